What follows belongs to an exercise in optimizing a design on an open flow for small area, a short achievable clock period and few clock cycles per item; a production flow would make more cautious choices.
At most, simulation tests tie the RTL to the original design; equivalence was not proved.
The runs stand in the order in which they began. Some may have run side by side, so a run need not build on the results above it, and the first need not be the original design.
Not every run is shown, and edits may drop behaviour that the tests do not exercise.
For run 2, only the layout was checked, not whether the RTL still works.

--- flow/run.sh ---
#!/bin/bash
# synth_recipe.tcl (not shown) runs the flow's synth.tcl, then flattens the netlist and writes it again
# the make line also repeats each setting of config.mk as NAME=value (left out here)
make -C /OpenROAD-flow-scripts/flow DESIGN_CONFIG=/design/flow/config.mk WORK_HOME=/design/flow/orfs CLKGATE_MAP_FILE= SYNTH_SCRIPT=/design/flow/synth_recipe.tcl finish
--- flow/config.mk ---
export PLATFORM = sky130hd
export DESIGN_NAME = lcr_ageing
export DESIGN_NICKNAME = lcr_ageing
export VERILOG_FILES = /design/flow/design.v
export SDC_FILE = /design/flow/constraint.sdc
export NUM_CORES = 4
export LEC_CHECK = 0
export CAP_MARGIN = 20
export CORE_MARGIN = 2
export CORE_UTILIZATION = 40
export SLEW_MARGIN = 20
--- flow/constraint.sdc ---
create_clock -name core_clock -period 115.0 [get_ports {clk}]
set_input_delay 23.0000 -clock core_clock [delete_from_list [all_inputs] [get_ports {clk}]]
set_output_delay 23.0000 -clock core_clock [all_outputs]
set_load 0.01 [all_outputs]
--- flow/design.v ---
module lcr_ageing (
    input  wire         clk,
    input  wire         rst,           
    input  wire         in_valid,
    output wire         in_ready,
    input  wire [511:0] in_curve,      
    input  wire [15:0]  in_dose,       
    input  wire [15:0]  in_scale,      
    input  wire [15:0]  in_target,     
    input  wire         in_age,        
    output reg          out_valid,
    output reg  [16:0]  out_e,         
    output reg  [16:0]  out_a          
);
    assign in_ready = 1'b1;
    reg  [15:0] eff0, eff1, dose0, dose1;
    reg         beyond;
    reg         found;
    integer     j;
    always @(*) begin
        eff0   = in_curve[15*32+31 -: 16];
        eff1   = in_curve[15*32+31 -: 16];
        dose0  = 16'd0;
        dose1  = 16'd1;
        beyond = 1'b1;
        found  = 1'b0;
        for (j = 0; j < 15; j = j + 1) begin
            if (!found && in_curve[32*j +: 16] <= in_dose && in_dose <= in_curve[32*(j+1) +: 16]) begin
                found  = 1'b1;
                beyond = 1'b0;
                eff0   = in_curve[32*j+16 +: 16];
                eff1   = in_curve[32*(j+1)+16 +: 16];
                dose0  = in_curve[32*j +: 16];
                dose1  = in_curve[32*(j+1) +: 16];
            end
        end
    end
    reg         s1_valid;
    reg  [15:0] s1_eff0, s1_eff1, s1_dose0, s1_dose1, s1_dose;
    reg         s1_beyond;
    reg  [15:0] s1_scale, s1_target;
    reg         s1_age;
    always @(posedge clk) begin
        if (rst)
            s1_valid <= 1'b0;
        else
            s1_valid <= in_valid;
        s1_eff0   <= eff0;
        s1_eff1   <= eff1;
        s1_dose0  <= dose0;
        s1_dose1  <= dose1;
        s1_dose   <= in_dose;
        s1_beyond <= beyond;
        s1_scale  <= in_scale;
        s1_target <= in_target;
        s1_age    <= in_age;
    end
    wire signed [16:0] eff_diff = $signed({1'b0, s1_eff1}) - $signed({1'b0, s1_eff0});
    wire        [15:0] dd       = s1_dose - s1_dose0;
    wire        [15:0] span     = s1_dose1 - s1_dose0;
    wire signed [33:0] num      = eff_diff * $signed({1'b0, dd});
    wire        [32:0] num_mag  = num[33] ? -num[32:0] : num[32:0];
    wire        [32:0] quo      = num_mag / {17'd0, span};            
    wire signed [17:0] interp   = $signed({2'b00, s1_eff0}) + (num[33] ? -$signed({1'b0, quo[16:0]}) : $signed({1'b0, quo[16:0]}));
    wire signed [17:0] e_raw    = s1_beyond ? $signed({2'b00, s1_eff1}) : interp;
    wire signed [17:0] loss     = 18'sd32768 - e_raw;
    wire signed [34:0] loss_s   = loss * $signed({1'b0, s1_scale});
    wire signed [34:0] shrink   = loss_s >>> 15;                      
    wire signed [34:0] e_full   = 35'sd32768 - shrink;
    wire        [16:0] e        = (e_full < 35'sd1) ? 17'd1 : e_full[16:0];
    reg         s2_valid;
    reg  [16:0] s2_e;
    reg  [15:0] s2_target;
    reg         s2_age;
    always @(posedge clk) begin
        if (rst)
            s2_valid <= 1'b0;
        else
            s2_valid <= s1_valid;
        s2_e      <= e;
        s2_target <= s1_target;
        s2_age    <= s1_age;
    end
    wire [31:0] a_num = {s2_target, 16'd0};
    wire [31:0] a_quo = a_num / {15'd0, s2_e};
    wire [16:0] a     = !s2_age ? 17'd65536 :
                        (a_quo > 32'd65536) ? 17'd65536 : a_quo[16:0];
    always @(posedge clk) begin
        if (rst)
            out_valid <= 1'b0;
        else
            out_valid <= s2_valid;
        out_e <= s2_e;
        out_a <= a;
    end
endmodule
==> results of run 1 <==
-- metrics by stage --
stage               TNS, ns  setup WS, ns    util  instance area (um^2)  cells
floorplan                 0       0.01147       -                 91640  12680
global placement          0       0.04371  0.4558                103600  16340
detailed placement   -35.50        -2.219  0.4559                103600  16340
CTS                       0       0.01683  0.4595                104400  16380
global route         -12.20       -0.7554  0.4691                106600  16500
finish                    0         6.178  0.4692                106600  16510
-- placed cells by master (no fill, tap or decap), types with 151 or more instances in the layout --
cell	instances
ha_1	1284
and2_1	207
nand4_1	159
o31ai_1	211
nand2_1	1225
buf_4	571
clkdlybuf4s50_1	598
dfxtp_1	183
nor3_1	432
fa_1	565
xnor2_1	354
o21a_1	405
nand3_1	211
nor2_1	1231
inv_1	1017
nand2b_1	214
mux2_2	163
a21o_1	317
o21ai_0	629
xor2_1	214
a21oi_1	1066
nor2b_1	156
o211ai_1	151
-- repair_timing --
action | in CTS | in global routing
gates cloned | 0 | 6
pin swaps | 3 | 103
gates resized for setup | 26 | 362
setup buffers | 9 | 70
setup endpoints to repair | 17 | 17
-- cells by family (layout without fill, tap and decap cells) --
kind of cell	count (synthesis)	count (layout)	share of synthesized area
compound gates	3800	3800	0.2717
buf+inv	1484	2248	0.06182
mux	250	250	0.02972
flops	185	185	0.04051
other cells	1	57	0.00004102
fa+ha+maj	1873	1873	0.3029
simple gates	4500	4504	0.2375
xor+xnor	582	582	0.05584
-- per-layer routing --
layer,wire length (um),vias up,share of wire,track usage
met5,138,-,0.00038,0
met3,22730,595,0.062,0.03769
met2,168900,3010,0.46,0.5023
met4,16580,22,0.046,0.1321
met1,155500,45700,0.43,0.3916
li1,-,47040,-,-
-- layout make-up --
cell class                 instances  area (um^2)  share of cell area
multi-input combinational      11010        83950              0.7872
timing repair buffer            1189        10570             0.09914
inverter                        1027         3859             0.03618
tap                             3009         3765             0.03530
sequential                       185         3706             0.03475
clock buffer                      17        425.4            0.003989
clock inverter                    15        229.0            0.002147
antenna                           56        140.1            0.001314
==> results_dict.tcl, run 1 <==
set metrics [dict create \
    cp_max_fo 15 \
    drt_iter0_markers 7983 \
    cpPeakStageDelay_ns 0.62 \
    critical_path_class "flop to flop" \
    syn_inst 12680 \
    core_um2 227300 \
    viasPerCell 5.837 \
    worst_pin_slew_ns 1.283 \
    grt_overflow 0 \
    cts_made_buffers 17 \
    cts_root_buffer "clkbuf_16" \
    outcome "no timing/DRC/antenna violations" \
    setup_viol_count_final 0 \
    skew_ns 0.02893 \
    ys_ff_latch 185 \
    drive_gt1_frac 0.1009 \
    synth_edf_count 0 \
    synth.top_cells.by_area "ha_1, fa_1, a21oi_1, nor2_1, nand2_1" \
    grt_pass1_wl_mm 547.5 \
    async_flop_share 0 \
    crit_path_end_kind "flop" \
    layout.nets 15860 \
    slew_headroom 0.1395 \
    ys_types 136 \
    worstSetupStartpointType "flop" \
    dp_hpwl_mm 300.6 \
    htree_levels 4 \
    r2r_cells 598 \
    ys_warn_count 1 \
    drv_slew 0 \
    place.gp.congestion 1.035 \
    cts_hold_buf 0 \
    num_rows 175 \
    crit_slowest_cell "or4b_2" \
    hp-start "s1_target[12]" \
    worstHoldEndpoint "s2_target[12]" \
    drc_errors 0 \
    holdWs_ns 0.3296 \
    synth.most_common_cell "ha_1" \
    r2r_setup_slack_ns 6.18 \
    period_minus_slack_ns 108.82 \
    yosys.area.top_type "ha_1" \
    crit_cells 598 \
    first_pass_iters 10 \
    crit_top_cell "o21a_1" \
    yosysSeqAreaShare 0.04051 \
    grt_max_degree 85 \
    cts.reportedPaths.clkPinSlew_ns 0.12 \
    antenna_left 0 \
    whs_path_depth 0 \
    grt_pass1_vias 91030 \
    crit_start "s1_eff1[0]" \
    synth.top_cells.by_count "ha_1, nor2_1, nand2_1" \
    clock_latency_ns 0.56 \
    vias 96360 \
    grt.total_usage 0.3022 \
    routed_wl_mm 363.8 \
    ys.flop_type "dfxtp_1" \
    io_buffers 598 \
    crit_arrival_ns 109.28 \
    dieWidth_um 482.1 \
    fillCellCount 23300 \
    avgSynthCellArea_um2 7.213 \
    r2r-end "s2_e[14]" \
    wl_per_cell_um 22.04 \
    path_buf_inv 40 \
    initial_core_util 0.4023 \
    timing.rr.start "s1_eff1[0]" \
    cts_buffer_depth 2 \
    antenna_found_initial 77 \
    syn_to_final_growth_pct 16.65 \
    synth_top_area_share 0.1778 \
    crit_end "s2_e[14]" \
    die-area_um2 232400 \
    fp.dieH_um 482.1 \
    max_cap_viol_count 0 \
    max_freq_mhz 9.189 \
    syn_area_um2 91430 \
    fin_crit_sh 0.9463 \
    cts_tree "built" \
    required_ns 115.46 \
    min_path_type "flop to flop" \
    clock_sinks 185 \
    pin_count 600 \
    path_delay_family "compound AO/OA/AOI/OAI gates" \
    hold_viol_final 0 \
]
Testbench counts, summed over its fixed seeds: cycles 8,216, items 8,192.
Power of run 1 is not shown: the default activity estimate is doubtful for this run.
==> run 2: changes to the inputs <==
==> flow/design.v (replaced) <==
module lcr_ageing (
    input  wire         clk,
    input  wire         rst,           
    input  wire         in_valid,
    output wire         in_ready,
    input  wire [511:0] in_curve,      
    input  wire [15:0]  in_dose,       
    input  wire [15:0]  in_scale,      
    input  wire [15:0]  in_target,     
    input  wire         in_age,        
    output reg          out_valid,
    output reg  [16:0]  out_e,         
    output reg  [16:0]  out_a          
);
    localparam integer K1 = 8;         
    localparam integer K2 = 9;         
    assign in_ready = 1'b1;
    integer j;
    reg  [15:0] le;                    
    reg  [15:0] sel;                   
    reg  [15:0] m_eff0, m_eff1, m_dose0, m_dose1;
    always @(*) begin
        le[0] = 1'b1;
        for (j = 1; j < 16; j = j + 1)
            le[j] = in_curve[32*j +: 16] <= in_dose;
        for (j = 0; j < 15; j = j + 1)
            sel[j] = le[j] & ~le[j+1];
        sel[15] = le[15];
        m_eff0  = 16'd0;
        m_eff1  = 16'd0;
        m_dose0 = 16'd0;
        m_dose1 = 16'd0;
        for (j = 0; j < 16; j = j + 1) begin
            m_eff0 = m_eff0 | ({16{sel[j]}} & in_curve[32*j+16 +: 16]);
            if (j < 15) begin
                m_eff1  = m_eff1  | ({16{sel[j]}} & in_curve[32*(j+1)+16 +: 16]);
                m_dose0 = m_dose0 | ({16{sel[j]}} & in_curve[32*j +: 16]);
                m_dose1 = m_dose1 | ({16{sel[j]}} & in_curve[32*(j+1) +: 16]);
            end else begin
                m_eff1  = m_eff1  | ({16{sel[j]}} & in_curve[32*j+16 +: 16]);
                m_dose1 = m_dose1 | ({16{sel[j]}} & in_curve[32*j +: 16]);
            end
        end
    end
    reg         v0;
    reg  [15:0] r0_eff0, r0_eff1, r0_dose0, r0_dose1, r0_dose, r0_scale, r0_target;
    reg         r0_age;
    always @(posedge clk) begin
        if (rst) v0 <= 1'b0;
        else     v0 <= in_valid;
        r0_eff0   <= m_eff0;
        r0_eff1   <= m_eff1;
        r0_dose0  <= m_dose0;
        r0_dose1  <= m_dose1;
        r0_dose   <= in_dose;
        r0_scale  <= in_scale;
        r0_target <= in_target;
        r0_age    <= in_age;
    end
    wire [16:0] s1_diff = {1'b0, r0_eff1} - {1'b0, r0_eff0};
    wire        s1_neg  = s1_diff[16];
    wire [15:0] s1_mag  = s1_neg ? (r0_eff0 - r0_eff1) : s1_diff[15:0];
    wire [15:0] s1_dd   = r0_dose - r0_dose0;
    wire [15:0] s1_span = r0_dose1 - r0_dose0;
    wire [31:0] s1_num  = s1_mag * s1_dd;
    reg  [15:0] s1_rem;
    reg  [16:0] s1_t;
    reg  [15:0] s1_q;
    always @(*) begin
        s1_rem = s1_num[31:16];
        s1_q   = 16'd0;
        for (j = 15; j >= 16 - K1; j = j - 1) begin
            s1_t = {s1_rem, s1_num[j]} - {1'b0, s1_span};
            s1_q[j] = ~s1_t[16];
            s1_rem = s1_t[16] ? {s1_rem[14:0], s1_num[j]} : s1_t[15:0];
        end
    end
    reg         v1;
    reg  [15:0] r1_rem, r1_low, r1_q, r1_span, r1_eff0, r1_scale, r1_target;
    reg         r1_neg, r1_age;
    always @(posedge clk) begin
        if (rst) v1 <= 1'b0;
        else     v1 <= v0;
        r1_rem    <= s1_rem;
        r1_low    <= s1_num[15:0];
        r1_q      <= s1_q;
        r1_span   <= s1_span;
        r1_eff0   <= r0_eff0;
        r1_neg    <= s1_neg;
        r1_scale  <= r0_scale;
        r1_target <= r0_target;
        r1_age    <= r0_age;
    end
    reg  [15:0] s2_rem;
    reg  [16:0] s2_t;
    reg  [15:0] s2_q;
    always @(*) begin
        s2_rem = r1_rem;
        s2_q   = r1_q;
        for (j = 15 - K1; j >= 0; j = j - 1) begin
            s2_t = {s2_rem, r1_low[j]} - {1'b0, r1_span};
            s2_q[j] = ~s2_t[16];
            s2_rem = s2_t[16] ? {s2_rem[14:0], r1_low[j]} : s2_t[15:0];
        end
    end
    wire [15:0] s2_eraw = r1_neg ? (r1_eff0 - s2_q) : (r1_eff0 + s2_q);
    wire [31:0] s2_x    = s2_eraw * r1_scale;
    reg         v2;
    reg  [31:0] r2_x;
    reg  [15:0] r2_scale, r2_target;
    reg         r2_age;
    always @(posedge clk) begin
        if (rst) v2 <= 1'b0;
        else     v2 <= v1;
        r2_x      <= s2_x;
        r2_scale  <= r1_scale;
        r2_target <= r1_target;
        r2_age    <= r1_age;
    end
    wire [17:0] s3_up   = r2_x[31:15] + {16'd0, |r2_x[14:0]};
    wire [17:0] s3_full = 18'd32768 - {2'b00, r2_scale} + s3_up;    
    wire        s3_low  = s3_full[17] | (s3_full == 18'd0);
    wire [16:0] s3_e    = s3_low ? 17'd1 : s3_full[16:0];
    wire        s3_sat  = ~r2_age | ({1'b0, r2_target} >= s3_e);
    reg  [16:0] s3_rem;
    reg  [17:0] s3_t;
    reg  [15:0] s3_q;
    always @(*) begin
        s3_rem = {1'b0, r2_target};
        s3_q   = 16'd0;
        for (j = 15; j >= 16 - K2; j = j - 1) begin
            s3_t = {s3_rem, 1'b0} - {1'b0, s3_e};
            s3_q[j] = ~s3_t[17];
            s3_rem = s3_t[17] ? {s3_rem[15:0], 1'b0} : s3_t[16:0];
        end
    end
    reg         v3;
    reg  [16:0] r3_e, r3_rem;
    reg  [15:0] r3_q;
    reg         r3_sat;
    always @(posedge clk) begin
        if (rst) v3 <= 1'b0;
        else     v3 <= v2;
        r3_e   <= s3_e;
        r3_rem <= s3_rem;
        r3_q   <= s3_q;
        r3_sat <= s3_sat;
    end
    reg  [16:0] s4_rem;
    reg  [17:0] s4_t;
    reg  [15:0] s4_q;
    always @(*) begin
        s4_rem = r3_rem;
        s4_q   = r3_q;
        for (j = 15 - K2; j >= 0; j = j - 1) begin
            s4_t = {s4_rem, 1'b0} - {1'b0, r3_e};
            s4_q[j] = ~s4_t[17];
            s4_rem = s4_t[17] ? {s4_rem[15:0], 1'b0} : s4_t[16:0];
        end
    end
    always @(posedge clk) begin
        if (rst) out_valid <= 1'b0;
        else     out_valid <= v3;
        out_e <= r3_e;
        out_a <= r3_sat ? 17'd65536 : {1'b0, s4_q};
    end
endmodule
==> results_dict.tcl, run 2 <==
set metrics [dict create \
    period_minus_slack_ns 41.61 \
    crit_slowest_cell "nor3_1" \
    clock_latency_ns 0.66 \
    syn_to_final_growth_pct 16.09 \
    cts_made_buffers 49 \
    clock_sinks 359 \
    syn_area_um2 65600 \
    r2r_setup_slack_ns 73.39 \
    worstSetupStartpointType "flop" \
    cts_root_buffer "clkbuf_16" \
    routed_wl_mm 276.2 \
    outcome "no timing/DRC/antenna violations" \
    cts_resized 0 \
    final_common_cell "ha_1" \
    antenna_left 0 \
    fin_cells 10890 \
    cpPeakStageDelay_ns 0.79 \
    synth_compound_area_frac 0.2225 \
    dp.cells 10740 \
    ys_warn_count 1 \
    grt_max_degree 65 \
    cts_tree "built" \
    r2r_cells 204 \
    synthAdderAreaFrac 0.3298 \
    pin_count 600 \
    grt.total_usage 0.3244 \
    required_ns 115.52 \
    fin_crit_sh 0.3619 \
    first_pass_iters 15 \
    antenna_found_initial 82 \
    hold_viol_final 0 \
    synth_top_area_share 0.2041 \
    synth.most_common_cell "ha_1" \
    synth_comb_area_leader "adder cells" \
    whs_path_depth 0 \
    place.gp.congestion 1.112 \
    drv_slew 0 \
    skew_ns 0.03269 \
    wl_per_cell_um 25.36 \
    rsz0062_at_grt "false" \
    min_path_type "flop to flop" \
    worstHoldEndpoint "r1_scale[2]" \
    drt_iter0_markers 5895 \
    max_freq_mhz 24.03 \
    crit_path_end_kind "flop" \
    max_cap_viol_count 0 \
    fp.dieH_um 409.0 \
    cts.reportedPaths.clkPinSlew_ns 0.06 \
    syn_inst 8125 \
    postCtsSetupBuffers 0 \
    ys_types 115 \
    r2r-end "r2_x[31]" \
    num_rows 148 \
    core_um2 162800 \
    synthXorXnorAreaFrac 0.06410 \
    cts_hold_buf 0 \
    crit_arrival_ns 42.13 \
    dieWidth_um 409.0 \
    cts_buffer_depth 3 \
    timing.rr.start "r1_span[1]" \
    grt_pass1_wl_mm 408.4 \
    setup_viol_count_final 0 \
    io_buffers 598 \
    slew_headroom 0.2291 \
    ys.flop_type "dfxtp_1" \
    worst_pin_slew_ns 1.141 \
    avgSynthCellArea_um2 8.074 \
    drc_errors 0 \
    async_flop_share 0 \
    grt_pass1_vias 63140 \
    hp-start "r0_scale[2]" \
    holdWs_ns 0.3201 \
    drive_gt1_frac 0.05629 \
    setup_tns_ns 0 \
    final_area_um2 76150 \
    grt_overflow 0 \
    htree_levels 2 \
    layout.nets 10660 \
    cp_max_fo 32 \
    synth-simple-area-share 0.1649 \
    yosysSeqAreaShare 0.1096 \
    synth.top_cells.by_count "ha_1, inv_1, nand2_1" \
    die-area_um2 167300 \
    vias 63110 \
    dp_hpwl_mm 227.3 \
    ys_ff_latch 359 \
    final_cell_mix "ha_1, inv_1, nand2_1" \
    dpl_cell_area_um2 74320 \
    critical_path_class "flop to flop" \
    synthMuxAreaShare 0.04110 \
    largest_reg_flops 32 \
    yosys.area.top_type "ha_1" \
    crit_top_cell "o21ai_0" \
    viasPerCell 5.795 \
    synth.top_cells.by_area "ha_1, fa_1, dfxtp_1, inv_1, nand2_1" \
    synth_edf_count 0 \
    initial_core_util 0.4030 \
]
-- run 2: cell families (layout without fill, tap and decap cells) --
kind of cell | Yosys count | after routing
xor+xnor | 475 | 475
other cells | 1 | 64
mux | 238 | 238
compound gates | 2161 | 2161
buf+inv | 1173 | 1699
simple gates | 2236 | 2236
fa+ha+maj | 1482 | 1482
flops | 359 | 359
-- run 2: final cells by class --
class                   count  area [um^2]
diodes                     63        157.7
fillers                 15890        86620
repair buffers            688         6665
flip-flops and latches    359         7187
well taps                2175         2721
clock inverters            32        334.1
clock buffers              58         1320
inverters                 921         3460
multi-input cells        6593        54310
-- run 2: worst max-delay path: cells and delay by family, from the launching register on --
| kind | cells | cell delay [ns] |
|---|---|---|
| DFF | 1 | 0.64 |
| AOI/OAI and AO/OA | 120 | 22.71 |
| adders and majority gates | 17 | 6.63 |
| muxes | 6 | 1.90 |
| and+or+nand+nor | 41 | 6.04 |
| xor gates and xnor gates | 7 | 1.08 |
| buffers and inverters | 13 | 2.44 |
-- run 2: per-layer routing --
metal	vias to the layer above	track usage	share of wire
met4	40	0.2277	0.082
met2	2518	0.5307	0.45
met5	-	0.004310	0.0013
met1	30080	0.3595	0.38
met3	793	0.09710	0.087
li1	29680	-	-
-- run 2: worst max path at each step --
stage                     startpoint        to  slack (ns)  cells after the start
final                     r1_span[1]  r2_x[31]       73.39                    204
after global placement    r1_span[1]  r2_x[29]       74.30                    204
after CTS                 r1_span[1]  r2_x[31]       73.23                    204
after floorplan           r1_span[1]  r2_x[29]       77.11                    211
after detailed placement  r1_span[1]  r2_x[31]       73.51                    205
after global routing      r1_span[1]  r2_x[31]       68.93                    205
-- run 2: through the flow --
| stage | utilization | worst slack (ns) |
|---|---|---|
| floorplan | - | 77.11 |
| global placement | 0.4566 | 74.30 |
| detailed placement | 0.4566 | 73.51 |
| CTS | 0.4668 | 73.23 |
| global route | 0.4673 | 68.93 |
| finish | 0.4679 | 73.39 |
Power of run 2 is left out: the tool's default activity adds up to more than one toggle a clock period on the data nets, which glitch-free logic cannot reach.
==> run 3: changes to the inputs <==
==> flow/design.v (replaced) <==
module lcr_ageing (
    input  wire         clk,
    input  wire         rst,           
    input  wire         in_valid,
    output wire         in_ready,
    input  wire [511:0] in_curve,      
    input  wire [15:0]  in_dose,       
    input  wire [15:0]  in_scale,      
    input  wire [15:0]  in_target,     
    input  wire         in_age,        
    output wire         out_valid,
    output wire [16:0]  out_e,         
    output wire [16:0]  out_a          
);
    assign in_ready = 1'b1;
    localparam integer F_EFF0  = 0;      
    localparam integer F_EFF1  = 16;     
    localparam integer F_DOSE0 = 32;     
    localparam integer F_DOSE1 = 48;     
    localparam integer F_DOSE  = 64;     
    localparam integer F_S     = 80;     
    localparam integer F_T     = 96;     
    localparam integer F_AGE   = 112;    
    localparam integer F_NEG   = 113;    
    localparam integer F_MAG   = 114;    
    localparam integer F_DD    = 130;    
    localparam integer F_SPAN  = 146;    
    localparam integer F_RL    = 162;    
    localparam integer F_ERAW  = 194;    
    localparam integer F_X     = 210;    
    localparam integer F_E     = 242;    
    localparam integer F_SAT   = 259;    
    localparam integer F_R2    = 260;    
    localparam integer F_Q2    = 277;    
    localparam integer F_A     = 293;    
    localparam integer W       = 310;
    localparam integer NSTEP = 37;
    localparam [NSTEP-1:0] CUT = (37'd1 << 36) | (37'd1 << 29) | (37'd1 << 20)
                               | (37'd1 << 14) | (37'd1 << 6);
    integer j, m;
    reg  [15:0] le;                    
    reg  [15:0] sel;                   
    reg  [7:0]  so;                    
    reg  [8:0]  se;                    
    reg         kodd;
    reg  [15:0] oe, ee, od, ed;
    always @(*) begin
        le[0] = 1'b1;
        for (j = 1; j < 16; j = j + 1)
            le[j] = in_curve[32*j +: 16] <= in_dose;
        for (j = 0; j < 15; j = j + 1)
            sel[j] = le[j] & ~le[j+1];
        sel[15] = le[15];
        kodd = 1'b0;
        for (m = 0; m < 8; m = m + 1) begin
            so[m] = sel[2*m] | sel[2*m+1];
            kodd  = kodd | sel[2*m+1];
        end
        se[0] = sel[0];
        for (m = 1; m < 8; m = m + 1)
            se[m] = sel[2*m] | sel[2*m-1];
        se[8] = sel[15];
        oe = 16'd0; ee = 16'd0; od = 16'd0; ed = 16'd0;
        for (m = 0; m < 8; m = m + 1) begin
            oe = oe | ({16{so[m]}} & in_curve[32*(2*m+1)+16 +: 16]);
            od = od | ({16{so[m]}} & in_curve[32*(2*m+1) +: 16]);
            ee = ee | ({16{se[m]}} & in_curve[32*(2*m)+16 +: 16]);
            ed = ed | ({16{se[m]}} & in_curve[32*(2*m) +: 16]);
        end
        ee = ee | ({16{se[8]}} &  in_curve[32*15+16 +: 16]);
        ed = ed | ({16{se[8]}} & ~in_curve[32*15 +: 16]);
    end
    reg  [W-1:0] st0;
    reg          v0;
    always @(posedge clk) begin
        if (rst) v0 <= 1'b0;
        else     v0 <= in_valid;
        st0 <= {W{1'b0}};
        st0[F_EFF0 +: 16]  <= kodd ? oe : ee;
        st0[F_EFF1 +: 16]  <= kodd ? ee : oe;
        st0[F_DOSE0 +: 16] <= kodd ? od : ed;
        st0[F_DOSE1 +: 16] <= kodd ? ed : od;
        st0[F_DOSE +: 16]  <= in_dose;
        st0[F_S +: 16]     <= in_scale;
        st0[F_T +: 16]     <= in_target;
        st0[F_AGE]         <= in_age;
    end
    wire [W-1:0] st [0:NSTEP];
    wire         vv [0:NSTEP];
    assign st[0] = st0;
    assign vv[0] = v0;
    genvar g;
    generate
        for (g = 0; g < NSTEP; g = g + 1) begin : step
            wire [W-1:0] nx;
            lcr_ageing_step #(.I(g)) u (.s(st[g]), .o(nx));
            if (CUT[g]) begin : cut
                reg [W-1:0] r;
                reg         v;
                always @(posedge clk) begin
                    if (rst) v <= 1'b0;
                    else     v <= vv[g];
                    r <= nx;
                end
                assign st[g+1] = r;
                assign vv[g+1] = v;
            end else begin : comb
                assign st[g+1] = nx;
                assign vv[g+1] = vv[g];
            end
        end
    endgenerate
    assign out_valid = vv[NSTEP];
    assign out_e     = st[NSTEP][F_E +: 17];
    assign out_a     = st[NSTEP][F_A +: 17];
endmodule
module lcr_ageing_step #(parameter integer I = 0) (
    input  wire [309:0] s,
    output reg  [309:0] o
);
    localparam integer F_EFF0  = 0;      
    localparam integer F_EFF1  = 16;     
    localparam integer F_DOSE0 = 32;     
    localparam integer F_DOSE1 = 48;     
    localparam integer F_DOSE  = 64;     
    localparam integer F_S     = 80;     
    localparam integer F_T     = 96;     
    localparam integer F_AGE   = 112;    
    localparam integer F_NEG   = 113;    
    localparam integer F_MAG   = 114;    
    localparam integer F_DD    = 130;    
    localparam integer F_SPAN  = 146;    
    localparam integer F_RL    = 162;    
    localparam integer F_ERAW  = 194;    
    localparam integer F_X     = 210;    
    localparam integer F_E     = 242;    
    localparam integer F_SAT   = 259;    
    localparam integer F_R2    = 260;    
    localparam integer F_Q2    = 277;    
    localparam integer F_A     = 293;    
    localparam integer W       = 310;
    localparam integer NSTEP = 37;
    reg [16:0]  diff, t1;
    reg [15:0]  rem1;
    reg [17:0]  t2, full, up;
    always @(*) begin
            o    = s;
            diff = 17'd0;
            t1   = 17'd0;
            rem1 = 16'd0;
            t2   = 18'd0;
            full = 18'd0;
            up   = 18'd0;
            if (I == 0) begin
                diff = {1'b0, s[F_EFF1 +: 16]} - {1'b0, s[F_EFF0 +: 16]};
                o[F_NEG] = diff[16];
                o[F_MAG +: 16]  = diff[16] ? s[F_EFF0 +: 16] - s[F_EFF1 +: 16] : diff[15:0];
                o[F_DD +: 16]   = s[F_DOSE +: 16] - s[F_DOSE0 +: 16];
                o[F_SPAN +: 16] = s[F_DOSE1 +: 16] - s[F_DOSE0 +: 16];
                o[F_EFF1 +: 16] = 16'd0;
                o[F_DOSE0 +: 16] = 16'd0;
                o[F_DOSE1 +: 16] = 16'd0;
                o[F_DOSE +: 16] = 16'd0;
            end else if (I == 1) begin
                o[F_RL +: 32] = s[F_MAG +: 16] * s[F_DD +: 16];
                o[F_MAG +: 16] = 16'd0;
                o[F_DD +: 16] = 16'd0;
            end else if (I <= 17) begin
                rem1 = s[F_RL + 16 +: 16];
                t1 = {rem1, s[F_RL + 15]} - {1'b0, s[F_SPAN +: 16]};
                o[F_RL +: 32] = t1[16] ? {s[F_RL +: 31], 1'b0} : {t1[15:0], s[F_RL +: 15], 1'b1};
                if (I == 17) o[F_SPAN +: 16] = 16'd0;
            end else if (I == 18) begin
                o[F_ERAW +: 16] = s[F_NEG] ? s[F_EFF0 +: 16] - s[F_RL +: 16] : s[F_EFF0 +: 16] + s[F_RL +: 16];
                o[F_EFF0 +: 16] = 16'd0;
                o[F_NEG] = 1'b0;
                o[F_RL +: 32] = 32'd0;
            end else if (I == 19) begin
                o[F_X +: 32] = s[F_ERAW +: 16] * s[F_S +: 16];
                o[F_ERAW +: 16] = 16'd0;
            end else if (I == 20) begin
                up   = {1'b0, s[F_X + 15 +: 17]} + {17'd0, |s[F_X +: 15]};
                full = 18'd32768 - {2'b00, s[F_S +: 16]} + up;
                o[F_E +: 17] = (full[17] | (full == 18'd0)) ? 17'd1 : full[16:0];
                o[F_SAT] = ~s[F_AGE] | ({1'b0, s[F_T +: 16]} >= o[F_E +: 17]);
                o[F_R2 +: 17] = {1'b0, s[F_T +: 16]};
                o[F_Q2 +: 16] = 16'd0;
                o[F_X +: 32] = 32'd0;
                o[F_S +: 16] = 16'd0;
                o[F_T +: 16] = 16'd0;
                o[F_AGE] = 1'b0;
            end else begin
                t2 = {s[F_R2 +: 17], 1'b0} - {1'b0, s[F_E +: 17]};
                o[F_R2 +: 17] = t2[17] ? {s[F_R2 +: 16], 1'b0} : t2[16:0];
                o[F_Q2 +: 16] = {s[F_Q2 +: 15], ~t2[17]};
                if (I == NSTEP - 1) begin
                    o[F_R2 +: 17] = 17'd0;
                    o[F_Q2 +: 16] = 16'd0;
                    o[F_SAT] = 1'b0;
                    o[F_A +: 17] = s[F_SAT] ? 17'd65536 : {1'b0, s[F_Q2 +: 15], ~t2[17]};
                end
            end
        end
endmodule
==> results_dict.tcl, run 3 <==
set metrics [dict create \
    outcome "no timing/DRC/antenna violations" \
    crit_start "st[21][243]" \
    yosys.area.top_type "ha_1" \
    setup_tns_ns 0 \
    io_buffers 598 \
    syn_area_um2 67330 \
    grtUsageMet1 0.3952 \
    fin_crit_sh 0.2651 \
    crit_path_end_kind "flop" \
    hold_viol_final 0 \
    cts_root_buffer "clkbuf_16" \
    crit_top_cell "o21ai_0" \
    async_flop_share 0 \
    layout.nets 10910 \
    vias 63530 \
    postCtsSetupBuffers 0 \
    syn_inst 8362 \
    dp_hpwl_mm 223.2 \
    grt.total_usage 0.3015 \
    clock_latency_ns 0.70 \
    ys_ff_latch 427 \
    cts_made_buffers 53 \
    avgSynthCellArea_um2 8.052 \
    synth.most_common_cell "ha_1" \
    drv_slew 0 \
    cts_tree "built" \
    pin_count 600 \
    grt_max_degree 68 \
    largest_reg_flops 274 \
    num_rows 150 \
    syn_to_final_growth_pct 15.84 \
    use_met2 0.4976 \
    worstSetupStartpointType "flop" \
    dieWidth_um 414.3 \
    grt_use_met3 0.04784 \
    clock_sinks 427 \
    rsz0062_at_grt "false" \
    synth.top_cells.by_count "ha_1, inv_1, nand2_1" \
    core_um2 167200 \
    first_pass_iters 11 \
    antenna_left 0 \
    wl_per_cell_um 23.72 \
    die-area_um2 171600 \
    fin_cells 11150 \
    cts_hold_buf 0 \
    cts_resized 0 \
    min_path_type "flop to flop" \
    r2r-end "st[30][261]" \
    ys_types 120 \
    period_minus_slack_ns 30.48 \
    ys.flop_type "dfxtp_1" \
    max_cap_viol_count 0 \
    drt_iter0_markers 5160 \
    critical_path_class "flop to flop" \
    worst_pin_slew_ns 1.299 \
    slew_headroom 0.1339 \
    cpPeakStageDelay_ns 0.77 \
    r2r_setup_slack_ns 84.52 \
    synth_top_area_share 0.1987 \
    htree_levels 2 \
    dp.cells 11020 \
    ys_warn_count 38 \
    top_usage_layer "met2" \
    max_freq_mhz 32.81 \
    crit_end "st[30][261]" \
    grt_pass1_vias 63500 \
    skew_ns 0.05573 \
    r2r_cells 122 \
    crit_slowest_cell "o311ai_0" \
    fp.dieH_um 414.3 \
    required_ns 115.57 \
    synth_edf_count 0 \
    drc_errors 0 \
    yosysSeqAreaShare 0.1270 \
    timing.rr.start "st[21][243]" \
    grt_pass1_wl_mm 396.7 \
    synth.top_cells.by_area "ha_1, dfxtp_1, fa_1, inv_1, nand2_1" \
    routed_wl_mm 264.4 \
    antenna_found_initial 59 \
    viasPerCell 5.698 \
    final_cell_mix "ha_1, inv_1, nand2_1" \
    setup_viol_count_final 0 \
    cp_max_fo 25 \
    grt_overflow 0 \
    crit_arrival_ns 31.05 \
    drive_gt1_frac 0.05532 \
    final_common_cell "ha_1" \
    cts.reportedPaths.clkPinSlew_ns 0.07 \
    place.gp.congestion 1.059 \
    cts_buffer_depth 3 \
    initial_core_util 0.4026 \
]
[run 3: per-layer routing]
layer,vias to the layer above,share of wire
met1,30740,0.44
met2,2031,0.46
met3,406,0.065
li1,30330,-
met5,-,0.00082
met4,28,0.040
[run 3: area by class of cell]
cell class,instances,area (um^2)
sequential,427,8548
antenna,34,85.08
tap,2204,2758
timing repair buffer,693,6694
inverter,957,3595
multi-input combinational,6735,54410
fill,16300,89230
clock inverter,40,505.5
clock buffer,59,1399
[run 3: worst max-delay path: cells and delay by family (launching register included)]
kind	cells	cell delay [ns]
XOR/XNOR	3	0.61
AND/OR/NAND/NOR	25	6.51
flip-flops	1	0.57
buffers and inverters	8	2.41
AO/OA/AOI/OAI	74	16.05
multiplexers	3	1.20
adder cells (fa/ha/maj)	9	2.94
[run 3: metrics by stage]
stage | worst slack, ns | area [um^2] | utilization | hold WS [ns]
5_1_grt | 81.32 | 77960 | 0.4662 | 0.3048
3_3_place_gp | 85.55 | 76000 | 0.4545 | 0.3102
3_5_place_dp | 84.84 | 76000 | 0.4545 | 0.3121
2_1_floorplan | 88.48 | 67330 | - | 0.3096
4_1_cts | 84.71 | 77910 | 0.4659 | 0.3167
6_report | 84.52 | 78000 | 0.4664 | 0.3090
[run 3: logic make-up (layout without fill, tap and decap cells)]
| family | Yosys count | count (layout) | share of synthesized area |
|---|---|---|---|
| xor gates and xnor gates | 502 | 502 | 0.06606 |
| and+or+nand+nor | 2410 | 2410 | 0.1698 |
| adders and majority gates | 1481 | 1481 | 0.3212 |
| buffers and inverters | 1200 | 1749 | 0.06757 |
| DFF | 427 | 427 | 0.1270 |
| other | 1 | 35 | 0.00005570 |
| AOI/OAI and AO/OA | 2089 | 2089 | 0.2078 |
| muxes | 252 | 252 | 0.04055 |
[run 3: worst min path at each step]
stage                              to  slack [ns]        start  depth (start not counted)
after global placement      st[15][1]        0.31    st[10][1]                          0
after floorplan           st[10][100]        0.31     st0[100]                          0
after detailed placement   st[10][80]        0.31      st0[80]                          0
after global routing      st[15][112]        0.30  st[10][112]                          0
final                     st[15][112]        0.31  st[10][112]                          0
after CTS                  st[15][15]        0.32   st[10][15]                          0
Testbench counts for the RTL of run 3, summed over its fixed seeds: cycles 8,240, items 8,192.
Power of run 3 is left out for the same reason.
==> run 4: changes to the inputs <==
==> flow/design.v (replaced) <==
module lcr_ageing (
    input  wire         clk,
    input  wire         rst,           
    input  wire         in_valid,
    output wire         in_ready,
    input  wire [511:0] in_curve,      
    input  wire [15:0]  in_dose,       
    input  wire [15:0]  in_scale,      
    input  wire [15:0]  in_target,     
    input  wire         in_age,        
    output wire         out_valid,
    output wire [16:0]  out_e,         
    output wire [16:0]  out_a          
);
    localparam integer F_OE    = 0;      
    localparam integer F_EE    = 16;     
    localparam integer F_OD    = 32;     
    localparam integer F_ED    = 48;     
    localparam integer F_KODD  = 64;     
    localparam integer F_DOSE  = 65;     
    localparam integer F_S     = 81;     
    localparam integer F_T     = 97;     
    localparam integer F_AGE   = 113;    
    localparam integer F_EFF0  = 114;    
    localparam integer F_NEG   = 130;    
    localparam integer F_MAG   = 131;    
    localparam integer F_DD    = 147;    
    localparam integer F_SPAN  = 163;    
    localparam integer F_RL    = 179;    
    localparam integer F_ERAW  = 211;    
    localparam integer F_X     = 227;    
    localparam integer F_E     = 259;    
    localparam integer F_SAT   = 276;    
    localparam integer F_R2    = 277;    
    localparam integer F_Q2    = 294;    
    localparam integer F_A     = 310;    
    localparam integer W       = 327;
    localparam integer NSTEP   = 37;
    localparam [NSTEP-1:0] CUT = (37'd1 << 36) | (37'd1 << 31) | (37'd1 << 24) | (37'd1 << 18)
                               | (37'd1 << 12) | (37'd1 << 5);
    assign in_ready = 1'b1;
    wire [15:0] oe, ee, od, ed;
    wire        kodd;
    lcr_ageing_pick u_pick (.curve(in_curve), .dose(in_dose), .kodd(kodd),
                            .oe(oe), .ee(ee), .od(od), .ed(ed));
    reg  [W-1:0] st0;
    reg          v0;
    always @(posedge clk) begin
        if (rst) v0 <= 1'b0;
        else     v0 <= in_valid;
        st0 <= {W{1'b0}};
        st0[F_OE +: 16]   <= oe;
        st0[F_EE +: 16]   <= ee;
        st0[F_OD +: 16]   <= od;
        st0[F_ED +: 16]   <= ed;
        st0[F_KODD]       <= kodd;
        st0[F_DOSE +: 16] <= in_dose;
        st0[F_S +: 16]    <= in_scale;
        st0[F_T +: 16]    <= in_target;
        st0[F_AGE]        <= in_age;
    end
    wire [W-1:0] st [0:NSTEP];
    wire         vv [0:NSTEP];
    assign st[0] = st0;
    assign vv[0] = v0;
    genvar g;
    generate
        for (g = 0; g < NSTEP; g = g + 1) begin : step
            wire [W-1:0] sin = st[g];
            reg  [W-1:0] nx;
            reg  [15:0]  e0, e1, d0, d1;
            reg  [16:0]  diff, t1;
            reg  [17:0]  full, up;
            reg          b;
            always @(*) begin
                nx   = sin;
                e0   = 16'd0; e1 = 16'd0; d0 = 16'd0; d1 = 16'd0;
                diff = 17'd0; t1 = 17'd0;
                full = 18'd0; up = 18'd0;
                b    = 1'b0;
                if (g == 0) begin
                    e0 = sin[F_KODD] ? sin[F_OE +: 16] : sin[F_EE +: 16];
                    e1 = sin[F_KODD] ? sin[F_EE +: 16] : sin[F_OE +: 16];
                    d0 = sin[F_KODD] ? sin[F_OD +: 16] : sin[F_ED +: 16];
                    d1 = sin[F_KODD] ? sin[F_ED +: 16] : sin[F_OD +: 16];
                    diff = {1'b0, e1} - {1'b0, e0};
                    nx[F_EFF0 +: 16] = e0;
                    nx[F_NEG]        = diff[16];
                    nx[F_MAG +: 16]  = diff[16] ? e0 - e1 : diff[15:0];
                    nx[F_DD +: 16]   = sin[F_DOSE +: 16] - d0;
                    nx[F_SPAN +: 16] = d1 - d0;
                    nx[F_OE +: 16]   = 16'd0;
                    nx[F_EE +: 16]   = 16'd0;
                    nx[F_OD +: 16]   = 16'd0;
                    nx[F_ED +: 16]   = 16'd0;
                    nx[F_KODD]       = 1'b0;
                    nx[F_DOSE +: 16] = 16'd0;
                end else if (g == 1 || g == 19) begin
                    if (g == 1) begin
                        nx[F_RL +: 32]  = sin[F_MAG +: 16] * sin[F_DD +: 16];
                        nx[F_MAG +: 16] = 16'd0;
                        nx[F_DD +: 16]  = 16'd0;
                    end else begin
                        nx[F_X +: 32]    = sin[F_ERAW +: 16] * sin[F_S +: 16];
                        nx[F_ERAW +: 16] = 16'd0;
                    end
                end else if (g <= 17) begin
                    t1 = {sin[F_RL + 16 +: 16], sin[F_RL + 15]} - {1'b0, sin[F_SPAN +: 16]};
                    nx[F_RL +: 32] = t1[16] ? {sin[F_RL +: 31], 1'b0} : {t1[15:0], sin[F_RL +: 15], 1'b1};
                    if (g == 17) nx[F_SPAN +: 16] = 16'd0;
                end else if (g == 18) begin
                    nx[F_ERAW +: 16] = sin[F_NEG] ? sin[F_EFF0 +: 16] - sin[F_RL +: 16] : sin[F_EFF0 +: 16] + sin[F_RL +: 16];
                    nx[F_EFF0 +: 16] = 16'd0;
                    nx[F_NEG]        = 1'b0;
                    nx[F_RL +: 32]   = 32'd0;
                end else if (g == 20) begin
                    up   = {1'b0, sin[F_X + 15 +: 17]} + {17'd0, |sin[F_X +: 15]};
                    full = 18'd32768 - {2'b00, sin[F_S +: 16]} + up;
                    nx[F_E +: 17] = (full[17] | (full == 18'd0)) ? 17'd1 : full[16:0];
                    nx[F_SAT]      = ~sin[F_AGE] | ({1'b0, sin[F_T +: 16]} >= nx[F_E +: 17]);
                    nx[F_R2 +: 17] = {1'b0, sin[F_T +: 16]};
                    nx[F_Q2 +: 16] = 16'd0;
                    nx[F_X +: 32]  = 32'd0;
                    nx[F_S +: 16]  = 16'd0;
                    nx[F_T +: 16]  = 16'd0;
                    nx[F_AGE]      = 1'b0;
                end else begin
                    full = {1'b0, sin[F_R2 +: 16], 1'b0} - {1'b0, sin[F_E +: 17]};
                    b    = full[17] & ~sin[F_R2 + 16];          
                    nx[F_R2 +: 17] = b ? {sin[F_R2 +: 16], 1'b0} : full[16:0];
                    nx[F_Q2 +: 16] = {sin[F_Q2 +: 15], ~b};
                    if (g == NSTEP - 1) begin
                        nx[F_A +: 17]  = sin[F_SAT] ? 17'd65536 : {1'b0, sin[F_Q2 +: 15], ~b};
                        nx[F_R2 +: 17] = 17'd0;
                        nx[F_Q2 +: 16] = 16'd0;
                        nx[F_SAT]      = 1'b0;
                    end
                end
            end
            if (CUT[g]) begin : cut
                reg [W-1:0] r;
                reg         v;
                always @(posedge clk) begin
                    if (rst) v <= 1'b0;
                    else     v <= vv[g];
                    r <= nx;
                end
                assign st[g+1] = r;
                assign vv[g+1] = v;
            end else begin : comb
                assign st[g+1] = nx;
                assign vv[g+1] = vv[g];
            end
        end
    endgenerate
    assign out_valid = vv[NSTEP];
    assign out_e     = st[NSTEP][F_E +: 17];
    assign out_a     = st[NSTEP][F_A +: 17];
endmodule
module lcr_ageing_lt16 (
    input  wire [15:0] a,
    input  wire [15:0] b,
    output wire        lt
);
    wire [15:0] l0 = ~a & b;
    wire [15:0] g0 = a & ~b;
    wire [7:0]  l1, g1;
    wire [3:0]  l2, g2;
    wire [1:0]  l3, g3;
    genvar i;
    generate
        for (i = 0; i < 8; i = i + 1) begin : t1
            assign l1[i] = l0[2*i+1] | (~g0[2*i+1] & l0[2*i]);
            assign g1[i] = g0[2*i+1] | (~l0[2*i+1] & g0[2*i]);
        end
        for (i = 0; i < 4; i = i + 1) begin : t2
            assign l2[i] = l1[2*i+1] | (~g1[2*i+1] & l1[2*i]);
            assign g2[i] = g1[2*i+1] | (~l1[2*i+1] & g1[2*i]);
        end
        for (i = 0; i < 2; i = i + 1) begin : t3
            assign l3[i] = l2[2*i+1] | (~g2[2*i+1] & l2[2*i]);
            assign g3[i] = g2[2*i+1] | (~l2[2*i+1] & g2[2*i]);
        end
    endgenerate
    assign lt = l3[1] | (~g3[1] & l3[0]);
endmodule
module lcr_ageing_pick (
    input  wire [511:0] curve,
    input  wire [15:0]  dose,
    output reg          kodd,
    output reg  [15:0]  oe,             
    output reg  [15:0]  ee,             
    output reg  [15:0]  od,             
    output reg  [15:0]  ed              
);
    integer j, m;
    wire [15:0] lt;                    
    reg  [15:0] le;                    
    assign lt[0] = 1'b0;
    genvar c;
    generate
        for (c = 1; c < 16; c = c + 1) begin : cmp
            lcr_ageing_lt16 u (.a(dose), .b(curve[32*c +: 16]), .lt(lt[c]));
        end
    endgenerate
    reg  [15:0] sel;                   
    reg  [7:0]  so;                    
    reg  [8:0]  se;                    
    always @(*) begin
        le = ~lt;
        for (j = 0; j < 15; j = j + 1)
            sel[j] = le[j] & ~le[j+1];
        sel[15] = le[15];
        kodd = 1'b0;
        for (m = 0; m < 8; m = m + 1) begin
            so[m] = sel[2*m] | sel[2*m+1];
            kodd  = kodd | sel[2*m+1];
        end
        se[0] = sel[0];
        for (m = 1; m < 8; m = m + 1)
            se[m] = sel[2*m] | sel[2*m-1];
        se[8] = sel[15];
        oe = 16'd0; ee = 16'd0; od = 16'd0; ed = 16'd0;
        for (m = 0; m < 8; m = m + 1) begin
            oe = oe | ({16{so[m]}} & curve[32*(2*m+1)+16 +: 16]);
            od = od | ({16{so[m]}} & curve[32*(2*m+1) +: 16]);
            ee = ee | ({16{se[m]}} & curve[32*(2*m)+16 +: 16]);
            ed = ed | ({16{se[m]}} & curve[32*(2*m) +: 16]);
        end
        ee = ee | ({16{se[8]}} &  curve[32*15+16 +: 16]);
        ed = ed | ({16{se[8]}} & ~curve[32*15 +: 16]);
    end
endmodule
--- a/flow/config.mk
+++ b/flow/config.mk
@@ -11 +11,2 @@
 export SLEW_MARGIN = 20
+export SYNTH_HIERARCHICAL = 1
==> results_dict.tcl, run 4 <==
set metrics [dict create \
    outcome "no timing/DRC/antenna violations" \
    ys_ff_latch 485 \
    period_minus_slack_ns 26.86 \
    syn_to_final_growth_pct 15.60 \
    routed_wl_mm 273.8 \
    antenna_left 0 \
    ys.flop_type "dfxtp_1" \
    yosysSeqAreaShare 0.1416 \
    skew_ns 0.06412 \
    cpPeakStageDelay_ns 0.95 \
    grt_pass1_wl_mm 407.4 \
    yosys.area.top_type "ha_1" \
    grt_pass1_vias 63490 \
    largest_reg_flops 330 \
    cts_made_buffers 59 \
    cts.reportedPaths.clkPinSlew_ns 0.07 \
    fin_cells 11280 \
    max_freq_mhz 37.23 \
    place.gp.congestion 1.059 \
    num_rows 151 \
    holdWs_ns 0.3138 \
    ys_warn_count 8 \
    crit_arrival_ns 27.53 \
    layout_setup_ws_ns 88.14 \
    crit_slowest_cell "or2_1" \
    whs_path_depth 0 \
    place_ws_ns 87.62 \
    final_cell_mix "inv_1, ha_1, nand2_1" \
    cts_root_buffer "clkbuf_16" \
    clock_latency_ns 0.74 \
    drive_gt1_frac 0.06270 \
    cts_resized 0 \
    synth_edf_count 0 \
    cp_max_fo 32 \
    setup_viol_count_final 0 \
    crit_top_cell "buf_4" \
    postCtsSetupBuffers 0 \
    rsz0062_at_grt "false" \
    synth.most_common_cell "inv_1" \
    async_flop_share 0 \
    grt_overflow 0 \
    drt_iter0_markers 4957 \
    first_pass_iters 10 \
    slew_headroom 0.2169 \
    grt.total_usage 0.3084 \
    synth.top_cells.by_area "ha_1, dfxtp_1, fa_1, inv_1, xnor2_1" \
    required_ns 115.67 \
    drc_errors 0 \
    synth.top_cells.by_count "inv_1, ha_1, nand2_1" \
    viasPerCell 5.686 \
    ys_types 103 \
    die-area_um2 174800 \
    grt_max_degree 56 \
    setup_tns_ns 0 \
    crit_path_end_kind "flop" \
    worst_pin_slew_ns 1.175 \
    synth_top_area_share 0.1511 \
    dp.cells 11150 \
    syn_area_um2 68580 \
    cp_cell_sequence "clkdlybuf4s50_1, buf_4, inv_1, maj3_1, maj3_1, a221oi_1, a31oi_1, nor2b_2, buf_4, or2_1, buf_4, a222oi_1, nand3_1" \
    r2r_cells 99 \
    critical_path_class "input pin to flop" \
    vias 64160 \
    hold_viol_final 0 \
    fin_crit_sh 0.2336 \
    initial_core_util 0.4038 \
    cts_buffer_depth 3 \
    syn_inst 8491 \
    pin_count 600 \
    cts_hold_buf 0 \
    final_common_cell "inv_1" \
    dieWidth_um 418.1 \
    clock_sinks 485 \
    min_path_type "flop to flop" \
    fp.dieH_um 418.1 \
    cts_tree "built" \
    wl_per_cell_um 24.27 \
    drv_slew 0 \
    max_cap_viol_count 0 \
    worstSetupStartpointType "input pin" \
    layout.nets 10800 \
    antenna_found_initial 44 \
    dp_hpwl_mm 228.4 \
    io_buffers 598 \
    avgSynthCellArea_um2 8.077 \
    htree_levels 2 \
    core_um2 169800 \
]
-- run 4: cell types whose count changed after synthesis, moves of 44 or more --
cell      change
nand4_1      -52
nand3_1      +59
a21boi_0     -44
maj3_2       +45
maj3_1      +135
nor2b_1      +56
nor2_1       -81
inv_1        +80
and2_1       +76
ha_1        -241
a22oi_1      +47
nand2_1     -137
dfxtp_1      +58
-- run 4: critical path, delay by kind of cell --
kind | cells | cell delay (ns)
buf+inv | 5 | 1.76
compound gates | 3 | 0.67
simple gates | 3 | 1.27
fa+ha+maj | 2 | 0.74
-- run 4: final timing paths --
check | slack (ns) | start | end
min | 0.31 | st[13][91] | st[19][91]
min reg2reg | 0.31 | st[13][91] | st[19][91]
max reg2reg | 89.72 | st0[0] | st[6][205]
max | 88.14 | in_dose[13] | st0[39]
-- run 4: logic make-up (layout without fill, tap and decap cells) --
family | after synthesis | in the layout | synth area share
other | 1 | 23 | 0.00005468
DFF | 485 | 485 | 0.1416
AOI/OAI and AO/OA | 2065 | 2065 | 0.1993
adders and majority gates | 1421 | 1421 | 0.2987
muxes | 312 | 312 | 0.04990
buffers and inverters | 1309 | 1861 | 0.07322
xor gates and xnor gates | 500 | 500 | 0.06435
and+or+nand+nor | 2398 | 2398 | 0.1729
-- run 4: layout make-up --
cell class              count  area [um^2]
repair buffers            700         6750
diodes                     22        55.05
clock buffers              70         1588
clock inverters            41        422.9
well taps                2218         2775
multi-input cells        6697        54040
inverters                1050         3941
flip-flops and latches    485         9713
fillers                 16600        90570
-- run 4: through the flow --
stage	instance area, um^2	utilization
floorplan	68580	-
global placement	77180	0.4544
detailed placement	77200	0.4545
CTS	79210	0.4663
global route	79250	0.4666
finish	79280	0.4668
-- run 4: routing by layer --
layer	share of wire	vias to the layer above	routed length [um]	GRT usage
li1	-	30560	-	-
met2	0.46	1888	124700	0.5082
met4	0.049	22	13490	0.1348
met1	0.43	31210	118100	0.3902
met3	0.064	483	17410	0.06047
met5	0.00050	-	138	0
-- run 4: per-module statistics from Yosys (local to each module, per instance) --
module | flops+latches | times used
lcr_ageing | 485 | 1
lcr_ageing_pick | 0 | 1
lcr_ageing_lt16 | 0 | 15
Testbench counts for the RTL of run 4, summed over its fixed seeds: cycles 8,248, items 8,192.
Power of run 4 is left out for the same reason.
==> run 5: changes to the inputs <==
--- a/flow/design.v
+++ b/flow/design.v
@@ -38,4 +38,4 @@
     localparam integer NSTEP   = 37;
-    localparam [NSTEP-1:0] CUT = (37'd1 << 36) | (37'd1 << 31) | (37'd1 << 24) | (37'd1 << 18)
-                               | (37'd1 << 12) | (37'd1 << 5);
+    localparam [NSTEP-1:0] CUT = (37'd1 << 36) | (37'd1 << 30) | (37'd1 << 23) | (37'd1 << 18)
+                               | (37'd1 << 11) | (37'd1 << 4);
     assign in_ready = 1'b1;
@@ -70,3 +70,3 @@
             reg  [W-1:0] nx;
-            reg  [15:0]  e0, e1, d0, d1;
+            reg  [15:0]  e0, d0, d1;
             reg  [16:0]  diff, t1;
@@ -74,5 +74,7 @@
             reg          b;
+            reg  [31:0]  ps, pc, pp, ns;
+            integer      k;
             always @(*) begin
                 nx   = sin;
-                e0   = 16'd0; e1 = 16'd0; d0 = 16'd0; d1 = 16'd0;
+                e0   = 16'd0; d0 = 16'd0; d1 = 16'd0;
                 diff = 17'd0; t1 = 17'd0;
@@ -80,13 +82,15 @@
                 b    = 1'b0;
+                ps   = 32'd0; pc = 32'd0; pp = 32'd0; ns = 32'd0;
                 if (g == 0) begin
-                    e0 = sin[F_KODD] ? sin[F_OE +: 16] : sin[F_EE +: 16];
-                    e1 = sin[F_KODD] ? sin[F_EE +: 16] : sin[F_OE +: 16];
-                    d0 = sin[F_KODD] ? sin[F_OD +: 16] : sin[F_ED +: 16];
-                    d1 = sin[F_KODD] ? sin[F_ED +: 16] : sin[F_OD +: 16];
-                    diff = {1'b0, e1} - {1'b0, e0};
-                    nx[F_EFF0 +: 16] = e0;
-                    nx[F_NEG]        = diff[16];
-                    nx[F_MAG +: 16]  = diff[16] ? e0 - e1 : diff[15:0];
-                    nx[F_DD +: 16]   = sin[F_DOSE +: 16] - d0;
-                    nx[F_SPAN +: 16] = d1 - d0;
+                    diff = {1'b0, sin[F_OE +: 16]} - {1'b0, sin[F_EE +: 16]};
+                    e0   = sin[F_EE +: 16] - sin[F_OE +: 16];
+                    nx[F_MAG +: 16]  = diff[16] ? e0 : diff[15:0];
+                    nx[F_NEG]        = sin[F_KODD] ? (~diff[16] & (diff[15:0] != 16'd0)) : diff[16];
+                    nx[F_EFF0 +: 16] = sin[F_KODD] ? sin[F_OE +: 16] : sin[F_EE +: 16];
+                    d0 = sin[F_DOSE +: 16] - sin[F_OD +: 16];
+                    d1 = sin[F_DOSE +: 16] - sin[F_ED +: 16];
+                    nx[F_DD +: 16]   = sin[F_KODD] ? d0 : d1;
+                    d0 = sin[F_ED +: 16] - sin[F_OD +: 16];
+                    d1 = sin[F_OD +: 16] - sin[F_ED +: 16];
+                    nx[F_SPAN +: 16] = sin[F_KODD] ? d0 : d1;
                     nx[F_OE +: 16]   = 16'd0;
@@ -98,4 +102,11 @@
                 end else if (g == 1 || g == 19) begin
+                    for (k = 0; k < 16; k = k + 1) begin
+                        if (g == 1) pp = {16'd0, sin[F_MAG +: 16] & {16{sin[F_DD + k]}}} << k;
+                        else        pp = {16'd0, sin[F_ERAW +: 16] & {16{sin[F_S + k]}}} << k;
+                        ns = ps ^ pc ^ pp;
+                        pc = ((ps & pc) | (ps & pp) | (pc & pp)) << 1;
+                        ps = ns;
+                    end
                     if (g == 1) begin
-                        nx[F_RL +: 32]  = sin[F_MAG +: 16] * sin[F_DD +: 16];
+                        nx[F_RL +: 32]  = ps + pc;
                         nx[F_MAG +: 16] = 16'd0;
@@ -103,3 +114,3 @@
                     end else begin
-                        nx[F_X +: 32]    = sin[F_ERAW +: 16] * sin[F_S +: 16];
+                        nx[F_X +: 32]    = ps + pc;
                         nx[F_ERAW +: 16] = 16'd0;
==> results_dict.tcl, run 5 <==
set metrics [dict create \
    outcome "no timing/DRC/antenna violations" \
    viasPerCell 5.644 \
    cts_hold_buf 0 \
    die-area_um2 165200 \
    cts_buffer_depth 3 \
    r2r_setup_slack_ns 91.20 \
    first_pass_iters 8 \
    grt_max_degree 52 \
    cts_root_buffer "clkbuf_16" \
    dp_hpwl_mm 217.7 \
    antenna_found_initial 22 \
    crit_top_cell "buf_4" \
    path_delay_family "compound AO/OA/AOI/OAI gates" \
    drt_iter0_markers 4157 \
    syn_inst 7836 \
    initial_core_util 0.4031 \
    pin_count 600 \
    ys.flop_type "dfxtp_1" \
    antenna_left 0 \
    synth_edf_count 0 \
    worstSetupStartpointType "input pin" \
    max_freq_mhz 36.72 \
    cp_cell_sequence "clkdlybuf4s50_1, buf_4, nor2b_1, maj3_1, a211oi_1, a221oi_1, a31oi_1, nor2b_2, buf_4, or2_1, buf_4, a222oi_1, nand3_1" \
    synth.most_common_cell "nand2_1" \
    synth.top_cells.by_count "nand2_1, inv_1, ha_1" \
    grt_pass1_wl_mm 378.2 \
    num_rows 147 \
    async_flop_share 0 \
    crit_arrival_ns 27.77 \
    yosysSeqAreaShare 0.1492 \
    drc_errors 0 \
    grt_pass1_vias 59040 \
    crit_path_end_kind "flop" \
    slew_headroom 0.2083 \
    dpl_cell_area_um2 73060 \
    place.gp.congestion 1.094 \
    cts_resized 0 \
    cp_max_fo 32 \
    fin_crit_sh 0.2368 \
    cts_made_buffers 59 \
    max_cap_viol_count 0 \
    final_area_um2 75210 \
    syn_to_final_growth_pct 16.05 \
    worst_pin_slew_ns 1.182 \
    ys_types 111 \
    setup_tns_ns 0 \
    path_buf_inv 4 \
    regArea_um2 9671 \
    core_um2 160800 \
    ys_warn_count 8 \
    syn_area_um2 64800 \
    min_path_type "flop to flop" \
    final_common_cell "nand2_1" \
    vias 59480 \
    synth_top_area_share 0.1492 \
    grt.total_usage 0.3063 \
    period_minus_slack_ns 27.24 \
    avgSynthCellArea_um2 8.270 \
    setup_viol_count_final 0 \
    critical_path_class "input pin to flop" \
    io_buffers 598 \
    hold_viol_final 0 \
    fp.dieH_um 406.5 \
    drv_slew 0 \
    layout.nets 10020 \
    clock_sinks 483 \
    htree_levels 2 \
    cpPeakStageDelay_ns 0.78 \
    required_ns 115.54 \
    wl_per_cell_um 24.40 \
    routed_wl_mm 257.2 \
    clock_latency_ns 0.71 \
    ys_ff_latch 483 \
    fillCellCount 15910 \
    synth.top_cells.by_area "dfxtp_1, fa_1, ha_1, xnor2_1, nand2_1" \
    largest_reg_flops 328 \
    crit_slowest_cell "a222oi_1" \
    cts.reportedPaths.clkPinSlew_ns 0.07 \
    rsz0062_at_grt "false" \
    yosys.area.top_type "dfxtp_1" \
    final_cell_mix "nand2_1, inv_1, ha_1" \
    grt_overflow 0 \
    skew_ns 0.03062 \
    drive_gt1_frac 0.06854 \
    postCtsSetupBuffers 0 \
    cts_tree "built" \
    dieWidth_um 406.5 \
    multi_input_area_um2 51430 \
]
## run 5: changes by cell type after synthesis, sizes merged, moves of 24 or more
cell / change
clkbuf: -31
mux2i: -67
nor2: -40
inv: -307
nand2: +105
o221ai: -27
and2: -81
o21ai: -64
nand3: -41
fa: +35
ha: -132
mux2: +24
## run 5: cell type report
class | instances | share of cell area
sequential | 483 | 0.1286
clock buffer | 68 | 0.02088
multi-input combinational | 6359 | 0.6838
clock inverter | 42 | 0.006721
timing repair buffer | 665 | 0.08628
inverter | 743 | 0.03718
tap | 2160 | 0.03594
antenna | 19 | 0.0006322
## run 5: worst register-to-register path, delay by kind of cell, from the launching register on
kind	cells	cell delay (ns)
AO/OA/AOI/OAI	47	9.69
adder cells (fa/ha/maj)	21	9.20
XOR/XNOR	5	1.89
AND/OR/NAND/NOR	8	1.01
buffers and inverters	5	0.88
flip-flops	1	0.53
multiplexers	1	0.46
## run 5: path summary, 6_finish.rpt
path / start / endpoint / depth (start not counted)
worst max-delay path: in_dose[6] / st0[44] / 13
worst min-delay path: st[10][81] / st[12][81] / 0
worst max register to register: st0[17] / st[5][208] / 87
worst min register to register: st[10][81] / st[12][81] / 0
## run 5: kinds of logic after synthesis
kind of cell | Yosys count | synth area share
flip-flops | 483 | 0.1492
multiplexers | 267 | 0.04555
XOR/XNOR | 486 | 0.06649
other | 1 | 0.00005787
buffers and inverters | 994 | 0.06034
AND/OR/NAND/NOR | 2286 | 0.1704
AO/OA/AOI/OAI | 1995 | 0.2065
adder cells (fa/ha/maj) | 1324 | 0.3014
## run 5: metrics by stage
step	utilization	hold WS [ns]	worst slack, ns	instances
after CTS	0.4674	0.3174	87.92	10520
after global routing	0.4677	0.3299	87.70	10530
final	0.4678	0.3167	87.76	10540
after detailed placement	0.4545	0.3121	87.17	10410
after global placement	0.4543	0.3097	87.21	10410
after floorplan	-	0.3096	89.57	7836
## run 5: layer usage
| metal | global-route usage | wire (um) | share of wire |
|---|---|---|---|
| met1 | 0.3423 | 99080 | 0.39 |
| met5 | 0 | 72 | 0.00028 |
| met3 | 0.04689 | 13980 | 0.054 |
| met2 | 0.5344 | 122600 | 0.48 |
| met4 | 0.2110 | 21420 | 0.083 |
## run 5: modules after synthesis, one instance, submodules excluded
module / cells inside / cell area, um^2 / times used / flops+latches
lcr_ageing: 6660 / 56850 / 1 / 483
lcr_ageing_pick: 501 / 3261 / 1 / 0
lcr_ageing_lt16: 45 / 312.8 / 15 / 0
Testbench counts for the RTL of run 5, summed over its fixed seeds: cycles 8,248, items 8,192.
Power of run 5 is left out for the same reason.
==> run 6: changes to the inputs <==
--- a/flow/design.v
+++ b/flow/design.v
@@ -216,3 +216,2 @@
     endgenerate
-    reg  [15:0] sel;                   
     reg  [7:0]  so;                    
@@ -221,14 +220,13 @@
         le = ~lt;
-        for (j = 0; j < 15; j = j + 1)
-            sel[j] = le[j] & ~le[j+1];
-        sel[15] = le[15];
         kodd = 1'b0;
-        for (m = 0; m < 8; m = m + 1) begin
-            so[m] = sel[2*m] | sel[2*m+1];
-            kodd  = kodd | sel[2*m+1];
-        end
-        se[0] = sel[0];
+        for (m = 0; m < 7; m = m + 1) begin
+            so[m] = le[2*m] & ~le[2*m+2];
+            kodd  = kodd | (le[2*m+1] & ~le[2*m+2]);
+        end
+        so[7] = le[14];
+        kodd  = kodd | le[15];
+        se[0] = ~le[1];
         for (m = 1; m < 8; m = m + 1)
-            se[m] = sel[2*m] | sel[2*m-1];
-        se[8] = sel[15];
+            se[m] = le[2*m-1] & ~le[2*m+1];
+        se[8] = le[15];
         oe = 16'd0; ee = 16'd0; od = 16'd0; ed = 16'd0;
==> flow/flow/run.sh (new file) <==
#!/bin/bash
# The standard layout, with every port buffered by the smallest buffer cell
# (buf_1) instead of the cell buffer_ports picks by itself.
set -e
export BUFFER_PORTS_ARGS="-buffer_cell sky130_fd_sc_hd__buf_1"
bash standard.sh > standard.log 2>&1
==> flow/standard.sh (new file) <==
#!/bin/bash
# synth_recipe.tcl (not shown) runs the flow's synth.tcl, then flattens the netlist and writes it again
# the make line also repeats each setting of config.mk as NAME=value (left out here)
make -C /OpenROAD-flow-scripts/flow DESIGN_CONFIG=/design/flow/config.mk WORK_HOME=/design/flow/orfs CLKGATE_MAP_FILE= SYNTH_SCRIPT=/design/flow/synth_recipe.tcl "${@:-finish}"
removed: flow/run.sh
==> results_dict.tcl, run 6 <==
set metrics [dict create \
    initial_core_util 0.4029 \
    antenna_left 0 \
    max_cap_viol_count 0 \
    ys_ff_latch 483 \
    clock_sinks 483 \
    r2r-end "st[12][209]" \
    htree_levels 2 \
    cts_buffer_depth 3 \
    syn_to_final_growth_pct 10.89 \
    viasPerCell 5.667 \
    cts_made_buffers 61 \
    period_minus_slack_ns 26.11 \
    die-area_um2 165200 \
    ys.flop_type "dfxtp_1" \
    crit_arrival_ns 26.76 \
    ys_types 96 \
    drive_gt1_frac 0.07017 \
    synth_top_area_share 0.1493 \
    r2r_setup_slack_ns 89.50 \
    fillCellCount 16250 \
    fin_cells 10550 \
    grt_max_degree 58 \
    antenna_found_initial 63 \
    synth.most_common_cell "nand2_1" \
    setup_viol_count_final 0 \
    crit_start "in_dose[12]" \
    setup_tns_ns 0 \
    pin_count 600 \
    cts_root_buffer "clkbuf_16" \
    clock_latency_ns 0.74 \
    num_rows 147 \
    dp.cells 10410 \
    holdWs_ns 0.3140 \
    r2r_cells 102 \
    crit_path_end_kind "flop" \
    async_flop_share 0 \
    avgSynthCellArea_um2 8.273 \
    min_path_type "flop to flop" \
    drv_slew 0 \
    final_common_cell "nand2_1" \
    required_ns 115.65 \
    largest_reg_flops 328 \
    worstSetupStartpointType "input pin" \
    dieWidth_um 406.4 \
    yosys.area.top_type "dfxtp_1" \
    postCtsSetupBuffers 0 \
    final_cell_mix "nand2_1, inv_1, ha_1" \
    fin_crit_sh 0.2271 \
    grt_overflow 0 \
    routed_wl_mm 248.6 \
    cts_resized 0 \
    drc_errors 0 \
    dpl_cell_area_um2 69480 \
    critical_path_class "input pin to flop" \
    grt.total_usage 0.2975 \
    syn_area_um2 64770 \
    io_buffers 598 \
    hold_viol_final 0 \
    timing.rr.start "st[10][164]" \
    dp_hpwl_mm 208.5 \
    max_freq_mhz 38.30 \
    vias 59770 \
    drt_iter0_markers 4344 \
    worst_pin_slew_ns 1.157 \
    cts_hold_buf 0 \
    wl_per_cell_um 23.57 \
    crit_end "st0[35]" \
    synth_edf_count 0 \
    ys_warn_count 8 \
    place.gp.congestion 1.095 \
    cts.reportedPaths.clkPinSlew_ns 0.06 \
    syn_inst 7829 \
    synth.top_cells.by_count "nand2_1, inv_1, ha_1" \
    rsz0062_at_grt "false" \
    first_pass_iters 7 \
    yosysSeqAreaShare 0.1493 \
    layout.nets 10020 \
    skew_ns 0.07269 \
    outcome "no timing/DRC/antenna violations" \
    core_um2 160800 \
    cts_tree "built" \
    synth.top_cells.by_area "dfxtp_1, fa_1, ha_1, nand2_1, inv_1" \
    slew_headroom 0.2265 \
    grt_pass1_vias 59780 \
    final_area_um2 71830 \
    grt_pass1_wl_mm 372.6 \
    cp_max_fo 34 \
    fp.dieH_um 406.4 \
]
==> run 6: per-module statistics from Yosys (local to each module, per instance) <==
| module | area (um^2) | cells inside |
|---|---|---|
| lcr_ageing | 56550 | 6692 |
| lcr_ageing_lt16 | 312.8 | 45 |
| lcr_ageing_pick | 3530 | 462 |
==> run 6: area by class of cell <==
| class | instances | area, um^2 | area share |
|---|---|---|---|
| multi-input combinational | 6327 | 51470 | 0.7166 |
| sequential | 483 | 9671 | 0.1346 |
| inverter | 773 | 2902 | 0.04040 |
| timing repair buffer | 669 | 2786 | 0.03879 |
| tap | 2160 | 2703 | 0.03763 |
| clock buffer | 71 | 1634 | 0.02275 |
| clock inverter | 42 | 611.8 | 0.008518 |
| antenna | 21 | 52.55 | 0.0007316 |
==> run 6: metal layers <==
metal  up-vias  global-route usage  share of wire
met5         -                   0        0.00092
li1      28360                   -              -
met1     28950              0.3593           0.42
met4        38              0.1580          0.061
met3       587             0.05584          0.061
met2      1833              0.5000           0.46
==> run 6: how the worst min path moves through the flow <==
stage | from | to | slack (ns) | cells past startpoint
5_1_grt | st[10][88] | st[12][88] | 0.32 | 0
4_1_cts | st[10][88] | st[12][88] | 0.32 | 0
3_3_place_gp | st[12][95] | st[19][95] | 0.31 | 0
6_report | st[5][187] | st[12][194] | 0.31 | 0
2_1_floorplan | st0[100] | st[10][100] | 0.31 | 0
3_5_place_dp | st[10][106] | st[12][106] | 0.31 | 0
==> run 6: metrics by stage <==
| step | util | setup WS, ns |
|---|---|---|
| 3_5_place_dp | 0.4322 | 88.22 |
| 4_1_cts | 0.4462 | 89.00 |
| 6_report | 0.4468 | 88.89 |
| 3_3_place_gp | 0.4318 | 88.35 |
| 5_1_grt | 0.4466 | 87.08 |
| 2_1_floorplan | - | 89.74 |
==> run 6: critical path: stages <==
cell and delay (ns):
clkbuf_2 0.69, nor2b_1 0.11, maj3_1 0.38, maj3_1 0.38
a221oi_1 0.44, a31oi_4 0.04, buf_4 0.34, nor2b_2 0.51
buf_4 0.48, a222oi_1 0.20, nand3_1 0.11
==> run 6: cell families (layout without fill, tap and decap cells) <==
kind of cell    Yosys count  after routing  share of synthesized area
fa+ha+maj              1324           1324                     0.3016
buf+inv                1019           1555                    0.06023
simple gates           2352           2352                     0.1774
mux                     299            299                    0.05100
compound gates         1899           1899                     0.1990
xor+xnor                452            452                    0.06135
other cells               1             22                 0.00005790
flops                   483            483                     0.1493
Testbench counts for the RTL of run 6, summed over its fixed seeds: cycles 8,248, items 8,192.
Power of run 6 is left out for the same reason.
==> run 7: changes to the inputs <==
--- a/flow/design.v
+++ b/flow/design.v
@@ -85,12 +85,9 @@
                     diff = {1'b0, sin[F_OE +: 16]} - {1'b0, sin[F_EE +: 16]};
-                    e0   = sin[F_EE +: 16] - sin[F_OE +: 16];
-                    nx[F_MAG +: 16]  = diff[16] ? e0 : diff[15:0];
+                    nx[F_MAG +: 16]  = (diff[15:0] ^ {16{diff[16]}}) + {15'd0, diff[16]};
                     nx[F_NEG]        = sin[F_KODD] ? (~diff[16] & (diff[15:0] != 16'd0)) : diff[16];
                     nx[F_EFF0 +: 16] = sin[F_KODD] ? sin[F_OE +: 16] : sin[F_EE +: 16];
-                    d0 = sin[F_DOSE +: 16] - sin[F_OD +: 16];
-                    d1 = sin[F_DOSE +: 16] - sin[F_ED +: 16];
-                    nx[F_DD +: 16]   = sin[F_KODD] ? d0 : d1;
-                    d0 = sin[F_ED +: 16] - sin[F_OD +: 16];
+                    d0 = sin[F_KODD] ? sin[F_OD +: 16] : sin[F_ED +: 16];
+                    nx[F_DD +: 16]   = sin[F_DOSE +: 16] - d0;
                     d1 = sin[F_OD +: 16] - sin[F_ED +: 16];
-                    nx[F_SPAN +: 16] = sin[F_KODD] ? d0 : d1;
+                    nx[F_SPAN +: 16] = (d1 ^ {16{sin[F_KODD]}}) + {15'd0, sin[F_KODD]};
                     nx[F_OE +: 16]   = 16'd0;
==> results_dict.tcl, run 7 <==
set metrics [dict create \
    outcome "no timing/DRC/antenna violations" \
    viasPerCell 5.769 \
    period_minus_slack_ns 26.16 \
    crit_slowest_cell "nor2b_2" \
    fin_crit_sh 0.2275 \
    r2r_setup_slack_ns 90.01 \
    dp.cells 10250 \
    final_area_um2 71360 \
    critical_path_class "input pin to flop" \
    cts_buffer_depth 3 \
    place.gp.congestion 1.133 \
    syn_area_um2 64150 \
    ys_ff_latch 483 \
    path_delay_family "buffers and inverters" \
    setup_viol_count_final 0 \
    dieWidth_um 404.5 \
    wl_per_cell_um 24.67 \
    drc_errors 0 \
    cts_made_buffers 67 \
    synth.most_common_cell "nand2_1" \
    fp.dieH_um 404.5 \
    cts.reportedPaths.clkPinSlew_ns 0.06 \
    path_buf_inv 4 \
    initial_core_util 0.4041 \
    slew_headroom 0.1932 \
    yosys.area.top_type "dfxtp_1" \
    regArea_um2 9671 \
    min_path_type "flop to flop" \
    synth.top_cells.by_area "dfxtp_1, fa_1, ha_1, xnor2_1, nand2_1" \
    dpl_cell_area_um2 68870 \
    grt_pass1_wl_mm 382.2 \
    final_common_cell "nand2_1" \
    crit_start "in_dose[13]" \
    required_ns 115.62 \
    skew_ns 0.05109 \
    antenna_found_initial 48 \
    layout.nets 9928 \
    cts_resized 0 \
    ys_warn_count 8 \
    synth_top_area_share 0.1507 \
    setup_tns_ns 0 \
    cp_max_fo 17 \
    fin_cells 10420 \
    r2r-end "st[31][293]" \
    final_util 0.4496 \
    max_cap_viol_count 0 \
    fillCellCount 15920 \
    drt_iter0_markers 4804 \
    htree_levels 3 \
    r2r_cells 87 \
    io_buffers 598 \
    hold_viol_final 0 \
    routed_wl_mm 257.1 \
    syn_to_final_growth_pct 11.25 \
    cp_cell_sequence "clkbuf_2, inv_1, maj3_1, maj3_1, a221oi_1, a31oi_1, buf_4, nor2b_2, buf_4, a222oi_1, nand3_1" \
    grt_pass1_vias 59920 \
    num_rows 146 \
    cts_tree "built" \
    async_flop_share 0 \
    grt_max_degree 65 \
    antenna_left 0 \
    multi_input_area_um2 51030 \
    whs_path_depth 0 \
    crit_arrival_ns 26.78 \
    clock_sinks 483 \
    ys.flop_type "dfxtp_1" \
    synth.top_cells.by_count "nand2_1, inv_1, ha_1" \
    timing.rr.start "st[24][260]" \
    rsz0062_at_grt "false" \
    yosysSeqAreaShare 0.1507 \
    ys_types 94 \
    largest_reg_flops 328 \
    cpPeakStageDelay_ns 0.88 \
    crit_path_end_kind "flop" \
    vias 60130 \
    worstHoldEndpoint "st[19][107]" \
    drv_slew 0 \
    crit_cells 11 \
    dp_hpwl_mm 212.4 \
    core_um2 158700 \
    synth_edf_count 0 \
    grt.total_usage 0.3140 \
    final_cell_mix "nand2_1, inv_1, ha_1" \
    hp-start "st[12][107]" \
    grt_overflow 0 \
    cts_root_buffer "clkbuf_16" \
    avgSynthCellArea_um2 8.286 \
    worstSetupStartpointType "input pin" \
    worst_pin_slew_ns 1.210 \
    max_freq_mhz 38.23 \
    first_pass_iters 10 \
    pin_count 600 \
    postCtsSetupBuffers 0 \
    cts_hold_buf 0 \
    clock_latency_ns 0.70 \
    die-area_um2 163600 \
    drive_gt1_frac 0.06683 \
    syn_inst 7742 \
]
[run 7: cell types whose count changed after synthesis, sizes merged, moves of 25 or more]
| cell | change |
|---|---|
| mux2 | -59 |
| xnor2 | +87 |
| inv | -53 |
| a21oi | +42 |
| o21ai | -49 |
| ha | -28 |
| a21boi | -25 |
| nand2 | -25 |
[run 7: cells by family (layout without fill, tap and decap cells)]
group / Yosys count / count (layout) / synth area share
AND/OR/NAND/NOR: 2347 / 2347 / 0.1795
AO/OA/AOI/OAI: 1872 / 1872 / 0.1989
adder cells (fa/ha/maj): 1294 / 1294 / 0.2985
buffers and inverters: 964 / 1527 / 0.05774
XOR/XNOR: 542 / 542 / 0.07400
flip-flops: 483 / 483 / 0.1507
multiplexers: 239 / 239 / 0.04063
other: 1 / 46 / 0.00005846
[run 7: per-layer routing]
layer	share of wire	wire (um)	global-route usage
met1	0.37	95410	0.3382
met2	0.47	119800	0.5268
met3	0.067	17250	0.07228
met4	0.096	24580	0.2566
met5	0.00032	83	0
[run 7: modules after synthesis, one instance, submodules excluded]
| module | cell area (um^2) | copies in the design | flops+latches | cells inside |
|---|---|---|---|---|
| lcr_ageing_lt16 | 312.8 | 15 | 0 | 45 |
| lcr_ageing | 55920 | 1 | 483 | 6605 |
| lcr_ageing_pick | 3530 | 1 | 0 | 462 |
[run 7: worst reg2reg max path, delay by kind of cell, from the launching register on]
family / cells / cell delay [ns]
muxes: 5 / 2.23
adders and majority gates: 7 / 2.25
DFF: 1 / 0.58
AOI/OAI and AO/OA: 57 / 14.42
buffers and inverters: 8 / 2.19
and+or+nand+nor: 10 / 3.23
[run 7: layout make-up]
| type | instances | area share |
|---|---|---|
| antenna | 45 | 0.001578 |
| clock buffer | 82 | 0.02540 |
| clock inverter | 42 | 0.007679 |
| inverter | 721 | 0.03792 |
| multi-input combinational | 6295 | 0.7151 |
| sequential | 483 | 0.1355 |
| tap | 2072 | 0.03633 |
| timing repair buffer | 682 | 0.04048 |
[run 7: worst max-delay path by stage]
stage / endpoint
after floorplan: st0[29]
after global placement: st0[57]
after detailed placement: st0[57]
after CTS: st0[57]
after global routing: st[12][199]
final: st0[44]
[run 7: metrics by stage]
stage                     setup WS (ns)  hold WS, ns
after floorplan                   89.74       0.3096
after global placement            88.24       0.3101
after detailed placement          88.28       0.3121
after CTS                         89.02       0.3077
after global routing              88.01       0.3154
final                             88.84       0.3147
Testbench counts for the RTL of run 7, summed over its fixed seeds: cycles 8,248, items 8,192.
Power of run 7 is left out for the same reason.
==> run 8: changes to the inputs <==
--- a/flow/config.mk
+++ b/flow/config.mk
@@ -10,2 +10,3 @@
 export CORE_UTILIZATION = 40
+export CTS_BUF_LIST = sky130_fd_sc_hd__clkbuf_4 sky130_fd_sc_hd__clkbuf_8
 export SLEW_MARGIN = 20
==> results_dict.tcl, run 8 <==
set metrics [dict create \
    antenna_left 0 \
    grt_pass1_vias 60050 \
    drive_gt1_frac 0.07350 \
    cts.reportedPaths.clkPinSlew_ns 0.07 \
    grt_max_degree 65 \
    clock_latency_ns 0.88 \
    viasPerCell 5.750 \
    drt_iter0_markers 4967 \
    critical_path_class "input pin to flop" \
    yosysSeqAreaShare 0.1507 \
    largest_reg_flops 328 \
    final_area_um2 71270 \
    fp.dieH_um 404.5 \
    syn_inst 7742 \
    grt.total_usage 0.3159 \
    antenna_found_initial 45 \
    routed_wl_mm 258.9 \
    clock_sinks 483 \
    slew_headroom 0.1712 \
    drc_errors 0 \
    vias 60190 \
    final_common_cell "nand2_1" \
    cts_tree "built" \
    ys_types 94 \
    cp_max_fo 36 \
    first_pass_iters 9 \
    dp_hpwl_mm 212.4 \
    drv_slew 0 \
    dieWidth_um 404.5 \
    yosys.area.top_type "dfxtp_1" \
    ys_warn_count 8 \
    htree_levels 3 \
    ys.flop_type "dfxtp_1" \
    wl_per_cell_um 24.73 \
    synth.most_common_cell "nand2_1" \
    async_flop_share 0 \
    worst_pin_slew_ns 1.243 \
    syn_to_final_growth_pct 11.11 \
    pin_count 600 \
    ys_ff_latch 483 \
    cts_resized 0 \
    io_buffers 598 \
    syn_area_um2 64150 \
    required_ns 115.82 \
    num_rows 146 \
    setup_tns_ns 0 \
    crit_path_end_kind "flop" \
    fillCellCount 15990 \
    place.gp.congestion 1.133 \
    period_minus_slack_ns 25.95 \
    final_cell_mix "nand2_1, inv_1, ha_1" \
    cts_buffer_depth 3 \
    avgSynthCellArea_um2 8.286 \
    synth_edf_count 0 \
    cts_made_buffers 93 \
    worstSetupStartpointType "input pin" \
    layout_setup_ws_ns 89.05 \
    postCtsSetupBuffers 0 \
    outcome "no timing/DRC/antenna violations" \
    place_ws_ns 88.28 \
    max_freq_mhz 38.53 \
    cts_root_buffer "clkbuf_8" \
    layout.nets 9954 \
    setup_viol_count_final 0 \
    dpl_cell_area_um2 68870 \
    synth_top_area_share 0.1507 \
    synth.top_cells.by_area "dfxtp_1, fa_1, ha_1, xnor2_1, nand2_1" \
    min_path_type "flop to flop" \
    core_um2 158700 \
    max_cap_viol_count 0 \
    crit_arrival_ns 26.77 \
    die-area_um2 163600 \
    grt_pass1_wl_mm 384.1 \
    hold_viol_final 0 \
    rsz0062_at_grt "false" \
    synth.top_cells.by_count "nand2_1, inv_1, ha_1" \
    regArea_um2 9671 \
    skew_ns 0.08584 \
    cts_hold_buf 0 \
    multi_input_area_um2 51030 \
    grt_overflow 0 \
    initial_core_util 0.4041 \
    fin_crit_sh 0.2257 \
]
run 8: cell counts after synthesis:
No cell type changed its count.
run 8: kinds of logic (layout without fill, tap and decap cells):
kind of cell | Yosys count | in the layout | synth area share
xor+xnor | 542 | 542 | 0.07400
mux | 239 | 239 | 0.04063
flops | 483 | 483 | 0.1507
compound gates | 1872 | 1872 | 0.1989
buf+inv | 964 | 1576 | 0.05774
simple gates | 2347 | 2347 | 0.1795
other cells | 1 | 42 | 0.00005846
fa+ha+maj | 1294 | 1294 | 0.2985
run 8: through the flow:
| stage | std cells | hold slack, ns | utilization |
|---|---|---|---|
| after global routing | 10440 | 0.2984 | 0.4486 |
| after global placement | 10250 | 0.3101 | 0.4338 |
| after detailed placement | 10250 | 0.3121 | 0.4338 |
| after floorplan | 7742 | 0.3096 | - |
| after CTS | 10430 | 0.2953 | 0.4482 |
| final | 10470 | 0.2673 | 0.4490 |
run 8: final timing paths:
check	start	end	slack [ns]	cells past startpoint
worst max register to register	st[10][164]	st[12][197]	89.98	88
worst min register to register	st[10][114]	st[12][114]	0.27	0
worst min-delay path	st[10][114]	st[12][114]	0.27	0
worst max-delay path	in_dose[13]	st0[57]	89.05	11
run 8: metal layers:
layer,vias up,wire length [um],GRT usage
met2,2125,120400,0.5323
met3,684,18230,0.07769
li1,28280,-,-
met1,29080,95600,0.3390
met4,14,24530,0.2476
met5,-,87,0
run 8: cell type report:
cell class,count,share of cell area
sequential,483,0.1357
tap,2072,0.03637
multi-input combinational,6295,0.7160
inverter,721,0.03797
clock buffer,122,0.02198
clock inverter,51,0.009936
timing repair buffer,682,0.04059
antenna,41,0.001440
run 8: Yosys stat by module, one instance, submodules excluded:
module           times used  flip-flops and latches  cell area, um^2  cells
lcr_ageing                1                     483            55920   6605
lcr_ageing_pick           1                       0             3530    462
lcr_ageing_lt16          15                       0            312.8     45
run 8: worst max-delay path, stage by stage:
cell and delay, ns:
clkbuf_2 0.61, inv_1 0.15, maj3_1 0.39, maj3_1 0.38, a221oi_1 0.45, a31oi_4 0.04, buf_4 0.29, nor2b_2 0.69
buf_4 0.38, a222oi_1 0.17, nand3_1 0.14
Power of run 8 is left out for the same reason.
==> run 9: changes to the inputs <==
--- a/flow/design.v
+++ b/flow/design.v
@@ -197,11 +197,11 @@
     input  wire [15:0]  dose,
-    output reg          kodd,
-    output reg  [15:0]  oe,             
-    output reg  [15:0]  ee,             
-    output reg  [15:0]  od,             
-    output reg  [15:0]  ed              
-);
-    integer j, m;
+    output wire         kodd,
+    output wire [15:0]  oe,             
+    output wire [15:0]  ee,             
+    output wire [15:0]  od,             
+    output wire [15:0]  ed              
+);
     wire [15:0] lt;                    
-    reg  [15:0] le;                    
+    wire [15:0] le = ~lt;              
+    wire [255:0] effs, doses;
     assign lt[0] = 1'b0;
@@ -209,17 +209,28 @@
     generate
-        for (c = 1; c < 16; c = c + 1) begin : cmp
-            lcr_ageing_lt16 u (.a(dose), .b(curve[32*c +: 16]), .lt(lt[c]));
+        for (c = 0; c < 16; c = c + 1) begin : pt
+            if (c > 0) begin : cmp
+                lcr_ageing_lt16 u (.a(dose), .b(curve[32*c +: 16]), .lt(lt[c]));
+            end
+            assign effs[16*c +: 16]  = curve[32*c+16 +: 16];
+            assign doses[16*c +: 16] = curve[32*c +: 16];
         end
     endgenerate
-    reg  [7:0]  so;                    
-    reg  [8:0]  se;                    
+    assign kodd = (le[1] & ~le[2]) | (le[3] & ~le[4]) | (le[5] & ~le[6]) | (le[7] & ~le[8])
+                | (le[9] & ~le[10]) | (le[11] & ~le[12]) | (le[13] & ~le[14]) | le[15];
+    lcr_ageing_sel8 #(.INV15(0)) u_eff  (.le(le), .v(effs),  .odd(oe), .even(ee));
+    lcr_ageing_sel8 #(.INV15(1)) u_dose (.le(le), .v(doses), .odd(od), .even(ed));
+endmodule
+module lcr_ageing_sel8 #(parameter integer INV15 = 0) (
+    input  wire [15:0]  le,
+    input  wire [255:0] v,
+    output reg  [15:0]  odd,
+    output reg  [15:0]  even
+);
+    reg  [7:0] so;                     
+    reg  [8:0] se;                     
+    integer    m;
     always @(*) begin
-        le = ~lt;
-        kodd = 1'b0;
-        for (m = 0; m < 7; m = m + 1) begin
+        for (m = 0; m < 7; m = m + 1)
             so[m] = le[2*m] & ~le[2*m+2];
-            kodd  = kodd | (le[2*m+1] & ~le[2*m+2]);
-        end
         so[7] = le[14];
-        kodd  = kodd | le[15];
         se[0] = ~le[1];
@@ -228,11 +239,9 @@
         se[8] = le[15];
-        oe = 16'd0; ee = 16'd0; od = 16'd0; ed = 16'd0;
+        odd  = 16'd0;
+        even = 16'd0;
         for (m = 0; m < 8; m = m + 1) begin
-            oe = oe | ({16{so[m]}} & curve[32*(2*m+1)+16 +: 16]);
-            od = od | ({16{so[m]}} & curve[32*(2*m+1) +: 16]);
-            ee = ee | ({16{se[m]}} & curve[32*(2*m)+16 +: 16]);
-            ed = ed | ({16{se[m]}} & curve[32*(2*m) +: 16]);
-        end
-        ee = ee | ({16{se[8]}} &  curve[32*15+16 +: 16]);
-        ed = ed | ({16{se[8]}} & ~curve[32*15 +: 16]);
+            odd  = odd  | ({16{so[m]}} & v[16*(2*m+1) +: 16]);
+            even = even | ({16{se[m]}} & v[16*(2*m) +: 16]);
+        end
+        even = even | ({16{se[8]}} & (INV15 ? ~v[16*15 +: 16] : v[16*15 +: 16]));
     end
==> flow/flow/run.sh (replaced) <==
#!/bin/bash
# The standard layout, with two changes to port buffering: every port is
# buffered by the smallest buffer cell (buf_1) instead of the cell
# buffer_ports picks by itself, and after global placement the buffers of
# the in_dose ports, which drive all fifteen dose comparators, are made
# buf_4 (flow/dose_buffers.tcl).
set -e
export BUFFER_PORTS_ARGS="-buffer_cell sky130_fd_sc_hd__buf_1"
export POST_GLOBAL_PLACE_TCL="$PWD/flow/dose_buffers.tcl"
bash standard.sh > standard.log 2>&1
==> flow/flow/dose_buffers.tcl (new file) <==
# Make the port buffers of in_dose, each driving thirty comparator inputs, buf_4.
foreach port [get_ports {in_dose[*]}] {
  set net [get_nets [get_full_name $port]]
  foreach pin [get_pins -of_objects $net] {
    if { [get_property $pin direction] == "input" } {
      set inst [get_cells -of_objects $pin]
      puts "dose buffer [get_full_name $inst]: [get_property $inst ref_name] -> sky130_fd_sc_hd__buf_4"
      replace_cell $inst sky130_fd_sc_hd__buf_4
    }
  }
}
--- a/flow/config.mk
+++ b/flow/config.mk
@@ -10,3 +10,2 @@
 export CORE_UTILIZATION = 40
-export CTS_BUF_LIST = sky130_fd_sc_hd__clkbuf_4 sky130_fd_sc_hd__clkbuf_8
 export SLEW_MARGIN = 20
==> results_dict.tcl, run 9 <==
set metrics [dict create \
    outcome "no timing/DRC/antenna violations" \
    grt_pass1_vias 59210 \
    clock_sinks 483 \
    cts_root_buffer "clkbuf_16" \
    layout.nets 9939 \
    cts_made_buffers 60 \
    grt.total_usage 0.3031 \
    pin_count 600 \
    postCtsSetupBuffers 0 \
    drv_slew 0 \
    final_cell_mix "nand2_1, inv_1, ha_1" \
    synth_top_area_share 0.1498 \
    ys_warn_count 9 \
    setup_viol_count_final 0 \
    yosys.area.top_type "dfxtp_1" \
    final_common_cell "nand2_1" \
    final_area_um2 71230 \
    dpl_cell_area_um2 69100 \
    antenna_left 0 \
    htree_levels 2 \
    dieWidth_um 405.7 \
    largest_reg_flops 328 \
    syn_area_um2 64560 \
    setup_tns_ns 0 \
    synth_edf_count 0 \
    r2r_cells 94 \
    r2r_setup_slack_ns 89.91 \
    first_pass_iters 9 \
    grt_overflow 0 \
    fp.dieH_um 405.7 \
    antenna_found_initial 42 \
    fin_crit_sh 0.2312 \
    clock_latency_ns 0.74 \
    synth.most_common_cell "nand2_1" \
    timing.rr.start "st0[0]" \
    required_ns 115.67 \
    wl_per_cell_um 24.05 \
    async_flop_share 0 \
    min_path_type "flop to flop" \
    num_rows 147 \
    drive_gt1_frac 0.06738 \
    hold_viol_final 0 \
    crit_arrival_ns 27.26 \
    cts.reportedPaths.clkPinSlew_ns 0.07 \
    whs_path_depth 0 \
    worst_pin_slew_ns 1.110 \
    cts_tree "built" \
    ys.flop_type "dfxtp_1" \
    skew_ns 0.07987 \
    ys_types 125 \
    cts_resized 0 \
    rsz0062_at_grt "false" \
    core_um2 160400 \
    cp_max_fo 31 \
    cts_buffer_depth 3 \
    critical_path_class "input pin to flop" \
    cts_hold_buf 0 \
    max_cap_viol_count 0 \
    io_buffers 598 \
    grt_max_degree 66 \
    vias 59150 \
    synth.top_cells.by_area "dfxtp_1, fa_1, ha_1, xnor2_1, nand2_1" \
    initial_core_util 0.4025 \
    crit_path_end_kind "flop" \
    dp_hpwl_mm 212.6 \
    syn_to_final_growth_pct 10.34 \
    worstSetupStartpointType "input pin" \
    r2r-end "st[5][202]" \
    viasPerCell 5.638 \
    synth.top_cells.by_count "nand2_1, inv_1, ha_1" \
    period_minus_slack_ns 26.59 \
    ys_ff_latch 483 \
    hp-start "st[5][180]" \
    max_freq_mhz 37.61 \
    drc_errors 0 \
    routed_wl_mm 252.4 \
    fillCellCount 16240 \
    syn_inst 7758 \
    avgSynthCellArea_um2 8.321 \
    slew_headroom 0.2587 \
    die-area_um2 164600 \
    yosysSeqAreaShare 0.1498 \
    grt_pass1_wl_mm 373.8 \
    drt_iter0_markers 3904 \
    worstHoldEndpoint "st[12][187]" \
]
-- run 9: changes by cell type after synthesis, sizes merged, moves of 24 or more --
cell    change
a22oi     +134
clkbuf     -42
xnor2      -35
a222oi     -53
buf        +26
o21a       -24
a21oi      -36
o21ai      +26
nand4      +53
nand2      -25
nand3      -26
and3b      -66
-- run 9: cell families after synthesis --
logic type / count (synthesis) / synth area share
mux: 260 / 0.04392
fa+ha+maj: 1295 / 0.2967
compound gates: 1911 / 0.2022
other cells: 2 / 0.0001163
simple gates: 2319 / 0.1763
flops: 483 / 0.1498
buf+inv: 970 / 0.06010
xor+xnor: 518 / 0.07080
-- run 9: worst max-delay path by stage --
| stage | from | to | cells past startpoint |
|---|---|---|---|
| after detailed placement | in_dose[12] | st0[61] | 11 |
| after floorplan | in_dose[4] | st0[51] | 10 |
| after CTS | in_dose[12] | st0[61] | 11 |
| after global placement | in_dose[4] | st0[50] | 10 |
| after global routing | st0[0] | st[5][202] | 93 |
| final | in_dose[12] | st0[61] | 11 |
-- run 9: per-module statistics from Yosys, one instance, submodules excluded, excerpt --
module | cell area [um^2] | flip-flops and latches | copies in the design
lcr_ageing | 56350 | 483 | 1
lcr_ageing_lt16 | 312.8 | 0 | 15
lcr_ageing_pick | 110.1 | 0 | 1
-- run 9: final cells by class --
type | instances | area, um^2 | area share
clock inverters | 45 | 506.7 | 0.007114
inverters | 743 | 2789 | 0.03915
flip-flops and latches | 483 | 9671 | 0.1358
well taps | 2160 | 2703 | 0.03794
clock buffers | 68 | 1562 | 0.02192
multi-input cells | 6306 | 51140 | 0.7179
repair buffers | 666 | 2815 | 0.03952
diodes | 20 | 50.05 | 0.0007026
-- run 9: routing by layer --
| metal | GRT usage | wire length [um] | vias up |
|---|---|---|---|
| met5 | 0 | 191 | - |
| li1 | - | - | 28230 |
| met1 | 0.3546 | 101800 | 28730 |
| met4 | 0.1983 | 19190 | 32 |
| met2 | 0.5115 | 117000 | 1700 |
| met3 | 0.04974 | 14130 | 459 |
-- run 9: per-stage QoR --
stage	instances	setup WS, ns	util	hold slack, ns
floorplan	7759	89.81	-	0.3096
global placement	10360	87.58	0.4305	0.3100
detailed placement	10360	87.91	0.4308	0.3121
CTS	10470	88.69	0.4437	0.3177
global route	10490	87.84	0.4441	0.3197
finish	10490	88.41	0.4442	0.3169
-- run 9: critical path: stages --
cell and delay, ns:
buf_4 0.07, buf_4 0.49, nor2b_1 0.11, maj3_1 0.38
maj3_1 0.38, a221oi_1 0.38, a31oi_1 0.25, inv_1 0.70
nor2b_1 0.96, a222oi_1 0.33, nand4_1 0.18
Testbench counts for the RTL of run 9, summed over its fixed seeds: cycles 8,248, items 8,192.
Power of run 9 is left out for the same reason.
==> run 10: changes to the inputs <==
==> flow/design.v: back to that of run 7 <==
==> flow/flow/run.sh (replaced) <==
#!/bin/bash
# The standard layout, with every port buffered by the smallest buffer cell
# (buf_1) instead of the cell buffer_ports picks by itself.
set -e
export BUFFER_PORTS_ARGS="-buffer_cell sky130_fd_sc_hd__buf_1"
bash standard.sh > standard.log 2>&1
--- a/flow/config.mk
+++ b/flow/config.mk
@@ -10,3 +10,4 @@
 export CORE_UTILIZATION = 40
-export SLEW_MARGIN = 20
+export CTS_BUF_LIST = sky130_fd_sc_hd__clkbuf_4 sky130_fd_sc_hd__clkbuf_8
+export SLEW_MARGIN = 70
 export SYNTH_HIERARCHICAL = 1
removed: flow/flow/dose_buffers.tcl
==> results_dict.tcl, run 10 <==
set metrics [dict create \
    cts_resized 0 \
    die-area_um2 163600 \
    syn_inst 7742 \
    synth_edf_count 0 \
    grt_pass1_wl_mm 385.4 \
    rsz0062_at_grt "false" \
    crit_arrival_ns 26.34 \
    cts_made_buffers 92 \
    syn_area_um2 64150 \
    grt.total_usage 0.3172 \
    cts_buffer_depth 3 \
    async_flop_share 0 \
    synth.top_cells.by_count "nand2_1, inv_1, ha_1" \
    holdWs_ns 0.3128 \
    htree_levels 3 \
    routed_wl_mm 259.4 \
    dpl_cell_area_um2 70240 \
    postCtsSetupBuffers 0 \
    setup_viol_count_final 0 \
    pin_count 600 \
    syn_to_final_growth_pct 14.15 \
    fin_crit_sh 0.2227 \
    crit_path_end_kind "flop" \
    fillCellCount 15700 \
    skew_ns 0.1150 \
    max_freq_mhz 39.05 \
    ys.flop_type "dfxtp_1" \
    clock_latency_ns 0.89 \
    ys_warn_count 8 \
    worstSetupStartpointType "input pin" \
    period_minus_slack_ns 25.61 \
    yosys.area.top_type "dfxtp_1" \
    synth_top_area_share 0.1507 \
    drt_iter0_markers 4632 \
    initial_core_util 0.4041 \
    largest_reg_flops 328 \
    core_um2 158700 \
    cts_root_buffer "clkbuf_8" \
    final_common_cell "nand2_1" \
    ys_types 94 \
    ys_ff_latch 483 \
    antenna_left 0 \
    avgSynthCellArea_um2 8.286 \
    critical_path_class "input pin to flop" \
    grt_overflow 0 \
    yosysSeqAreaShare 0.1507 \
    synth.top_cells.by_area "dfxtp_1, fa_1, ha_1, xnor2_1, nand2_1" \
    grt_max_degree 61 \
    drv_slew 0 \
    final_area_um2 73220 \
    layout.nets 10000 \
    cts_hold_buf 0 \
    cp_max_fo 31 \
    worst_pin_slew_ns 0.5194 \
    first_pass_iters 12 \
    required_ns 115.74 \
    dieWidth_um 404.5 \
    setup_tns_ns 0 \
    io_buffers 598 \
    clock_sinks 483 \
    viasPerCell 5.741 \
    place.gp.congestion 1.133 \
    cts_tree "built" \
    num_rows 146 \
    grt_pass1_vias 60540 \
    final_cell_mix "nand2_1, inv_1, ha_1" \
    fp.dieH_um 404.5 \
    synth.most_common_cell "nand2_1" \
    wl_per_cell_um 24.65 \
    outcome "no timing/DRC/antenna violations" \
    hold_viol_final 0 \
    drive_gt1_frac 0.1134 \
    drc_errors 0 \
    min_path_type "flop to flop" \
    slew_headroom 0.6537 \
    dp_hpwl_mm 213.7 \
    cts.reportedPaths.clkPinSlew_ns 0.06 \
    antenna_found_initial 53 \
    max_cap_viol_count 0 \
    vias 60440 \
]
==> run 10: cell types whose count changed after synthesis, sizes merged, moves of 24 or more <==
cell and change:
clkbuf +42, a22oi -134, nand3 +26, nand4 -53
a21oi +36, a222oi +53, and3b +66, o21ai -26
nand2 +25, buf -26, xnor2 +35, o21a +24
==> run 10: worst max-delay path: stages <==
cell and delay (ns):
buf_1 0.09, buf_6 0.34, nor2b_1 0.10, maj3_1 0.38
maj3_1 0.38, a221oi_1 0.36, a31oi_2 0.06, buf_4 0.21
buf_16 0.18, nor2b_2 0.18, buf_4 0.29, a221oi_1 0.40
buf_1 0.17, nand3_1 0.09
==> run 10: kinds of logic (layout without fill, tap and decap cells) <==
group | count (synthesis) | after routing | synth area share
mux | 239 | 239 | 0.04063
flops | 483 | 483 | 0.1507
other cells | 1 | 53 | 0.00005846
compound gates | 1872 | 1872 | 0.1989
xor+xnor | 542 | 542 | 0.07400
simple gates | 2347 | 2347 | 0.1795
buf+inv | 964 | 1624 | 0.05774
fa+ha+maj | 1294 | 1294 | 0.2985
==> run 10: Yosys stat by module (local to each module, per instance) <==
module,cells,times used
lcr_ageing_lt16,45,15
lcr_ageing_pick,462,1
lcr_ageing,6605,1
==> run 10: area by class of cell <==
| cell class | instances | area (um^2) | area share |
|---|---|---|---|
| multi-input cells | 6295 | 52080 | 0.7112 |
| clock buffers | 126 | 1597 | 0.02180 |
| flip-flops and latches | 483 | 9756 | 0.1332 |
| inverters | 721 | 2710 | 0.03701 |
| well taps | 2072 | 2592 | 0.03541 |
| repair buffers | 729 | 3507 | 0.04790 |
| clock inverters | 48 | 852.1 | 0.01164 |
| diodes | 52 | 130.1 | 0.001777 |
==> run 10: path summary, 6_finish.rpt <==
path | startpoint | endpoint | slack (ns) | cells past startpoint
max | in_dose[12] | st0[60] | 89.39 | 14
min | st[24][296] | st[31][303] | 0.31 | 0
max reg2reg | st0[0] | st[5][199] | 91.21 | 94
min reg2reg | st[24][296] | st[31][303] | 0.31 | 0
==> run 10: routing by layer <==
| metal | wire (um) | global-route usage | up-vias |
|---|---|---|---|
| met2 | 120700 | 0.5315 | 2127 |
| met4 | 24520 | 0.2520 | 18 |
| met3 | 18000 | 0.08183 | 705 |
| met5 | 124 | 0 | - |
| met1 | 96070 | 0.3391 | 29210 |
| li1 | - | - | 28370 |
==> run 10: stage by stage <==
| step | util | setup WS (ns) | instances |
|---|---|---|---|
| after detailed placement | 0.4425 | 88.63 | 10290 |
| after global placement | 0.4338 | 88.24 | 10250 |
| after floorplan | - | 89.74 | 7742 |
| after CTS | 0.4579 | 89.59 | 10470 |
| after global routing | 0.4608 | 89.31 | 10500 |
| final | 0.4613 | 89.39 | 10530 |
Testbench counts for the RTL of run 10, summed over its fixed seeds: cycles 8,248, items 8,192.
Power of run 10 is left out for the same reason.
==> run 11: changes to the inputs <==
--- a/flow/config.mk
+++ b/flow/config.mk
@@ -7,3 +7,3 @@
 export LEC_CHECK = 0
-export CAP_MARGIN = 20
+export CAP_MARGIN = 50
 export CORE_MARGIN = 2
@@ -11,3 +11,3 @@
 export CTS_BUF_LIST = sky130_fd_sc_hd__clkbuf_4 sky130_fd_sc_hd__clkbuf_8
-export SLEW_MARGIN = 70
+export SLEW_MARGIN = 50
 export SYNTH_HIERARCHICAL = 1
==> results_dict.tcl, run 11 <==
set metrics [dict create \
    outcome "no timing/DRC/antenna violations" \
    clock_sinks 483 \
    crit_arrival_ns 26.49 \
    initial_core_util 0.4041 \
    syn_inst 7742 \
    core_um2 158700 \
    cts_made_buffers 93 \
    synth.top_cells.by_area "dfxtp_1, fa_1, ha_1, xnor2_1, nand2_1" \
    grt_max_degree 65 \
    yosys.area.top_type "dfxtp_1" \
    cp_cell_sequence "buf_1, buf_4, nand2b_1, maj3_2, maj3_2, maj3_2, a31oi_2, buf_4, nor2b_4, buf_4, a222oi_1, nand3_1" \
    critical_path_class "input pin to flop" \
    viasPerCell 5.730 \
    cts_resized 0 \
    grt_pass1_wl_mm 384.9 \
    drive_gt1_frac 0.08239 \
    largest_reg_flops 328 \
    syn_to_final_growth_pct 11.70 \
    num_rows 146 \
    cts_tree "built" \
    cts.reportedPaths.clkPinSlew_ns 0.06 \
    worst_pin_slew_ns 0.8597 \
    max_freq_mhz 38.91 \
    ys_warn_count 8 \
    postCtsSetupBuffers 0 \
    cts_hold_buf 0 \
    path_buf_inv 4 \
    synth_top_area_share 0.1507 \
    crit_slowest_cell "nor2b_4" \
    max_cap_viol_count 0 \
    slew_headroom 0.4269 \
    cts_buffer_depth 3 \
    io_buffers 598 \
    cts_root_buffer "clkbuf_8" \
    worstSetupStartpointType "input pin" \
    yosysSeqAreaShare 0.1507 \
    synth.most_common_cell "nand2_1" \
    grt_pass1_vias 60070 \
    grt_overflow 0 \
    async_flop_share 0 \
    antenna_left 0 \
    first_pass_iters 12 \
    required_ns 115.79 \
    ys.flop_type "dfxtp_1" \
    drt_iter0_markers 4560 \
    fin_crit_sh 0.2235 \
    layout.nets 9954 \
    setup_tns_ns 0 \
    antenna_found_initial 46 \
    grt.total_usage 0.3166 \
    crit_path_end_kind "flop" \
    synth.top_cells.by_count "nand2_1, inv_1, ha_1" \
    cpPeakStageDelay_ns 0.60 \
    final_cell_mix "nand2_1, inv_1, ha_1" \
    dieWidth_um 404.5 \
    skew_ns 0.07689 \
    drc_errors 0 \
    dp_hpwl_mm 212.6 \
    avgSynthCellArea_um2 8.286 \
    rsz0062_at_grt "false" \
    vias 59960 \
    drv_slew 0 \
    syn_area_um2 64150 \
    pin_count 600 \
    wl_per_cell_um 24.76 \
    final_common_cell "nand2_1" \
    holdWs_ns 0.2987 \
    routed_wl_mm 259.0 \
    place.gp.congestion 1.133 \
    path_delay_family "buffers and inverters" \
    fp.dieH_um 404.5 \
    min_path_type "flop to flop" \
    htree_levels 3 \
    hold_viol_final 0 \
    ys_types 94 \
    ys_ff_latch 483 \
    synth_edf_count 0 \
    cp_max_fo 31 \
    fillCellCount 15880 \
    setup_viol_count_final 0 \
    period_minus_slack_ns 25.70 \
    die-area_um2 163600 \
    clock_latency_ns 0.88 \
]
run 11: cell counts after synthesis:
Identical to the previous run, type by type.
run 11: cell families (layout without fill, tap and decap cells):
kind of cell,count (synthesis),count (layout),share of synthesized area
buf+inv,964,1573,0.05774
simple gates,2347,2347,0.1795
xor+xnor,542,542,0.07400
flops,483,483,0.1507
fa+ha+maj,1294,1294,0.2985
compound gates,1872,1872,0.1989
mux,239,239,0.04063
other cells,1,41,0.00005846
run 11: per-module statistics from Yosys, one instance, submodules excluded:
module           cells  flops+latches  times used
lcr_ageing        6605            483           1
lcr_ageing_lt16     45              0          15
lcr_ageing_pick    462              0           1
run 11: layout make-up:
cell class	instances	area, um^2	share of cell area
antenna	40	100.1	0.001397
sequential	483	9692	0.1353
multi-input combinational	6295	51270	0.7155
timing repair buffer	682	2949	0.04116
clock inverter	47	755.7	0.01055
inverter	721	2706	0.03777
clock buffer	123	1587	0.02214
tap	2072	2592	0.03618
run 11: stage by stage:
stage          instances  utilization  instance area [um^2]  setup WS, ns
5_1_grt            10440       0.4510                 71600         88.27
2_1_floorplan       7742            -                 64150         89.74
3_5_place_dp       10250       0.4355                 69130         88.50
6_report           10460       0.4514                 71650         89.30
3_3_place_gp       10250       0.4338                 68860         88.24
4_1_cts            10420       0.4503                 71470         89.46
run 11: path summary, 6_finish.rpt:
kind,slack [ns],start,depth (start not counted),to
worst max-delay path,89.30,in_dose[4],12,st0[57]
worst max register to register,90.37,st[10][164],89,st[12][197]
worst min register to register,0.30,st[24][296],0,st[31][303]
worst min-delay path,0.30,st[24][296],0,st[31][303]
run 11: worst reg2reg max path, delay by kind of cell, from the launching register on:
family	cells	cell delay [ns]
AO/OA/AOI/OAI	51	13.23
AND/OR/NAND/NOR	16	3.43
adder cells (fa/ha/maj)	7	2.76
buffers and inverters	8	2.65
multiplexers	3	1.09
XOR/XNOR	4	0.79
flip-flops	1	0.62
run 11: layer usage:
layer	part of all wire	global-route usage
met4	0.093	0.2513
met2	0.47	0.5301
met1	0.37	0.3369
met3	0.070	0.08491
met5	0.00042	0
Power of run 11 is left out for the same reason.
==> run 12: changes to the inputs <==
--- a/flow/config.mk
+++ b/flow/config.mk
@@ -11,3 +11,3 @@
 export CTS_BUF_LIST = sky130_fd_sc_hd__clkbuf_4 sky130_fd_sc_hd__clkbuf_8
-export SLEW_MARGIN = 50
+export SLEW_MARGIN = 60
 export SYNTH_HIERARCHICAL = 1
==> results_dict.tcl, run 12 <==
set metrics [dict create \
    outcome "no timing/DRC/antenna violations" \
    fp.dieH_um 404.5 \
    dieWidth_um 404.5 \
    ys_warn_count 8 \
    synth.most_common_cell "nand2_1" \
    cp_max_fo 34 \
    syn_area_um2 64150 \
    drive_gt1_frac 0.09369 \
    slew_headroom 0.5407 \
    vias 59970 \
    grt_pass1_vias 59870 \
    wl_per_cell_um 24.69 \
    period_minus_slack_ns 25.78 \
    cp_cell_sequence "buf_1, buf_4, nor2b_1, maj3_1, maj3_1, a221oi_1, a31oi_2, buf_4, nor2b_2, buf_4, a221oi_1, nand3_1" \
    setup_tns_ns 0 \
    crit_path_end_kind "flop" \
    postCtsSetupBuffers 0 \
    cts_resized 0 \
    yosysSeqAreaShare 0.1507 \
    min_path_type "flop to flop" \
    synth_edf_count 0 \
    initial_core_util 0.4041 \
    first_pass_iters 13 \
    yosys.area.top_type "dfxtp_1" \
    crit_top_cell "buf_4" \
    clock_latency_ns 0.85 \
    clock_sinks 483 \
    antenna_found_initial 50 \
    ys_types 94 \
    cpPeakStageDelay_ns 0.61 \
    cts_buffer_depth 3 \
    max_cap_viol_count 0 \
    drv_slew 0 \
    critical_path_class "input pin to flop" \
    fillCellCount 15810 \
    skew_ns 0.07507 \
    place.gp.congestion 1.133 \
    syn_inst 7742 \
    grt_max_degree 65 \
    ys.flop_type "dfxtp_1" \
    drc_errors 0 \
    setup_viol_count_final 0 \
    final_cell_mix "nand2_1, inv_1, ha_1" \
    cts_tree "built" \
    max_freq_mhz 38.78 \
    hold_viol_final 0 \
    crit_slowest_cell "a221oi_1" \
    htree_levels 3 \
    rsz0062_at_grt "false" \
    avgSynthCellArea_um2 8.286 \
    cts_root_buffer "clkbuf_8" \
    final_common_cell "nand2_1" \
    dp_hpwl_mm 212.7 \
    pin_count 600 \
    worstSetupStartpointType "input pin" \
    grt.total_usage 0.3160 \
    grt_overflow 0 \
    crit_arrival_ns 26.47 \
    synth.top_cells.by_area "dfxtp_1, fa_1, ha_1, xnor2_1, nand2_1" \
    viasPerCell 5.719 \
    required_ns 115.69 \
    synth.top_cells.by_count "nand2_1, inv_1, ha_1" \
    synth_top_area_share 0.1507 \
    syn_to_final_growth_pct 12.24 \
    io_buffers 598 \
    cts.reportedPaths.clkPinSlew_ns 0.07 \
    core_um2 158700 \
    async_flop_share 0 \
    ys_ff_latch 483 \
    worst_pin_slew_ns 0.6890 \
    drt_iter0_markers 4617 \
    layout.nets 9968 \
    die-area_um2 163600 \
    grt_pass1_wl_mm 383.8 \
    cts_made_buffers 93 \
    fin_crit_sh 0.2242 \
    cts_hold_buf 0 \
    num_rows 146 \
    largest_reg_flops 328 \
    antenna_left 0 \
    routed_wl_mm 258.9 \
]
run 12: cell types whose count changed in the layout (fill, tap and decap cells not counted), sizes merged, moves of 3 or more:
cell,previous run,this run
clkinv,20,17
diode,40,47
clkbuf,148,152
bufinv,17,10
buf,657,674
clkinvlp,4,9
run 12: layer usage:
layer | track usage | share of wire | vias to the layer above
li1 | - | - | 28350
met1 | 0.3352 | 0.37 | 28910
met2 | 0.5255 | 0.46 | 2011
met3 | 0.08447 | 0.071 | 693
met4 | 0.2610 | 0.096 | 16
met5 | 0.005650 | 0.00039 | -
run 12: worst max-delay path, delay by kind of cell:
family | cells | cell delay [ns]
compound gates | 3 | 1.02
fa+ha+maj | 2 | 0.76
buf+inv | 4 | 1.08
simple gates | 3 | 0.49
run 12: final timing paths:
check                    from          end  slack (ns)  cells past startpoint
setup reg to reg       st0[0]   st[5][199]       91.04                     93
hold reg to reg   st[10][116]  st[12][116]        0.32                      0
setup / recovery  in_dose[12]      st0[60]       89.22                     12
hold / removal    st[10][116]  st[12][116]        0.32                      0
run 12: kinds of logic after synthesis:
family                   synth area share
XOR/XNOR                          0.07400
other                          0.00005846
flip-flops                         0.1507
multiplexers                      0.04063
adder cells (fa/ha/maj)            0.2985
AND/OR/NAND/NOR                    0.1795
buffers and inverters             0.05774
AO/OA/AOI/OAI                      0.1989
run 12: through the flow:
step	instances	utilization	setup slack (ns)	area, um^2	hold WS (ns)
floorplan	7742	-	89.74	64150	0.3096
global placement	10250	0.4338	88.24	68860	0.3101
detailed placement	10260	0.4373	88.48	69420	0.3120
CTS	10430	0.4514	89.41	71660	0.3200
global route	10460	0.4532	89.22	71940	0.3276
finish	10490	0.4536	89.22	72000	0.3196
run 12: cell type report:
cell class	instances	area, um^2	share of cell area
Clock buffer	131	1684	0.02339
Tap cell	2072	2592	0.03601
Inverter	721	2706	0.03759
Multi-Input combinational cell	6295	51530	0.7156
Antenna cell	47	117.6	0.001634
Sequential cell	483	9712	0.1349
Timing Repair Buffer	696	3107	0.04315
Clock inverter	42	554.3	0.007698
run 12: Yosys stat by module, one instance, submodules excluded:
| module | copies in the design | area, um^2 | flip-flops and latches |
|---|---|---|---|
| lcr_ageing | 1 | 55920 | 483 |
| lcr_ageing_lt16 | 15 | 312.8 | 0 |
| lcr_ageing_pick | 1 | 3530 | 0 |
Power of run 12 is left out for the same reason.

-- re-timing with driven ports --
How much do the figures lean on ideal ports? The routed layouts below were timed once more, with nothing changed but the port constraints. Step 1 sets driving cells, clkbuf_16 on the clock port and buf_2 on the other inputs (assumed; they add their load-dependent delay and slew). Step 2 adds t to the input delays and takes it off the output delays; t is the mean of the earliest and latest rising clock arrival at the registers after step 1. Input paths then give back, and output paths get back, about the clock's delay inside the block. a / b / c = ideal ports / drivers / drivers and shift; a / b = the first two.
run	t, ns	setup slack, ns	worst setup path after step 2	cell pins on the clock port's net
run 1	0.627	6.178 / 6.178 / 6.178	register to register	1
run 2	0.722	73.386 / 73.386 / 73.386	register to register	1
run 3	0.746	84.519 / 84.519 / 84.519	register to register	1
run 4	0.786	88.138 / 88.191 / 87.405	input to register	1
run 5	0.784	87.763 / 87.810 / 87.026	input to register	1
run 6	0.784	88.887 / 88.809 / 88.025	input to register	1
run 7	0.772	88.839 / 88.858 / 88.087	input to register	1
run 8	0.940	89.048 / 89.061 / 88.121	input to register	1
run 9	0.784	88.410 / 88.474 / 87.689	input to register	1
run 10	0.922	89.391 / 89.434 / 88.512	input to register	1
run 11	0.927	89.300 / 89.372 / 88.445	input to register	1
run 12	0.906	89.215 / 89.281 / 88.375	input to register	1
After both steps every run listed still meets setup and hold. The setup slack of run 8, which loses most, moves by +0.013 ns with the drivers and by -0.927 ns with both steps.
